This is an optimization exercise on Yosys and OpenROAD, whose aim is small area, a short achievable clock period and few clock cycles, not a production implementation. Function was checked by simulation only, so behaviour that the tests miss may differ from the original. Runs are listed by start time; runs that overlapped did not see each other's results, and the first one shown may already differ from the original design. Some runs may be left out. An edit can pass the tests and still lose a function that they never use.

File: flow/design.v
module angle_step (
    input  wire        clk,
    input  wire        rst,         
    input  wire        cfg_we,
    input  wire [4:0]  cfg_k,
    input  wire        s_valid,
    output wire        s_ready,
    input  wire [63:0] s_time,      
    input  wire [63:0] s_pos,       
    output wire        r_valid,
    input  wire        r_ready,
    output wire [31:0] r_angle,     
    output wire [63:0] r_time,      
    output wire [31:0] late_cnt,
    output wire [31:0] ovs_cnt,
    output wire        idle
);
    localparam [63:0] LATE_TICKS = 64'd24_000_000;   
    localparam [63:0] MIN_GAP    = 64'd12_000;       
    localparam [2:0] S_IDLE  = 3'd0,
                     S_STEP  = 3'd1,
                     S_MUL   = 3'd2,
                     S_DIV   = 3'd3,
                     S_CHECK = 3'd4,
                     S_OUT   = 3'd5;
    reg [2:0]   state;
    reg [4:0]   k;
    reg         have_prev;
    reg [63:0]  t_a, p_a;           
    reg [63:0]  t_b, p_b;           
    reg         hw_valid;
    reg [63:0]  hw;                 
    reg         last_valid;
    reg [63:0]  last_tc;            
    reg [63:0]  n;                  
    reg [63:0]  n_last;             
    reg [63:0]  mcand;              
    reg [63:0]  mplier;             
    reg [127:0] prod;
    reg [6:0]   cnt;
    reg [63:0]  divisor;            
    reg [64:0]  rem;
    reg [63:0]  quot;               
    reg [31:0]  late_r, ovs_r;
    reg [31:0]  r_angle_q;
    reg [63:0]  r_time_q;
    wire [4:0]  shift = 5'd32 - k;
    wire signed [63:0] p_b_sh = $signed(p_b) >>> shift;      
    wire signed [63:0] s_pos_sh = $signed(s_pos) >>> shift;
    wire [63:0] n_lo_new = p_b_sh + 64'd1;
    wire [63:0] n_hi_new = s_pos_sh;
    wire [63:0] hw_next  = hw + 64'd1;
    wire        use_hw   = hw_valid && ($signed(hw_next) > $signed(n_lo_new));
    wire [63:0] s_n      = n << shift;
    wire        forward  = $signed(p_b) > $signed(p_a);
    wire [64:0] rem_sh   = {rem[63:0], quot[63]};
    wire [64:0] rem_sub  = rem_sh - {1'b0, divisor};
    wire [63:0] tc       = t_a + quot;
    wire        is_late  = (t_b - tc) > LATE_TICKS;
    wire        is_ovs   = last_valid && ((tc - last_tc) < MIN_GAP);
    assign s_ready  = (state == S_IDLE);
    assign idle     = (state == S_IDLE);
    assign r_valid  = (state == S_OUT);
    assign r_angle  = r_angle_q;
    assign r_time   = r_time_q;
    assign late_cnt = late_r;
    assign ovs_cnt  = ovs_r;
    always @(posedge clk) begin
        if (rst) begin
            state      <= S_IDLE;
            k          <= 5'd10;
            have_prev  <= 1'b0;
            t_a        <= 64'd0;
            p_a        <= 64'd0;
            t_b        <= 64'd0;
            p_b        <= 64'd0;
            hw_valid   <= 1'b0;
            hw         <= 64'd0;
            last_valid <= 1'b0;
            last_tc    <= 64'd0;
            n          <= 64'd0;
            n_last     <= 64'd0;
            mcand      <= 64'd0;
            mplier     <= 64'd0;
            prod       <= 128'd0;
            cnt        <= 7'd0;
            divisor    <= 64'd0;
            rem        <= 65'd0;
            quot       <= 64'd0;
            late_r     <= 32'd0;
            ovs_r      <= 32'd0;
            r_angle_q  <= 32'd0;
            r_time_q   <= 64'd0;
        end else begin
            case (state)
            S_IDLE: begin
                if (cfg_we) begin
                    if (cfg_k >= 5'd6 && cfg_k <= 5'd16)
                        k <= cfg_k;
                    hw_valid   <= 1'b0;
                    last_valid <= 1'b0;
                end else if (s_valid) begin
                    if (!have_prev) begin
                        have_prev <= 1'b1;
                        t_b       <= s_time;
                        p_b       <= s_pos;
                    end else if (s_time > t_b) begin
                        t_a    <= t_b;
                        p_a    <= p_b;
                        t_b    <= s_time;
                        p_b    <= s_pos;
                        n      <= use_hw ? hw_next : n_lo_new;
                        n_last <= n_hi_new;
                        state  <= S_STEP;
                    end
                end
            end
            S_STEP: begin
                if (!forward || $signed(n) > $signed(n_last)) begin
                    state <= S_IDLE;
                end else begin
                    mcand   <= s_n - p_a;
                    mplier  <= t_b - t_a;
                    prod    <= 128'd0;
                    divisor <= p_b - p_a;
                    cnt     <= 7'd0;
                    state   <= S_MUL;
                end
            end
            S_MUL: begin
                if (mplier[0])
                    prod <= prod + ({64'd0, mcand} << cnt[5:0]);
                mplier <= mplier >> 1;
                cnt    <= cnt + 7'd1;
                if (cnt == 7'd63) begin
                    cnt   <= 7'd0;
                    state <= S_DIV;
                end
            end
            S_DIV: begin
                if (cnt == 7'd0) begin
                    rem  <= {1'b0, ((prod + {65'd0, divisor[63:1]}) >> 64)};
                    quot <= prod[63:0] + {1'b0, divisor[63:1]};
                    cnt  <= 7'd1;
                end else begin
                    if (!rem_sub[64]) begin
                        rem  <= rem_sub;
                        quot <= {quot[62:0], 1'b1};
                    end else begin
                        rem  <= rem_sh;
                        quot <= {quot[62:0], 1'b0};
                    end
                    cnt <= cnt + 7'd1;
                    if (cnt == 7'd64)
                        state <= S_CHECK;
                end
            end
            S_CHECK: begin
                hw_valid <= 1'b1;
                hw       <= n;
                n        <= n + 64'd1;
                if (is_late) begin
                    if (late_r != 32'hFFFF_FFFF)
                        late_r <= late_r + 32'd1;
                    state <= S_STEP;
                end else if (is_ovs) begin
                    if (ovs_r != 32'hFFFF_FFFF)
                        ovs_r <= ovs_r + 32'd1;
                    state <= S_STEP;
                end else begin
                    last_valid <= 1'b1;
                    last_tc    <= tc;
                    r_angle_q  <= s_n[31:0];
                    r_time_q   <= tc;
                    state      <= S_OUT;
                end
            end
            S_OUT: begin
                if (r_ready)
                    state <= S_STEP;
            end
            default: state <= S_IDLE;
            endcase
        end
    end
endmodule
File: flow/run.sh
#!/bin/bash
# synth_recipe.tcl (not shown) runs the flow's synth.tcl, then flattens the netlist and writes it again
# the make line also repeats each setting of config.mk as NAME=value (left out here)
make -C /OpenROAD-flow-scripts/flow DESIGN_CONFIG=/design/flow/config.mk WORK_HOME=/design/flow/orfs CLKGATE_MAP_FILE= SYNTH_SCRIPT=/design/flow/synth_recipe.tcl finish
File: flow/config.mk
export PLATFORM = sky130hd
export DESIGN_NAME = angle_step
export DESIGN_NICKNAME = angle_step
export VERILOG_FILES = /design/flow/design.v
export SDC_FILE = /design/flow/constraint.sdc
export NUM_CORES = 4
export LEC_CHECK = 0
export CAP_MARGIN = 20
export CORE_MARGIN = 2
export CORE_UTILIZATION = 40
export PLACE_DENSITY = 0.6
export SLEW_MARGIN = 20
File: flow/constraint.sdc
create_clock -name core_clock -period 14.0 [get_ports {clk}]
set_input_delay 2.8000 -clock core_clock [delete_from_list [all_inputs] [get_ports {clk}]]
set_output_delay 2.8000 -clock core_clock [all_outputs]
set_load 0.01 [all_outputs]
==> out/qor.yml, run 1 <==
grt_start_max_net_pins: 184
crit_path_max_incr_delay_ns: 1.01
end_kind: "flip-flop"
synth_area_per_cell_um2: 7.48
fp.dieArea_um2: 258000
synth-edff-count: 0
required_ns: 14.75
ioPinCount: 301
hp-start: "p_a[62]"
die_w_um: 508
r2r_setup_slack_ns: 2.65
grt_pass1_wl_um: 613000
clkSlewWorstSetupHoldPaths_ns: 0.06
cts_tree: "done"
remaining_drc_errors: 0
via_per_inst: 6.02
crit_family: "simple AND/OR/NAND/NOR gates"
finalHoldViolCount: 0
post-cts-setup-buffer-count: 0
wl_per_cell_um: 24.5
yosysSeqAreaShare: 0.212
cts.sinks: 1074
setup_tns_ns: 0
rsz0062_at_grt: "no"
grtUsageTotal: 0.308
slowest_stage: "ha_4"
path_common_cell: "a21oi_1"
core_um2: 252000
path_max_fanout: 107
gr-total-overflow: 0
num_rows: 184
period_needed_ns: 11.35
wl_um: 413000
period_share: 0.811
cts_buffer_depth: 3
reg2reg_from: "k[0]"
synth_ff_type: "dfxtp_1"
hold_path_class: "flip-flop to flip-flop"
gp_congestion: 1.06
clock_latency_ns: 0.84
slew_violations: 0
syn-cell-area_um2: 102000
largest_register_ffs: 128
vias: 101503
worst_r2r_path_depth: 37
h-tree-depth: 4
place_hpwl_um: 326000
area_delta_synth_final_pct: 10.5
drive_above_1_share: 0.0665
finClkSkew_ns: 0.0594
top_register: "prod"
ant_nets: 0
port_buffers: 300
min_delay_path_depth: 2
postSynthCellCount: 13567
worstMarginPinSlew_ns: 1.27
antenna_found_initial: 30
critical_path_buf_inv_count: 5
firstDrtPassIters: 8
cts_resized: 0
finalSetupViolCount: 0
start_util: 0.403
async_flop_share: 0
status: "timing/DRC/antenna clean"
fp.dieH_um: 508
hold_end: "p_a[62]"
cp.arrival_ns: 12.10
timing.fmax_mhz: 88.1
cts_hold_buffers: 0
cts_buffers: 141
ys_ff_latch: 1074
max-slew-margin-rel: 0.146
cap_violations: 0
yosys_warnings: 2
reg2reg_to: "n[20]"
synthDistinctLibCells: 114
num-nets-final: 14346
root_buffer: "clkbuf_16"
drtIter0Drc: 9631
path_class: "flip-flop to flip-flop"
grt_pass1_vias: 95203
worst_setup_path_start_kind: "flip-flop"
## layout by cell type (no fill, tap or decap), types with 123 or more instances in the layout
cell | netlist | routed
a211oi_1 | 213 | 211
a21o_1 | 447 | 447
a21oi_1 | 1346 | 1345
a31oi_1 | 146 | 145
and2_1 | 127 | 125
and3_1 | 158 | 157
clkbuf_16 | 0 | 145
clkdlybuf4s50_1 | 0 | 299
dfxtp_1 | 1074 | 1067
ha_1 | 817 | 816
inv_1 | 651 | 651
mux2i_1 | 459 | 459
mux4_2 | 228 | 228
nand2_1 | 1834 | 1832
nand2b_1 | 171 | 170
nand3_1 | 369 | 369
nand4_1 | 193 | 193
nor2_1 | 1286 | 1277
nor2b_1 | 184 | 184
nor3_1 | 210 | 209
o211ai_1 | 123 | 123
o21ai_0 | 697 | 697
xnor2_1 | 421 | 418
xor2_1 | 275 | 274
## cells by family after synthesis
group                      count (synthesis)  share of synthesized area
buffers and inverters                   1413                     0.0536
xor gates and xnor gates                 701                     0.0612
AOI/OAI and AO/OA                       3801                      0.236
muxes                                    810                      0.110
adders and majority gates                834                      0.103
DFF                                     1074                      0.212
and+or+nand+nor                         4934                      0.224
## per-stage QoR
stage | area [um^2] | hold slack, ns | setup slack, ns | util | std cells
floorplan | 102000 | 0.436 | 3.09 | - | 13567
global placement | 107000 | 0.442 | 2.91 | 0.425 | 16586
detailed placement | 107000 | 0.447 | 2.86 | 0.425 | 16587
CTS | 112000 | 0.454 | 2.81 | 0.445 | 16845
global route | 112000 | 0.465 | 1.81 | 0.445 | 16865
finish | 112000 | 0.453 | 2.65 | 0.445 | 16869
## Yosys cell counts, drive strengths merged (33+ instances only)
library cell | number | area (um^2)
a211o | 33 | 289
a311oi | 56 | 490
mux4 | 228 | 5130
dfxtp | 1074 | 21500
a221oi | 75 | 657
a31oi | 147 | 935
mux2i | 460 | 4610
and3 | 158 | 988
ha | 817 | 10200
nand4 | 195 | 1230
buf | 135 | 639
xor2 | 275 | 2410
clkbuf | 622 | 2340
a211oi | 214 | 1620
a22oi | 36 | 270
o22ai | 54 | 338
o31ai | 54 | 410
inv | 653 | 2450
nor2 | 1286 | 4830
a21oi | 1346 | 6740
o21bai | 89 | 668
nand3 | 369 | 1850
nand3b | 33 | 248
o21ai | 708 | 3550
or2 | 70 | 438
o21a | 78 | 586
a21o | 447 | 3360
mux2 | 122 | 1370
nor3 | 211 | 1060
nor2b | 184 | 1150
and2 | 127 | 795
and4 | 33 | 289
nor4 | 56 | 357
nand2 | 1835 | 6890
nand2b | 171 | 1070
xnor2 | 421 | 3690
or3 | 93 | 582
o211ai | 125 | 948
## metal layers
metal  up-vias  global-route usage  wire, um
met5         -                   0        40
met4         6               0.155     23700
met3       848              0.0442     27600
met2      3702               0.497    186000
met1     48398               0.401    175000
li1      48549                   -         -
## worst reg2reg max path, delay by kind of cell (launching register included)
kind,cells,cell delay [ns]
AND/OR/NAND/NOR,18,4.47
buffers and inverters,5,2.03
adder cells (fa/ha/maj),3,1.55
AO/OA/AOI/OAI,7,1.30
multiplexers,4,1.10
flip-flops,1,0.82
## worst max-delay path by stage
stage / startpoint / slack [ns] / cells after the start / endpoint
after global placement: k[0] / 2.91 / 37 / n[61]
after global routing: k[0] / 1.81 / 35 / n[7]
after detailed placement: k[0] / 2.86 / 37 / n[61]
after floorplan: k[0] / 3.09 / 49 / n[4]
after CTS: k[0] / 2.81 / 37 / n[20]
final: k[0] / 2.65 / 37 / n[20]
## layout make-up
cell class,count,area (um^2)
Fill cell,25967,140000
Antenna cell,23,57.6
Timing Repair Buffer,430,4100
Multi-Input combinational cell,11080,74800
Sequential cell,1074,21500
Inverter,656,2460
Clock buffer,199,4150
Clock inverter,59,831
Tap cell,3348,4190
Testbench counts, summed over its fixed seeds: cycles 2,194,638.
Power of run 1 is not shown: the default activity estimate is doubtful for this run.
==> run 2: changes to the inputs <==
==> flow/design.v (replaced) <==
module angle_step (
    input  wire        clk,
    input  wire        rst,         
    input  wire        cfg_we,
    input  wire [4:0]  cfg_k,
    input  wire        s_valid,
    output wire        s_ready,
    input  wire [63:0] s_time,      
    input  wire [63:0] s_pos,       
    output wire        r_valid,
    input  wire        r_ready,
    output wire [31:0] r_angle,     
    output wire [63:0] r_time,      
    output wire [31:0] late_cnt,
    output wire [31:0] ovs_cnt,
    output wire        idle
);
    localparam [63:0] LATE_TICKS = 64'd24_000_000;   
    localparam [63:0] MIN_GAP    = 64'd12_000;       
    localparam [1:0] S_IDLE = 2'd0,
                     S_LOOP = 2'd1,
                     S_FIN  = 2'd2,
                     S_RUN  = 2'd3;
    reg [1:0]   state;
    reg [4:0]   k;
    reg         have_prev;
    reg         hw_valid;
    reg         last_valid;
    reg         out_v;
    reg         lead;               
    reg [5:0]   cnt;                
    reg [63:0]  t_b, p_b;           
    reg [64:0]  nxt;                
    reg [63:0]  dq;                 
    reg [63:0]  x;                  
    reg [63:0]  d;                  
    reg [63:0]  qb;
    reg [63:0]  ra, rb;
    reg [63:0]  tc;                 
    reg [63:0]  last_tc;            
    reg [31:0]  ang;
    reg [31:0]  late_r, ovs_r;
    wire [4:0]  sh   = 5'd0 - k;                        
    wire [64:0] unit = 65'd1 << sh;                     
    wire [64:0] pb_x  = {p_b[63], p_b};
    wire [64:0] first = (pb_x & ~(unit - 65'd1)) + unit;    
    wire        use_n = hw_valid && ($signed(nxt) > $signed(first));
    wire [64:0] start = use_n ? nxt : first;
    wire        act   = $signed(start) <= $signed({s_pos[63], s_pos});
    assign s_ready = (state == S_IDLE) && !cfg_we;
    wire accept = s_valid && s_ready;
    wire        b    = dq[63];
    wire [66:0] ua   = {2'b0, ra, 1'b0} + (b ? {3'b0, x} : 67'd0);
    wire [66:0] ua1  = ua - {3'b0, d};
    wire [66:0] ua2  = ua - {2'b0, d, 1'b0};
    wire [66:0] ub   = {2'b0, rb, 1'b0} + (b ? {2'b0, unit} : 67'd0);
    wire [66:0] ub1  = ub - {3'b0, d};
    wire [66:0] ub2  = ub - {2'b0, d, 1'b0};
    wire        ca2  = !ua2[66], ca1 = !ua1[66];
    wire        cb2  = !ub2[66], cb1 = !ub1[66];
    wire        ca_lo = ca1 && !ca2, cb_lo = cb1 && !cb2;
    wire [62:0] dq_hi = dq[62:0] + {62'd0, ca2};
    wire [63:0] qb_hi = qb + {63'd0, cb2};
    wire        skip16 = lead && (dq[63:48] == 16'd0);
    wire        skip4  = lead && (dq[63:60] == 4'd0);
    wire        fin  = (state == S_FIN);
    wire [63:0] yadd = fin ? {1'b0, d[63:1]} : rb;
    wire [63:0] zadd = fin ? dq : qb;
    wire [64:0] ur   = {1'b0, ra} + {1'b0, yadd};
    wire [64:0] ur1  = ur - {1'b0, d};
    wire        cr   = !ur1[64];
    wire [63:0] tc_n = tc + zadd + {63'd0, cr};
    wire [64:0] nxt_n   = nxt + unit;
    wire        last_st = $signed(nxt_n) > $signed(pb_x);
    wire        is_late = (t_b - tc) > LATE_TICKS;
    wire        is_ovs  = last_valid && ((tc - last_tc) < MIN_GAP);
    wire        can_go  = !out_v || r_ready;
    assign idle     = (state == S_IDLE) && !out_v;
    assign r_valid  = out_v;
    assign r_angle  = ang;
    assign r_time   = last_tc;
    assign late_cnt = late_r;
    assign ovs_cnt  = ovs_r;
    always @(posedge clk) begin
        if (rst) begin
            state      <= S_IDLE;
            k          <= 5'd10;
            have_prev  <= 1'b0;
            hw_valid   <= 1'b0;
            last_valid <= 1'b0;
            out_v      <= 1'b0;
            late_r     <= 32'd0;
            ovs_r      <= 32'd0;
        end else begin
            if (out_v && r_ready)
                out_v <= 1'b0;
            case (state)
            S_IDLE: begin
                if (cfg_we) begin
                    if (cfg_k >= 5'd6 && cfg_k <= 5'd16)
                        k <= cfg_k;
                    hw_valid   <= 1'b0;
                    last_valid <= 1'b0;
                end else if (accept) begin
                    if (!have_prev || s_time > t_b) begin
                        have_prev <= 1'b1;
                        t_b       <= s_time;
                        p_b       <= s_pos;
                    end
                    if (have_prev && s_time > t_b && act) begin
                        dq    <= s_time - t_b;
                        d     <= s_pos - p_b;
                        x     <= start[63:0] - p_b;
                        tc    <= t_b;
                        nxt   <= start;
                        ra    <= 64'd0;
                        rb    <= 64'd0;
                        qb    <= 64'd0;
                        cnt   <= 6'd0;
                        lead  <= 1'b1;
                        state <= S_LOOP;
                    end
                end
            end
            S_LOOP: begin
                if (skip16) begin
                    dq  <= {dq[47:0], 16'd0};
                    cnt <= cnt + 6'd16;
                end else if (skip4) begin
                    dq  <= {dq[59:0], 4'd0};
                    cnt <= cnt + 6'd4;
                end else begin
                    ra  <= ca2 ? ua2[63:0] : ca1 ? ua1[63:0] : ua[63:0];
                    rb  <= cb2 ? ub2[63:0] : cb1 ? ub1[63:0] : ub[63:0];
                    dq  <= {dq_hi, ca_lo};
                    qb  <= {qb_hi[62:0], cb_lo};
                    if (b)
                        lead <= 1'b0;
                    cnt <= cnt + 6'd1;
                    if (cnt == 6'd63)
                        state <= S_FIN;
                end
            end
            S_FIN: begin
                ra    <= cr ? ur1[63:0] : ur[63:0];
                tc    <= tc_n;
                state <= S_RUN;
            end
            S_RUN: begin
                if (can_go) begin
                    hw_valid <= 1'b1;
                    if (is_late) begin
                        if (late_r != 32'hFFFF_FFFF)
                            late_r <= late_r + 32'd1;
                    end else if (is_ovs) begin
                        if (ovs_r != 32'hFFFF_FFFF)
                            ovs_r <= ovs_r + 32'd1;
                    end else begin
                        out_v      <= 1'b1;
                        last_valid <= 1'b1;
                        last_tc    <= tc;
                        ang        <= nxt[31:0];
                    end
                    nxt <= nxt_n;
                    ra  <= cr ? ur1[63:0] : ur[63:0];
                    tc  <= tc_n;
                    if (last_st)
                        state <= S_IDLE;
                end
            end
            endcase
        end
    end
endmodule
==> run 2 against run 1 <==
Synthesized cell count down 14%. Cell area decreased by 6.3%. Die area down 6.9%. Via count down 9.3%. Worst setup slack got worse by 2.0 ns. Sequential share of layout area rose by 3.5 points. Area after synthesis decreased by 6.9%. Final cell count is 11% lower. Non-clock buffer count fell by 23. Wire length is 5.1% lower. Hold slack improved by 0.044 ns.
==> out/qor.yml, run 2 <==
fp.dieArea_um2: 240000  # -6.9%
grt_pass1_wl_um: 568000  # -7.4%
wl_um: 392000  # -5.1%
cp.arrival_ns: 13.84  # +1.74 ns
path_max_fanout: 18  # -83%
ioPinCount: 301  # unchanged
whs_ns: 0.497  # +0.0444 ns
cts_tree: "done"
cap_violations: 0  # unchanged
antenna_found_initial: 41  # +37%
place_hpwl_um: 322000  # -1.3%
most-common-layout-cells: "a21oi_1 (1222), ha_1 (1105), nor2_1 (997)"
area_delta_synth_final_pct: 11.2
synthDistinctLibCells: 101  # -11%
syn-cell-area_um2: 94500  # -6.9%
synth_top_area_frac: 0.236  # +0.0246
grtUsageTotal: 0.311  # +0.00240
top_register: "nxt"
core_um2: 235000  # -6.7%
yosys-top-cells-count: "a21oi_1 (1222), ha_1 (1109), nor2_1 (1002)"
hold_end: "ovs_r[18]"
clock_latency_ns: 0.83  # about the same
worst_r2r_path_depth: 41  # +11%
min_delay_path_depth: 2  # unchanged
yosys.area.top_type: "edfxtp_1"
dp.cells: 14793  # -11%
end_kind: "flip-flop"
layout_commonest_cell: "a21oi_1"
grt_pass1_vias: 86200  # -9.5%
start_util: 0.402  # -0.000905
largest_register_ffs: 65  # -49%
timing.fmax_mhz: 75.0  # -15%
path_class: "flip-flop to flip-flop"
grt_start_max_net_pins: 89  # -52%
drtIter0Drc: 9618  # -0.13%
period_needed_ns: 13.33  # +1.98 ns
cts_buffer_depth: 3  # unchanged
vias: 92024  # -9.3%
max-slew-margin-rel: 0.160  # +0.0139
grt_busiest_layer: "met2"
worstMarginPinSlew_ns: 1.25  # -0.0179 ns
synth-edff-count: 744  # +744
num-nets-final: 13016  # -9.3%
dpl-instance-area_um2: 101000  # -5.6%
stdcell_area_um2: 105000  # -6.3%
yosysMostFrequentCell: "a21oi_1"
status: "timing/DRC/antenna clean"
worst_setup_path_start_kind: "flip-flop"
remaining_drc_errors: 0  # unchanged
synth_area_per_cell_um2: 8.14  # +8.8%
firstDrtPassIters: 6  # -2
cts_hold_buffers: 0  # unchanged
num_rows: 178  # -3.3%
fp.dieH_um: 490  # -3.5%
r2r_setup_slack_ns: 0.67  # -1.98 ns
gr-usage-met1: 0.412  # +0.0113
cts.sinks: 819  # -24%
h-tree-depth: 3  # -1
reg2reg_from: "k[4]"
period_share: 0.952  # +0.141
die_w_um: 490  # -3.5%
wl_per_cell_um: 26.1  # +6.6%
required_ns: 14.51  # -0.24 ns
grt_use_met3: 0.0447  # +0.000441
finClkSkew_ns: 0.0776  # +0.0182 ns
path_common_cell: "nand2_1"
yosysSeqAreaShare: 0.252  # +0.0405
setup_tns_ns: 0  # unchanged
slowest_stage: "dfxtp_1"
postSynthCellCount: 11608  # -14%
crit_path_max_incr_delay_ns: 0.70  # -0.31 ns
hp-start: "ovs_r[18]"
async_flop_share: 0  # unchanged
gp_congestion: 1.04  # -2.2%
slew_violations: 0  # unchanged
met2_usage: 0.485  # -0.0127
synthTopCellsByArea: "edfxtp_1 (24%), ha_1 (15%), a21oi_1 (6.5%)"
cts_buffers: 109  # -23%
via_per_inst: 6.13  # +1.9%
rsz0062_at_grt: "no"
clkSlewWorstSetupHoldPaths_ns: 0.06  # about the same
finalSetupViolCount: 0  # unchanged
reg2reg_to: "x[62]"
port_buffers: 300  # unchanged
drive_above_1_share: 0.0511  # -0.0153
root_buffer: "clkbuf_16"
synth_ff_type: "edfxtp_1"
gr-total-overflow: 0  # unchanged
ys_ff_latch: 819  # -24%
ant_nets: 0  # unchanged
yosys_warnings: 1  # -1
hold_path_class: "flip-flop to flip-flop"
stdcell_count: 15015  # -11%
finalHoldViolCount: 0  # unchanged
==> run 2: cell count changes after synthesis, moves of 105 or more <==
| cell | previous run | this run |
|---|---|---|
| a211oi_1 | 213 | 108 |
| a21oi_1 | 1346 | 1222 |
| clkbuf_1 | 617 | 323 |
| dfxtp_1 | 1074 | 75 |
| edfxtp_1 | 0 | 744 |
| ha_1 | 817 | 1109 |
| mux2i_1 | 459 | 92 |
| mux4_2 | 228 | 0 |
| nand2_1 | 1834 | 931 |
| nor2_1 | 1286 | 1002 |
| o21ai_0 | 697 | 803 |
| xnor2_1 | 421 | 596 |
| xor2_1 | 275 | 386 |
==> run 2: cell type report <==
| class | instances | area [um^2] |
|---|---|---|
| Clock buffer | 134 | 2980 |
| Clock inverter | 74 | 936 |
| Fill cell | 23275 | 130000 |
| Antenna cell | 14 | 35.0 |
| Tap cell | 3150 | 3940 |
| Timing Repair Buffer | 407 | 3860 |
| Multi-Input combinational cell | 9739 | 66900 |
| Inverter | 678 | 2550 |
| Sequential cell | 819 | 23800 |
==> run 2: logic make-up after synthesis <==
kind of cell	Yosys count	share of synthesized area
AND/OR/NAND/NOR	3620	0.185
flip-flops	819	0.252
XOR/XNOR	982	0.0910
AO/OA/AOI/OAI	3737	0.248
multiplexers	276	0.0317
buffers and inverters	1050	0.0421
adder cells (fa/ha/maj)	1124	0.150
==> run 2: worst max-delay path: cells and delay by family (launching register included) <==
family | cells | cell delay [ns]
and+or+nand+nor | 13 | 2.97
AOI/OAI and AO/OA | 22 | 7.31
DFF | 1 | 0.70
adders and majority gates | 3 | 1.19
buffers and inverters | 1 | 0.55
xor gates and xnor gates | 2 | 0.28
==> run 2: worst max path at each step <==
stage | slack [ns] | cells after the start | from | endpoint
after global routing | 0.07 | 48 | k[4] | x[62]
after detailed placement | 0.84 | 50 | k[0] | nxt[54]
final | 0.67 | 41 | k[4] | x[62]
after floorplan | 1.07 | 42 | k[2] | qb[0]
after CTS | 0.75 | 50 | k[0] | nxt[58]
after global placement | 0.86 | 50 | k[0] | nxt[58]
==> run 2: per-layer routing <==
metal / vias up / wire, um
li1: 43202 / -
met1: 44170 / 166000
met2: 3891 / 172000
met3: 753 / 30000
met4: 8 / 24100
met5: - / 53
==> run 2: repair_timing <==
action,4_1_cts,5_1_grt
endpoints found under the setup margin,0,75
gates resized for setup,0,4
setup buffers,0,0
==> run 2: metrics by stage <==
stage                util  setup slack, ns
CTS                 0.447            0.751
detailed placement  0.430            0.841
global placement    0.430            0.856
global route        0.447           0.0721
floorplan               -             1.07
finish              0.447            0.672
Testbench counts for the RTL of run 2, summed over its fixed seeds: cycles 108,193.
Power of run 2 is not shown: the default activity estimate is doubtful for this run.
==> run 3: changes to the inputs <==
--- a/flow/design.v
+++ b/flow/design.v
@@ -31,5 +31,5 @@
     reg [5:0]   cnt;                
     reg [63:0]  t_b, p_b;           
-    reg [64:0]  nxt;                
+    reg [63:0]  hs;                 
     reg [63:0]  dq;                 
     reg [63:0]  x;                  
@@ -42,19 +42,26 @@
     reg [31:0]  late_r, ovs_r;
     wire [4:0]  sh   = 5'd0 - k;                        
-    wire [64:0] unit = 65'd1 << sh;                     
-    wire [64:0] pb_x  = {p_b[63], p_b};
-    wire [64:0] first = (pb_x & ~(unit - 65'd1)) + unit;    
-    wire        use_n = hw_valid && ($signed(nxt) > $signed(first));
-    wire [64:0] start = use_n ? nxt : first;
-    wire        act   = $signed(start) <= $signed({s_pos[63], s_pos});
+    wire [63:0] unit = 64'd1 << sh;                     
+    wire [63:0] lo   = unit - 64'd1;                    
+    wire [63:0] pa_al = p_b & ~lo;
+    wire [63:0] pb_al = p_b & ~lo;
+    wire        use_n = hw_valid && ($signed(hs) > $signed(p_b));
+    wire [63:0] base  = use_n ? hs : pa_al;
+    wire        act   = $signed(base) < $signed(s_pos & ~lo);
+    wire [63:0] inc_in = (state == S_IDLE) ? base : hs;
+    wire [63:0] inc_o  = ((inc_in | lo) + 64'd1) & ~lo;   
+    wire [64:0] dtw    = {1'b0, s_time} - {1'b0, t_b};
+    wire        later  = !dtw[64] && (dtw[63:0] != 64'd0);
     assign s_ready = (state == S_IDLE) && !cfg_we;
     wire accept = s_valid && s_ready;
     wire        b    = dq[63];
-    wire [66:0] ua   = {2'b0, ra, 1'b0} + (b ? {3'b0, x} : 67'd0);
-    wire [66:0] ua1  = ua - {3'b0, d};
-    wire [66:0] ua2  = ua - {2'b0, d, 1'b0};
-    wire [66:0] ub   = {2'b0, rb, 1'b0} + (b ? {2'b0, unit} : 67'd0);
-    wire [66:0] ub1  = ub - {3'b0, d};
-    wire [66:0] ub2  = ub - {2'b0, d, 1'b0};
+    wire [66:0] bx   = b ? {3'b0, x} : 67'd0;
+    wire [66:0] bu   = b ? {3'b0, unit} : 67'd0;
+    wire [66:0] ua   = {2'b0, ra, 1'b0} + bx;
+    wire [66:0] ua1  = {2'b0, ra, 1'b0} + bx - {3'b0, d};
+    wire [66:0] ua2  = {2'b0, ra, 1'b0} + bx - {2'b0, d, 1'b0};
+    wire [66:0] ub   = {2'b0, rb, 1'b0} + bu;
+    wire [66:0] ub1  = {2'b0, rb, 1'b0} + bu - {3'b0, d};
+    wire [66:0] ub2  = {2'b0, rb, 1'b0} + bu - {2'b0, d, 1'b0};
     wire        ca2  = !ua2[66], ca1 = !ua1[66];
     wire        cb2  = !ub2[66], cb1 = !ub1[66];
@@ -68,12 +75,15 @@
     wire [63:0] zadd = fin ? dq : qb;
     wire [64:0] ur   = {1'b0, ra} + {1'b0, yadd};
-    wire [64:0] ur1  = ur - {1'b0, d};
+    wire [64:0] ur1  = {1'b0, ra} + {1'b0, yadd} - {1'b0, d};
     wire        cr   = !ur1[64];
     wire [63:0] tc_n = tc + zadd + {63'd0, cr};
-    wire [64:0] nxt_n   = nxt + unit;
-    wire        last_st = $signed(nxt_n) > $signed(pb_x);
+    wire        last_st = (hs == pb_al);
     wire        is_late = (t_b - tc) > LATE_TICKS;
     wire        is_ovs  = last_valid && ((tc - last_tc) < MIN_GAP);
     wire        can_go  = !out_v || r_ready;
+    wire        cnt_up  = can_go && (state == S_RUN) && (is_late || is_ovs);
+    wire [31:0] cnt_in  = is_late ? late_r : ovs_r;
+    wire [31:0] cnt_inc = cnt_in + 32'd1;
+    wire        cnt_sat = (cnt_in == 32'hFFFF_FFFF);
     assign idle     = (state == S_IDLE) && !out_v;
     assign r_valid  = out_v;
@@ -95,4 +105,10 @@
             if (out_v && r_ready)
                 out_v <= 1'b0;
+            if (cnt_up && !cnt_sat) begin
+                if (is_late)
+                    late_r <= cnt_inc;
+                else
+                    ovs_r  <= cnt_inc;
+            end
             case (state)
             S_IDLE: begin
@@ -103,21 +119,22 @@
                     last_valid <= 1'b0;
                 end else if (accept) begin
-                    if (!have_prev || s_time > t_b) begin
+                    if (!have_prev || later) begin
                         have_prev <= 1'b1;
                         t_b       <= s_time;
                         p_b       <= s_pos;
                     end
-                    if (have_prev && s_time > t_b && act) begin
-                        dq    <= s_time - t_b;
-                        d     <= s_pos - p_b;
-                        x     <= start[63:0] - p_b;
-                        tc    <= t_b;
-                        nxt   <= start;
-                        ra    <= 64'd0;
-                        rb    <= 64'd0;
-                        qb    <= 64'd0;
-                        cnt   <= 6'd0;
-                        lead  <= 1'b1;
-                        state <= S_LOOP;
+                    if (have_prev && later && act) begin
+                        dq       <= dtw[63:0];
+                        d        <= s_pos - p_b;
+                        x        <= inc_o - p_b;
+                        tc       <= t_b;
+                        hs       <= inc_o;
+                        hw_valid <= 1'b1;
+                        ra       <= 64'd0;
+                        rb       <= 64'd0;
+                        qb       <= 64'd0;
+                        cnt      <= 6'd0;
+                        lead     <= 1'b1;
+                        state    <= S_LOOP;
                     end
                 end
@@ -149,22 +166,16 @@
             S_RUN: begin
                 if (can_go) begin
-                    hw_valid <= 1'b1;
-                    if (is_late) begin
-                        if (late_r != 32'hFFFF_FFFF)
-                            late_r <= late_r + 32'd1;
-                    end else if (is_ovs) begin
-                        if (ovs_r != 32'hFFFF_FFFF)
-                            ovs_r <= ovs_r + 32'd1;
-                    end else begin
+                    if (!is_late && !is_ovs) begin
                         out_v      <= 1'b1;
                         last_valid <= 1'b1;
                         last_tc    <= tc;
-                        ang        <= nxt[31:0];
+                        ang        <= hs[31:0];
                     end
-                    nxt <= nxt_n;
-                    ra  <= cr ? ur1[63:0] : ur[63:0];
-                    tc  <= tc_n;
+                    ra <= cr ? ur1[63:0] : ur[63:0];
+                    tc <= tc_n;
                     if (last_st)
                         state <= S_IDLE;
+                    else
+                        hs <= inc_o;
                 end
             end
==> run 3 against run 2 <==
Synthesized cell count decreased by 2.6%. Global-route usage up 0.71 points. Clock skew rose by 0.010 ns. Worst setup slack got worse by 0.036 ns. Sequential share of layout area grew 0.38 points. Final cell count down 2.8%. Maximum frequency fell by 0.27%. Critical path depth grew 6. First-iteration DRC count increased by 2.2%. Count of clock-buffer cells in the layout shrank 15. Critical endpoint is now tc[60].
==> out/qor.yml, run 3 <==
start_util: 0.403  # +0.000958
die_w_um: 486  # -0.86%
most-common-layout-cells: "a21oi_1 (1107), nand2_1 (1006), ha_1 (994)"
cts_resized: 0  # unchanged
post-cts-setup-buffer-count: 0  # unchanged
place_hpwl_um: 317000  # -1.4%
wl_per_cell_um: 26.8  # +2.8%
remaining_drc_errors: 0  # unchanged
finalSetupViolCount: 0  # unchanged
root_buffer: "clkbuf_16"
gr-total-overflow: 0  # unchanged
required_ns: 14.56  # +0.05 ns
hold_end: "hw_valid"
max-slew-margin-rel: 0.140  # -0.0198
grtUsageTotal: 0.318  # +0.00712
grt_pass1_wl_um: 568000  # about the same
via_per_inst: 6.24  # +1.8%
ys_ff_latch: 818  # -0.12%
synth_top_area_frac: 0.240  # +0.00385
fp.dieArea_um2: 236000  # -1.7%
grt_pass1_vias: 84043  # -2.5%
yosysSeqAreaShare: 0.256  # +0.00413
ioPinCount: 301  # unchanged
antenna_found_initial: 33  # -20%
cts_tree: "done"
status: "timing/DRC/antenna clean"
synthDistinctLibCells: 124  # +23%
hp-start: "hw_valid"
cp.arrival_ns: 13.92  # +0.08 ns
yosys.area_share.simple: 0.185  # about the same
cts_buffers: 107  # -1.8%
slew_violations: 0  # unchanged
stdcell_area_um2: 103000  # -1.8%
clock_latency_ns: 0.82  # about the same
worst_r2r_path_depth: 47  # +15%
cts_buffer_depth: 3  # unchanged
period_needed_ns: 13.36  # +0.0360 ns
fillerInstances: 22936  # -1.5%
path_max_fanout: 45  # +27
slowest_stage: "a211oi_1"
timing.fmax_mhz: 74.8  # -0.27%
fp.dieH_um: 486  # -0.86%
port_buffers: 300  # unchanged
firstDrtPassIters: 8  # +2
cts_hold_buffers: 0  # unchanged
yosys_warnings: 1  # unchanged
period_share: 0.955  # +0.00257
end_kind: "flip-flop"
path_class: "flip-flop to flip-flop"
dp.cells: 14368  # -2.9%
area_delta_synth_final_pct: 11.1  # about the same
finClkSkew_ns: 0.0877  # +0.0101 ns
vias: 91033  # -1.1%
gp_congestion: 1.01  # -2.5%
syn-cell-area_um2: 92800  # -1.7%
async_flop_share: 0  # unchanged
core_um2: 230000  # -2.0%
synth_area_per_cell_um2: 8.21  # +0.86%
synth_comb_area_leader: "compound AO/OA/AOI/OAI gates"
stdcell_count: 14591  # -2.8%
synth_compound_area_frac: 0.257  # +0.00871
grt_start_max_net_pins: 125  # +40%
seq_area_um2: 23800  # -0.13%
synth-edff-count: 743  # -0.13%
yosys-top-cells-count: "a21oi_1 (1109), nand2_1 (1010), ha_1 (998)"
worstMarginPinSlew_ns: 1.29  # +0.0402 ns
postSynthCellCount: 11309  # -2.6%
hold_path_class: "flip-flop to flip-flop"
synth_xor_area_frac: 0.0933  # +0.00227
drive_above_1_share: 0.0525  # +0.00136
worst_setup_path_start_kind: "flip-flop"
r2r_setup_slack_ns: 0.64  # -0.04 ns
reg2reg_from: "state[0]"
crit_path_max_incr_delay_ns: 0.81  # +0.11 ns
yosysMostFrequentCell: "a21oi_1"
muxShareOfSynthArea: 0.0296  # -0.00204
rsz0062_at_grt: "no"
drtIter0Drc: 9833  # +2.2%
synth_ff_type: "edfxtp_1"
synth_adder_area_share: 0.138  # -0.0125
layout_commonest_cell: "a21oi_1"
path_common_cell: "a21oi_1"
finalHoldViolCount: 0  # unchanged
wl_um: 392000  # about the same
dpl-instance-area_um2: 99300  # -1.7%
yosys.area.top_type: "edfxtp_1"
synthTopCellsByArea: "edfxtp_1 (24%), ha_1 (13%), a21oi_1 (6.0%)"
num-nets-final: 12601  # -3.2%
cts.sinks: 818  # -0.12%
min_delay_path_depth: 2  # unchanged
h-tree-depth: 3  # unchanged
clkSlewWorstSetupHoldPaths_ns: 0.06  # about the same
ant_nets: 0  # unchanged
setup_tns_ns: 0  # unchanged
reg2reg_to: "tc[60]"
multi_input_area_um2: 65400  # -2.2%
num_rows: 176  # -1.1%
cap_violations: 0  # unchanged
[run 3: changes by cell type after synthesis, moves of 23 or more]
cell	change
a21oi_1	-113
xnor2_1	-27
inv_1	-69
nor2_1	-119
mux2_2	-37
o21ai_0	-79
and3_1	-36
o21ai_1	+23
xor2_1	+34
nand2_1	+79
ha_1	-111
a211oi_1	+74
buf_2	+25
nand2b_1	-38
[run 3: kinds of logic (layout without fill, tap and decap cells)]
family	count (synthesis)	count (layout)
multiplexers	256	256
buffers and inverters	1003	1238
other	0	21
adder cells (fa/ha/maj)	1012	1012
AND/OR/NAND/NOR	3527	3527
XOR/XNOR	989	989
flip-flops	818	818
AO/OA/AOI/OAI	3704	3704
[run 3: worst max path at each step]
stage | startpoint | endpoint | slack [ns]
2_1_floorplan | p_b[58] | qb[0] | -0.65
3_3_place_gp | state[0] | tc[60] | 1.03
3_5_place_dp | state[0] | tc[60] | 1.12
4_1_cts | state[0] | tc[60] | 1.07
5_1_grt | state[0] | tc[60] | 0.02
6_report | state[0] | tc[60] | 0.64
[run 3: layer usage]
layer / vias to the layer above / share of wire / track usage
met1: 44044 / 0.44 / 0.444
met3: 665 / 0.080 / 0.0515
met5: - / 0.00020 / 0
li1: 42349 / - / -
met4: 12 / 0.047 / 0.135
met2: 3963 / 0.43 / 0.484
[run 3: per-stage QoR]
step                setup WS (ns)  utilization  hold slack [ns]
floorplan                  -0.654            -            0.437
global placement             1.03        0.431            0.449
detailed placement           1.12        0.431            0.461
CTS                          1.07        0.448            0.470
global route               0.0204        0.448            0.511
finish                      0.636        0.448            0.470
[run 3: worst max-delay path, delay by kind of cell, from the launching register on]
| kind | cells | cell delay, ns |
|---|---|---|
| AOI/OAI and AO/OA | 28 | 7.77 |
| xor gates and xnor gates | 3 | 0.56 |
| adders and majority gates | 5 | 2.17 |
| buffers and inverters | 3 | 0.40 |
| DFF | 1 | 0.35 |
| muxes | 1 | 0.42 |
| and+or+nand+nor | 7 | 1.34 |
[run 3: final cells by class]
type	count	share of cell area
inverter	610	0.0222
clock buffer	119	0.0264
sequential	818	0.231
clock inverter	83	0.0102
timing repair buffer	426	0.0390
tap	3026	0.0367
multi-input combinational	9488	0.634
antenna	21	0.000509
Testbench counts for the RTL of run 3, summed over its fixed seeds: cycles 108,193.
Power of run 3 is not shown: the default activity estimate is doubtful for this run.
==> run 4: changes to the inputs <==
--- a/flow/design.v
+++ b/flow/design.v
@@ -29,5 +29,7 @@
     reg         out_v;
     reg         lead;               
+    reg         prep;               
     reg [5:0]   cnt;                
+    reg         late_f, ovs_f;      
     reg [63:0]  t_b, p_b;           
     reg [63:0]  hs;                 
@@ -44,26 +46,42 @@
     wire [63:0] unit = 64'd1 << sh;                     
     wire [63:0] lo   = unit - 64'd1;                    
-    wire [63:0] pa_al = p_b & ~lo;
+    wire st_idle = (state == S_IDLE);
+    wire st_loop = (state == S_LOOP) && !prep;
+    wire st_prep = (state == S_LOOP) && prep;
+    wire st_fin  = (state == S_FIN);
+    wire st_run  = (state == S_RUN);
     wire [63:0] pb_al = p_b & ~lo;
     wire        use_n = hw_valid && ($signed(hs) > $signed(p_b));
-    wire [63:0] base  = use_n ? hs : pa_al;
+    wire [63:0] base  = use_n ? hs : pb_al;
     wire        act   = $signed(base) < $signed(s_pos & ~lo);
-    wire [63:0] inc_in = (state == S_IDLE) ? base : hs;
+    wire [63:0] inc_in = st_idle ? base : hs;
     wire [63:0] inc_o  = ((inc_in | lo) + 64'd1) & ~lo;   
-    wire [64:0] dtw    = {1'b0, s_time} - {1'b0, t_b};
-    wire        later  = !dtw[64] && (dtw[63:0] != 64'd0);
-    assign s_ready = (state == S_IDLE) && !cfg_we;
+    assign s_ready = st_idle && !cfg_we;
     wire accept = s_valid && s_ready;
     wire        b    = dq[63];
-    wire [66:0] bx   = b ? {3'b0, x} : 67'd0;
-    wire [66:0] bu   = b ? {3'b0, unit} : 67'd0;
-    wire [66:0] ua   = {2'b0, ra, 1'b0} + bx;
-    wire [66:0] ua1  = {2'b0, ra, 1'b0} + bx - {3'b0, d};
-    wire [66:0] ua2  = {2'b0, ra, 1'b0} + bx - {2'b0, d, 1'b0};
-    wire [66:0] ub   = {2'b0, rb, 1'b0} + bu;
-    wire [66:0] ub1  = {2'b0, rb, 1'b0} + bu - {3'b0, d};
-    wire [66:0] ub2  = {2'b0, rb, 1'b0} + bu - {2'b0, d, 1'b0};
-    wire        ca2  = !ua2[66], ca1 = !ua1[66];
-    wire        cb2  = !ub2[66], cb1 = !ub1[66];
+    wire [66:0] a_a  = st_loop ? {2'b0, ra, 1'b0} : st_prep ? {3'b0, p_b} : {3'b0, ra};
+    wire [66:0] a_b  = st_loop ? (b ? {3'b0, x} : 67'd0) :
+                       st_fin  ? {4'b0, d[63:1]} :
+                       st_run  ? {3'b0, rb} : 67'd0;
+    wire [66:0] a_c1 = st_prep ? {3'b0, rb} : {3'b0, d};
+    wire [66:0] pa   = a_a + a_b;
+    wire [66:0] pa1  = pa - a_c1;
+    wire [66:0] pa2  = pa - {2'b0, d, 1'b0};
+    wire [66:0] b_a  = st_loop ? {2'b0, rb, 1'b0} : st_idle ? {3'b0, s_time} :
+                       st_prep ? {3'b0, x} : {3'b0, tc};
+    wire [66:0] b_b  = st_loop ? (b ? {3'b0, unit} : 67'd0) :
+                       st_fin  ? {3'b0, dq} :
+                       st_run  ? {3'b0, qb} : 67'd0;
+    wire        cr   = !pa1[66];                        
+    wire        b_ci = (st_fin || st_run) && cr;
+    wire [67:0] pbw  = {b_a, b_ci} + {b_b, b_ci};
+    wire [66:0] pb   = pbw[67:1];
+    wire [66:0] b_c1 = st_loop ? {3'b0, d} : st_prep ? {3'b0, rb} : {3'b0, last_tc};
+    wire [66:0] b_c2 = st_loop ? {2'b0, d, 1'b0} : {3'b0, t_b};
+    wire [66:0] pb1  = pb - b_c1;
+    wire [66:0] pb2  = pb - b_c2;
+    wire        later = s_time > t_b;
+    wire        ca2  = !pa2[66], ca1 = !pa1[66];
+    wire        cb2  = !pb2[66], cb1 = !pb1[66];
     wire        ca_lo = ca1 && !ca2, cb_lo = cb1 && !cb2;
     wire [62:0] dq_hi = dq[62:0] + {62'd0, ca2};
@@ -71,20 +89,16 @@
     wire        skip16 = lead && (dq[63:48] == 16'd0);
     wire        skip4  = lead && (dq[63:60] == 4'd0);
-    wire        fin  = (state == S_FIN);
-    wire [63:0] yadd = fin ? {1'b0, d[63:1]} : rb;
-    wire [63:0] zadd = fin ? dq : qb;
-    wire [64:0] ur   = {1'b0, ra} + {1'b0, yadd};
-    wire [64:0] ur1  = {1'b0, ra} + {1'b0, yadd} - {1'b0, d};
-    wire        cr   = !ur1[64];
-    wire [63:0] tc_n = tc + zadd + {63'd0, cr};
+    wire        res_now   = !late_f && !ovs_f;
+    wire        late_nx   = (pb2[63:0] != 64'd0) && (pb2[63:0] < (64'd0 - LATE_TICKS));
+    wire        gap_small = (pb1[63:0] < MIN_GAP);
+    wire        inc_small = ({1'b0, qb} + {64'd0, cr}) < {1'b0, MIN_GAP};
+    wire        ovs_nx    = (st_run && res_now) ? inc_small : (last_valid && gap_small);
     wire        last_st = (hs == pb_al);
-    wire        is_late = (t_b - tc) > LATE_TICKS;
-    wire        is_ovs  = last_valid && ((tc - last_tc) < MIN_GAP);
     wire        can_go  = !out_v || r_ready;
-    wire        cnt_up  = can_go && (state == S_RUN) && (is_late || is_ovs);
-    wire [31:0] cnt_in  = is_late ? late_r : ovs_r;
+    wire        cnt_up  = can_go && st_run && !res_now;
+    wire [31:0] cnt_in  = late_f ? late_r : ovs_r;
     wire [31:0] cnt_inc = cnt_in + 32'd1;
     wire        cnt_sat = (cnt_in == 32'hFFFF_FFFF);
-    assign idle     = (state == S_IDLE) && !out_v;
+    assign idle     = st_idle && !out_v;
     assign r_valid  = out_v;
     assign r_angle  = ang;
@@ -106,5 +120,5 @@
                 out_v <= 1'b0;
             if (cnt_up && !cnt_sat) begin
-                if (is_late)
+                if (late_f)
                     late_r <= cnt_inc;
                 else
@@ -125,15 +139,15 @@
                     end
                     if (have_prev && later && act) begin
-                        dq       <= dtw[63:0];
-                        d        <= s_pos - p_b;
-                        x        <= inc_o - p_b;
+                        dq       <= pb2[63:0];
+                        x        <= inc_o;
+                        rb       <= p_b;
                         tc       <= t_b;
                         hs       <= inc_o;
                         hw_valid <= 1'b1;
                         ra       <= 64'd0;
-                        rb       <= 64'd0;
                         qb       <= 64'd0;
                         cnt      <= 6'd0;
                         lead     <= 1'b1;
+                        prep     <= 1'b1;
                         state    <= S_LOOP;
                     end
@@ -141,4 +155,10 @@
             end
             S_LOOP: begin
+                if (prep) begin
+                    x    <= pb1[63:0];
+                    d    <= pa1[63:0];
+                    rb   <= 64'd0;
+                    prep <= 1'b0;
+                end
                 if (skip16) begin
                     dq  <= {dq[47:0], 16'd0};
@@ -147,7 +167,7 @@
                     dq  <= {dq[59:0], 4'd0};
                     cnt <= cnt + 6'd4;
-                end else begin
-                    ra  <= ca2 ? ua2[63:0] : ca1 ? ua1[63:0] : ua[63:0];
-                    rb  <= cb2 ? ub2[63:0] : cb1 ? ub1[63:0] : ub[63:0];
+                end else if (!prep) begin
+                    ra  <= ca2 ? pa2[63:0] : ca1 ? pa1[63:0] : pa[63:0];
+                    rb  <= cb2 ? pb2[63:0] : cb1 ? pb1[63:0] : pb[63:0];
                     dq  <= {dq_hi, ca_lo};
                     qb  <= {qb_hi[62:0], cb_lo};
@@ -160,11 +180,13 @@
             end
             S_FIN: begin
-                ra    <= cr ? ur1[63:0] : ur[63:0];
-                tc    <= tc_n;
-                state <= S_RUN;
+                ra     <= cr ? pa1[63:0] : pa[63:0];
+                tc     <= pb[63:0];
+                late_f <= late_nx;
+                ovs_f  <= ovs_nx;
+                state  <= S_RUN;
             end
             S_RUN: begin
                 if (can_go) begin
-                    if (!is_late && !is_ovs) begin
+                    if (res_now) begin
                         out_v      <= 1'b1;
                         last_valid <= 1'b1;
@@ -172,6 +194,8 @@
                         ang        <= hs[31:0];
                     end
-                    ra <= cr ? ur1[63:0] : ur[63:0];
-                    tc <= tc_n;
+                    ra     <= cr ? pa1[63:0] : pa[63:0];
+                    tc     <= pb[63:0];
+                    late_f <= late_nx;
+                    ovs_f  <= ovs_nx;
                     if (last_st)
                         state <= S_IDLE;
==> run 4 against run 3 <==
Flip-flop and latch count grew 3. Clock skew shrank 0.047 ns. Sequential share of layout area grew 1.7 points. Synthesized cell count shrank 18%. Cell area shrank 6.5%. Critical path type unchanged. Critical endpoint is now qb[62]. Largest cell class unchanged. Highest routed layer unchanged.
==> out/qor.yml, run 4 <==
crit_family: "compound AO/OA/AOI/OAI gates"
place_hpwl_um: 344000  # +8.5%
synth_ff_type: "edfxtp_1"
synthDistinctLibCells: 114  # -8.1%
synth-edff-count: 746  # +0.40%
drive_above_1_share: 0.179  # +0.127
seq_area_um2: 23900  # +0.39%
fp.dieH_um: 441  # -9.2%
yosysMostFrequentCell: "a21oi_1"
grtUsageTotal: 0.421  # +0.103
syn-cell-area_um2: 76500  # -18%
worstMarginPinSlew_ns: 1.25  # -0.0413 ns
synth_area_per_cell_um2: 8.26  # +0.62%
hp-start: "tc[61]"
period_needed_ns: 13.55  # +0.190 ns
start_util: 0.403  # -0.000494
wl_met1_um: 154000  # -11%
reg2reg_from: "state[0]"
h-tree-depth: 3  # unchanged
gr-total-overflow: 0  # unchanged
vias: 82234  # -9.7%
startpoint: "state[0]"
fp.dieArea_um2: 195000  # -17%
ys_ff_latch: 821  # +0.37%
num-nets-final: 11285  # -10%
stdcell_count: 13166  # -9.8%
wl_per_cell_um: 32.1  # +20%
wl_um: 423000  # +8.0%
highest_layer: "met5"
core_um2: 190000  # -18%
cts_hold_buffers: 0  # unchanged
cp.arrival_ns: 14.20  # +0.28 ns
yosysSeqAreaShare: 0.313  # +0.0560
remaining_drc_errors: 0  # unchanged
dp.cells: 12935  # -10%
cap_violations: 0  # unchanged
path_class: "flip-flop to flip-flop"
period_share: 0.968  # +0.0136
slew_violations: 0  # unchanged
fillerInstances: 18386  # -20%
finalHoldViolCount: 0  # unchanged
drtIter0Drc: 9347  # -4.9%
synth_top_area_frac: 0.293  # +0.0526
r2r_setup_slack_ns: 0.45  # -0.19 ns
grt_pass1_vias: 78032  # -7.2%
ant_nets: 0  # unchanged
root_buffer: "clkbuf_16"
clock_latency_ns: 0.82  # about the same
yosys_warnings: 1  # unchanged
crit_path_max_incr_delay_ns: 0.59  # -0.22 ns
hold_path_class: "flip-flop to flip-flop"
area_delta_synth_final_pct: 26.1
finClkSkew_ns: 0.0406  # -0.0470 ns
critical_path_buf_inv_count: 12  # +9
slowest_stage: "or4_4"
antenna_found_initial: 13  # -61%
status: "timing/DRC/antenna clean"
required_ns: 14.65  # +0.09 ns
via_per_inst: 6.25  # +0.11%
die_w_um: 441  # -9.2%
max-slew-margin-rel: 0.164  # +0.0244
ioPinCount: 301  # unchanged
layout_commonest_cell: "buf_4"
wl_met3_um: 30700  # -1.5%
gp_congestion: 1.06  # +5.0%
cts_buffers: 104  # -2.8%
yosys.area.top_type: "edfxtp_1"
firstDrtPassIters: 7  # -1
wl_met2_um: 189000  # +12%
grt_pass1_wl_um: 584000  # +2.9%
synthTopCellsByArea: "edfxtp_1 (29%), ha_1 (9.6%), a21oi_1 (6.8%)"
timing.fmax_mhz: 73.8  # -1.4%
most-common-layout-cells: "buf_4 (1399), a21oi_1 (1022), nand2_1 (972)"
num_rows: 160  # -9.1%
worst_setup_path_start_kind: "flip-flop"
yosys-top-cells-count: "a21oi_1 (1045), nand2_1 (977), nor2_1 (899)"
port_buffers: 300  # unchanged
end_kind: "flip-flop"
multi_input_area_um2: 50200  # -23%
grt_start_max_net_pins: 109  # -13%
clkSlewWorstSetupHoldPaths_ns: 0.06  # about the same
path_max_fanout: 10  # -78%
async_flop_share: 0  # unchanged
cts_tree: "done"
path_common_cell: "buf_4"
cts.sinks: 821  # +0.37%
postSynthCellCount: 9259  # -18%
finalSetupViolCount: 0  # unchanged
cts_buffer_depth: 3  # unchanged
run 4: cell types whose count changed after synthesis, sizes merged, moves of 92 or more:
cell    change
and2      -109
ha        -411
o21a       -92
a21o      -199
xor2      -172
a211oi    -118
inv       -237
o21ai     -158
xnor2     -197
clkbuf    +134
mux2i     +253
mux2      -107
run 4: per-stage QoR:
stage	TNS, ns	setup WS (ns)	utilization	cell area [um^2]	hold slack, ns
3_3_place_gp	-26.07	-0.654	0.482	91600	0.429
3_5_place_dp	-47.20	-0.799	0.482	91600	0.431
6_report	0	0.445	0.508	96500	0.448
4_1_cts	0	0.00404	0.503	95600	0.447
2_1_floorplan	0	0.0427	-	76500	0.426
5_1_grt	-0.107	-0.0559	0.508	96400	0.454
run 4: final cells by class:
type | instances | share of cell area
Antenna cell | 14 | 0.000363
Clock buffer | 129 | 0.0289
Clock inverter | 64 | 0.00979
Inverter | 374 | 0.0146
Multi-Input combinational cell | 7525 | 0.520
Sequential cell | 821 | 0.248
Tap cell | 2511 | 0.0326
Timing Repair Buffer | 1728 | 0.145
run 4: kinds of logic (layout without fill, tap and decap cells):
| logic type | after synthesis | in the layout | share of synthesized area |
|---|---|---|---|
| AO/OA/AOI/OAI | 2878 | 2878 | 0.235 |
| XOR/XNOR | 620 | 620 | 0.0710 |
| adder cells (fa/ha/maj) | 594 | 594 | 0.0977 |
| buffers and inverters | 913 | 2295 | 0.0454 |
| flip-flops | 821 | 821 | 0.313 |
| multiplexers | 402 | 402 | 0.0534 |
| other | 0 | 14 | 0 |
| AND/OR/NAND/NOR | 3031 | 3031 | 0.185 |
run 4: repair_timing:
item	in CTS	in global routing
setup buffers	5	18
pin swaps	14	68
hold endpoints to repair	0	0
gates resized for setup	38	139
endpoints found under the setup margin	130	149
gates cloned	0	1
run 4: path summary, 6_finish.rpt:
kind                               endpoint  cells past startpoint
worst max-delay path                 qb[62]                     65
worst min-delay path            last_tc[61]                      0
worst max register to register       qb[62]                     65
worst min register to register  last_tc[61]                      0
run 4: per-layer routing:
metal / GRT usage / vias to the layer above
met5: 0 / -
met4: 0.401 / 4
met3: 0.0688 / 1343
met2: 0.670 / 4286
met1: 0.478 / 39732
li1: - / 36869
Testbench counts for the RTL of run 4, summed over its fixed seeds: cycles 108,193.
Power of run 4 is not shown: the default activity estimate is doubtful for this run.
==> run 5: changes to the inputs <==
--- a/flow/design.v
+++ b/flow/design.v
@@ -18,9 +18,11 @@
     localparam [63:0] LATE_TICKS = 64'd24_000_000;   
     localparam [63:0] MIN_GAP    = 64'd12_000;       
-    localparam [1:0] S_IDLE = 2'd0,
-                     S_LOOP = 2'd1,
-                     S_FIN  = 2'd2,
-                     S_RUN  = 2'd3;
-    reg [1:0]   state;
+    localparam [2:0] S_IDLE = 3'd0,
+                     S_LOOP = 3'd1,
+                     S_RND  = 3'd2,
+                     S_FIN  = 3'd3,
+                     S_RUN  = 3'd4;
+    reg [2:0]   state;
+    reg         c_q;                
     reg [4:0]   k;
     reg         have_prev;
@@ -28,5 +30,4 @@
     reg         last_valid;
     reg         out_v;
-    reg         lead;               
     reg         prep;               
     reg [5:0]   cnt;                
@@ -49,4 +50,5 @@
     wire st_loop = (state == S_LOOP) && !prep;
     wire st_prep = (state == S_LOOP) && prep;
+    wire st_rnd  = (state == S_RND);
     wire st_fin  = (state == S_FIN);
     wire st_run  = (state == S_RUN);
@@ -62,6 +64,6 @@
     wire [66:0] a_a  = st_loop ? {2'b0, ra, 1'b0} : st_prep ? {3'b0, p_b} : {3'b0, ra};
     wire [66:0] a_b  = st_loop ? (b ? {3'b0, x} : 67'd0) :
-                       st_fin  ? {4'b0, d[63:1]} :
-                       st_run  ? {3'b0, rb} : 67'd0;
+                       st_rnd  ? {4'b0, d[63:1]} :
+                       (st_fin || st_run) ? {3'b0, rb} : 67'd0;
     wire [66:0] a_c1 = st_prep ? {3'b0, rb} : {3'b0, d};
     wire [66:0] pa   = a_a + a_b;
@@ -74,5 +76,5 @@
                        st_run  ? {3'b0, qb} : 67'd0;
     wire        cr   = !pa1[66];                        
-    wire        b_ci = (st_fin || st_run) && cr;
+    wire        b_ci = (st_fin || st_run) && c_q;
     wire [67:0] pbw  = {b_a, b_ci} + {b_b, b_ci};
     wire [66:0] pb   = pbw[67:1];
@@ -85,12 +87,20 @@
     wire        cb2  = !pb2[66], cb1 = !pb1[66];
     wire        ca_lo = ca1 && !ca2, cb_lo = cb1 && !cb2;
-    wire [62:0] dq_hi = dq[62:0] + {62'd0, ca2};
-    wire [63:0] qb_hi = qb + {63'd0, cb2};
-    wire        skip16 = lead && (dq[63:48] == 16'd0);
-    wire        skip4  = lead && (dq[63:60] == 4'd0);
+    wire [62:0] dq_p1 = dq[62:0] + 63'd1;               
+    wire [63:0] qb_p1 = qb + 64'd1;
+    wire [62:0] dq_hi = ca2 ? dq_p1 : dq[62:0];
+    wire [63:0] qb_hi = cb2 ? qb_p1 : qb;
+    wire [63:0] nm1 = (dq[63:32] == 32'd0) ? {dq[31:0], 32'd0}  : dq;
+    wire [63:0] nm2 = (nm1[63:48] == 16'd0) ? {nm1[47:0], 16'd0} : nm1;
+    wire [63:0] nm3 = (nm2[63:56] == 8'd0)  ? {nm2[55:0], 8'd0}  : nm2;
+    wire [63:0] nm4 = (nm3[63:60] == 4'd0)  ? {nm3[59:0], 4'd0}  : nm3;
+    wire [63:0] nm5 = (nm4[63:62] == 2'd0)  ? {nm4[61:0], 2'd0}  : nm4;
+    wire [63:0] nm6 = (nm5[63] == 1'b0)     ? {nm5[62:0], 1'b0}  : nm5;
+    wire [5:0]  nlz = {dq[63:32] == 32'd0, nm1[63:48] == 16'd0, nm2[63:56] == 8'd0,
+                       nm3[63:60] == 4'd0, nm4[63:62] == 2'd0, nm5[63] == 1'b0};
     wire        res_now   = !late_f && !ovs_f;
     wire        late_nx   = (pb2[63:0] != 64'd0) && (pb2[63:0] < (64'd0 - LATE_TICKS));
     wire        gap_small = (pb1[63:0] < MIN_GAP);
-    wire        inc_small = ({1'b0, qb} + {64'd0, cr}) < {1'b0, MIN_GAP};
+    wire        inc_small = ({1'b0, qb} + {64'd0, c_q}) < {1'b0, MIN_GAP};
     wire        ovs_nx    = (st_run && res_now) ? inc_small : (last_valid && gap_small);
     wire        last_st = (hs == pb_al);
@@ -147,6 +157,4 @@
                         ra       <= 64'd0;
                         qb       <= 64'd0;
-                        cnt      <= 6'd0;
-                        lead     <= 1'b1;
                         prep     <= 1'b1;
                         state    <= S_LOOP;
@@ -159,26 +167,25 @@
                     d    <= pa1[63:0];
                     rb   <= 64'd0;
+                    dq   <= nm6;
+                    cnt  <= nlz;
                     prep <= 1'b0;
-                end
-                if (skip16) begin
-                    dq  <= {dq[47:0], 16'd0};
-                    cnt <= cnt + 6'd16;
-                end else if (skip4) begin
-                    dq  <= {dq[59:0], 4'd0};
-                    cnt <= cnt + 6'd4;
-                end else if (!prep) begin
+                end else begin
                     ra  <= ca2 ? pa2[63:0] : ca1 ? pa1[63:0] : pa[63:0];
                     rb  <= cb2 ? pb2[63:0] : cb1 ? pb1[63:0] : pb[63:0];
                     dq  <= {dq_hi, ca_lo};
                     qb  <= {qb_hi[62:0], cb_lo};
-                    if (b)
-                        lead <= 1'b0;
                     cnt <= cnt + 6'd1;
                     if (cnt == 6'd63)
-                        state <= S_FIN;
+                        state <= S_RND;
                 end
+            end
+            S_RND: begin
+                ra     <= cr ? pa1[63:0] : pa[63:0];
+                c_q    <= cr;
+                state  <= S_FIN;
             end
             S_FIN: begin
                 ra     <= cr ? pa1[63:0] : pa[63:0];
+                c_q    <= cr;
                 tc     <= pb[63:0];
                 late_f <= late_nx;
@@ -195,4 +202,5 @@
                     end
                     ra     <= cr ? pa1[63:0] : pa[63:0];
+                    c_q    <= cr;
                     tc     <= pb[63:0];
                     late_f <= late_nx;
@@ -204,4 +212,5 @@
                 end
             end
+            default: state <= S_IDLE;
             endcase
         end
==> run 5 against run 4 <==
Still clean on timing, DRC and antenna. First-iteration DRC count increased by 5.5%. Area after synthesis increased by 1.8%. Cell area shrank 9.3%. Wire length decreased by 5.3%. Clock skew up 0.0051 ns. Die area increased by 1.8%. Via count down 3.6%. Maximum frequency up 11%. Hold slack better by 0.0033 ns. Count of clock-buffer cells in the layout increased by 2. Synthesized cell count is 3.9% higher. Critical path type unchanged. Critical endpoint is now ovs_f. Largest cell class unchanged. Highest routed layer unchanged.
==> out/qor.yml, run 5 <==
setup_slack_ns: 1.83  # +1.39 ns
stdcell_count: 12314  # -6.5%
period_share: 0.869  # -0.0993
layout_commonest_cell: "nand2_1"
whs_ns: 0.451  # +0.00325 ns
async_flop_share: 0  # unchanged
status: "timing/DRC/antenna clean"
gr-total-overflow: 0  # unchanged
fp.dieArea_um2: 198000  # +1.8%
max-slew-margin-rel: 0.144  # -0.0199
finClkSkew_ns: 0.0457  # +0.00511 ns
synth_xor_area_frac: 0.0737  # +0.00271
place_hpwl_um: 318000  # -7.7%
cts_buffer_depth: 3  # unchanged
via_per_inst: 6.44  # +3.1%
antenna_found_initial: 23  # +10
yosysMostFrequentCell: "nand2_1"
remaining_drc_errors: 0  # unchanged
crit_cells: 32  # -51%
fp.dieH_um: 445  # +0.88%
start_util: 0.403  # +0.000802
end_kind: "flip-flop"
synth_area_per_cell_um2: 8.09  # -2.1%
ys_ff_latch: 822  # +0.12%
muxShareOfSynthArea: 0.0368  # -0.0166
grt_pass1_vias: 75391  # -3.4%
rsz0062_at_grt: "no"
setup_tns_ns: 0  # unchanged
die_w_um: 445  # +0.88%
grt_start_max_net_pins: 129  # +18%
clock_latency_ns: 0.81  # about the same
critical_path_buf_inv_count: 1  # -11
core_um2: 193000  # +1.6%
cts_buffers: 108  # +3.8%
worst_setup_path_start_kind: "flip-flop"
gp_congestion: 1.04  # -2.1%
ioPinCount: 301  # unchanged
area_delta_synth_final_pct: 12.4
crit_family: "simple AND/OR/NAND/NOR gates"
yosys-top-cells-count: "nand2_1 (1076), nor2_1 (959), a21oi_1 (928)"
hold_path_class: "flip-flop to flip-flop"
wl_per_cell_um: 32.5  # +1.3%
period_needed_ns: 12.17  # -1.39 ns
worstMarginPinSlew_ns: 1.27  # +0.0246 ns
postSynthCellCount: 9622  # +3.9%
yosysSeqAreaShare: 0.307  # -0.00521
drive_above_1_share: 0.0582  # -0.121
h-tree-depth: 3  # unchanged
synth_ff_type: "edfxtp_1"
path_max_fanout: 24  # +14
pre_cts_ws_ns: 1.53  # +2.33 ns
yosys.area_share.simple: 0.188  # +0.00333
firstDrtPassIters: 9  # +2
most-common-layout-cells: "nand2_1 (1071), nor2_1 (949), a21oi_1 (924)"
slew_violations: 0  # unchanged
yosys.area.top_type: "edfxtp_1"
path_class: "flip-flop to flip-flop"
worst_r2r_path_depth: 32  # -51%
cts.sinks: 822  # +0.12%
synth_compound_area_frac: 0.251  # +0.0162
syn-cell-area_um2: 77800  # +1.8%
finalHoldViolCount: 0  # unchanged
cts_tree: "done"
num_rows: 161  # +0.63%
cts_hold_buffers: 0  # unchanged
root_buffer: "clkbuf_16"
vias: 79304  # -3.6%
synthTopCellsByArea: "edfxtp_1 (29%), ha_1 (9.0%), a21oi_1 (6.0%)"
synth_adder_area_share: 0.0942  # -0.00353
dp.cells: 12101  # -6.4%
yosys_warnings: 1  # unchanged
port_buffers: 300  # unchanged
wl_um: 401000  # -5.3%
timing.fmax_mhz: 82.2  # +11%
synth_comb_area_leader: "compound AO/OA/AOI/OAI gates"
min_delay_path_depth: 0  # unchanged
cts_resized: 0  # -100%
cap_violations: 0  # unchanged
clkSlewWorstSetupHoldPaths_ns: 0.07  # about the same
synth_top_area_frac: 0.288  # -0.00513
ant_nets: 0  # unchanged
synthDistinctLibCells: 113  # -0.88%
fillerInstances: 19339  # +5.2%
cp.arrival_ns: 12.79  # -1.41 ns
drtIter0Drc: 9864  # +5.5%
finalSetupViolCount: 0  # unchanged
num-nets-final: 10388  # -7.9%
grtUsageTotal: 0.390  # -0.0307
post-cts-setup-buffer-count: 0  # -5
synth-edff-count: 746  # unchanged
required_ns: 14.63  # -0.02 ns
crit_path_max_incr_delay_ns: 0.66  # +0.07 ns
grt_pass1_wl_um: 557000  # -4.7%
slowest_stage: "xnor2_1"
run 5: cell count changes after synthesis, sizes merged, moves of 42 or more:
cell	previous run	this run
inv	371	436
nor3	119	166
a221oi	89	47
nand2	977	1076
o211ai	46	120
o21ai	596	789
nand4	190	148
a222oi	17	71
a21oi	1046	931
nand3	288	211
nor2	899	959
a22oi	96	46
o22ai	85	156
mux2i	358	240
run 5: cells by family (layout without fill, tap and decap cells):
| logic type | after synthesis | count (layout) |
|---|---|---|
| AND/OR/NAND/NOR | 3181 | 3181 |
| AO/OA/AOI/OAI | 3112 | 3112 |
| buffers and inverters | 993 | 1147 |
| flip-flops | 822 | 822 |
| XOR/XNOR | 647 | 647 |
| adder cells (fa/ha/maj) | 586 | 586 |
| multiplexers | 281 | 281 |
| other | 0 | 12 |
run 5: worst paths after layout:
check | startpoint | to | slack [ns]
worst min-delay path | tc[57] | last_tc[57] | 0.45
worst min register to register | tc[57] | last_tc[57] | 0.45
worst max-delay path | state[1] | ovs_f | 1.83
worst max register to register | state[1] | ovs_f | 1.83
run 5: area by class of cell:
class	count	area, um^2	area share
multi-input combinational	7807	50400	0.576
sequential	822	23900	0.273
timing repair buffer	508	4650	0.0531
tap	2526	3160	0.0361
clock buffer	131	2870	0.0328
inverter	438	1650	0.0189
clock inverter	70	771	0.00881
antenna	12	30.0	0.000343
run 5: through the flow:
stage | util | area [um^2]
3_5_place_dp | 0.434 | 83800
2_1_floorplan | - | 77800
6_report | 0.453 | 87500
3_3_place_gp | 0.434 | 83800
5_1_grt | 0.453 | 87500
4_1_cts | 0.453 | 87500
run 5: layer usage:
metal	share of wire	global-route usage
met2	0.44	0.610
met3	0.084	0.0730
met4	0.10	0.330
met5	0.000047	0
met1	0.37	0.462
Testbench counts for the RTL of run 5, summed over its fixed seeds: cycles 96,340.
Power of run 5 is not shown: the default activity estimate is doubtful for this run.
==> run 6: changes to the inputs <==
--- a/flow/design.v
+++ b/flow/design.v
@@ -62,14 +62,14 @@
     wire accept = s_valid && s_ready;
     wire        b    = dq[63];
-    wire [66:0] a_a  = st_loop ? {2'b0, ra, 1'b0} : st_prep ? {3'b0, p_b} : {3'b0, ra};
+    wire [66:0] a_a  = st_loop ? {2'b0, ra, 1'b0} : {3'b0, ra};
     wire [66:0] a_b  = st_loop ? (b ? {3'b0, x} : 67'd0) :
                        st_rnd  ? {4'b0, d[63:1]} :
                        (st_fin || st_run) ? {3'b0, rb} : 67'd0;
-    wire [66:0] a_c1 = st_prep ? {3'b0, rb} : {3'b0, d};
+    wire [66:0] a_c1 = {3'b0, d};
     wire [66:0] pa   = a_a + a_b;
     wire [66:0] pa1  = pa - a_c1;
     wire [66:0] pa2  = pa - {2'b0, d, 1'b0};
-    wire [66:0] b_a  = st_loop ? {2'b0, rb, 1'b0} : st_idle ? {3'b0, s_time} :
-                       st_prep ? {3'b0, x} : {3'b0, tc};
+    wire [66:0] b_a  = (state == S_LOOP) ? {2'b0, rb, 1'b0} : st_idle ? {3'b0, s_time} :
+                       {3'b0, tc};
     wire [66:0] b_b  = st_loop ? (b ? {3'b0, unit} : 67'd0) :
                        st_fin  ? {3'b0, dq} :
@@ -79,5 +79,5 @@
     wire [67:0] pbw  = {b_a, b_ci} + {b_b, b_ci};
     wire [66:0] pb   = pbw[67:1];
-    wire [66:0] b_c1 = st_loop ? {3'b0, d} : st_prep ? {3'b0, rb} : {3'b0, last_tc};
+    wire [66:0] b_c1 = (state == S_LOOP) ? {3'b0, d} : {3'b0, last_tc};
     wire [66:0] b_c2 = st_loop ? {2'b0, d, 1'b0} : {3'b0, t_b};
     wire [66:0] pb1  = pb - b_c1;
@@ -150,10 +150,10 @@
                     if (have_prev && later && act) begin
                         dq       <= pb2[63:0];
-                        x        <= inc_o;
-                        rb       <= p_b;
+                        ra       <= s_pos;          
+                        d        <= p_b;            
+                        rb       <= inc_o[63:1];
                         tc       <= t_b;
                         hs       <= inc_o;
                         hw_valid <= 1'b1;
-                        ra       <= 64'd0;
                         qb       <= 64'd0;
                         prep     <= 1'b1;
@@ -166,4 +166,5 @@
                     x    <= pb1[63:0];
                     d    <= pa1[63:0];
+                    ra   <= 64'd0;
                     rb   <= 64'd0;
                     dq   <= nm6;
--- a/flow/config.mk
+++ b/flow/config.mk
@@ -9,4 +9,5 @@
 export CORE_MARGIN = 2
 export CORE_UTILIZATION = 40
+export CTS_BUF_LIST = sky130_fd_sc_hd__clkbuf_4 sky130_fd_sc_hd__clkbuf_8
 export PLACE_DENSITY = 0.6
 export SLEW_MARGIN = 20
==> run 6 against run 5 <==
Still clean on timing, DRC and antenna. Core utilization fell by 0.074 points. Flip-flop and latch count unchanged. Register-to-register slack better by 0.34 ns. Worst setup slack better by 0.34 ns. Global-route usage fell by 3.9 points. Die area hardly changed. Hold slack lost 0.0090 ns. Final cell count decreased by 0.17%. Largest cell class unchanged. Highest routed layer unchanged.
==> out/qor.yml, run 6 <==
root_buffer: "clkbuf_8"
grt_start_max_net_pins: 96  # -26%
gr-total-overflow: 0  # unchanged
remaining_drc_errors: 0  # unchanged
drive_above_1_share: 0.0678  # +0.00957
grt_use_met3: 0.0621  # -0.0109
crit_family: "compound AO/OA/AOI/OAI gates"
rsz0062_at_grt: "no"
async_flop_share: 0  # unchanged
clock_latency_ns: 0.99  # +0.18 ns
finClkSkew_ns: 0.0709  # +0.0251 ns
place_hpwl_um: 284000  # -11%
most-common-layout-cells: "nand2_1 (1283), nor2_1 (758), edfxtp_1 (746)"
slew_violations: 0  # unchanged
cts_tree: "done"
drtIter0Drc: 10632  # +7.8%
setup_tns_ns: 0  # unchanged
firstDrtPassIters: 9  # unchanged
area_delta_synth_final_pct: 12.2
cap_violations: 0  # unchanged
yosysSeqAreaShare: 0.307  # about the same
end_kind: "flip-flop"
postSynthCellCount: 9492  # -1.4%
max-slew-margin-rel: 0.195  # +0.0505
required_ns: 14.58  # -0.05 ns
syn-cell-area_um2: 77900  # about the same
wl_per_cell_um: 29.4  # -9.5%
synthTopCellsByArea: "edfxtp_1 (29%), ha_1 (9.0%), nand2_1 (6.2%)"
critical_path_buf_inv_count: 5  # +4
crit_path_max_incr_delay_ns: 1.08  # +0.42 ns
cts_resized: 0  # unchanged
timing.fmax_mhz: 84.6  # +2.9%
num-nets-final: 10324  # -0.62%
cts_hold_buffers: 0  # unchanged
num_rows: 161  # unchanged
wl_um: 362000  # -9.7%
yosys_warnings: 1  # unchanged
period_share: 0.845  # -0.0244
ant_nets: 0  # unchanged
vias: 78093  # -1.5%
finalHoldViolCount: 0  # unchanged
cts_buffers: 165  # +53%
fp.dieArea_um2: 198000  # about the same
layout_commonest_cell: "nand2_1"
synth_top_area_frac: 0.288  # about the same
slowest_stage: "nor4_2"
cp.arrival_ns: 12.41  # -0.38 ns
grt_pass1_wl_um: 512000  # -8.0%
cts.sinks: 822  # unchanged
antenna_found_initial: 24  # +4.3%
gr-usage-met1: 0.448  # -0.0144
gp_congestion: 1.06  # +1.6%
period_needed_ns: 11.82  # -0.342 ns
synth_area_per_cell_um2: 8.20  # +1.4%
fillerInstances: 19224  # -0.59%
fp.dieH_um: 445  # about the same
yosys-top-cells-count: "nand2_1 (1288), nor2_1 (767), edfxtp_1 (746)"
synth-edff-count: 746  # unchanged
path_max_fanout: 60  # +150%
ioPinCount: 301  # unchanged
path_common_cell: "a21o_1"
worst_setup_path_start_kind: "flip-flop"
synthDistinctLibCells: 122  # +8.0%
grt_pass1_vias: 72600  # -3.7%
clkSlewWorstSetupHoldPaths_ns: 0.06  # about the same
ys_ff_latch: 822  # unchanged
start_util: 0.403  # about the same
yosysMostFrequentCell: "nand2_1"
status: "timing/DRC/antenna clean"
via_per_inst: 6.35  # -1.4%
grt_busiest_layer: "met2"
synth_ff_type: "edfxtp_1"
yosys.area.top_type: "edfxtp_1"
h-tree-depth: 4  # +1
die_w_um: 445  # about the same
cts_buffer_depth: 3  # unchanged
finalSetupViolCount: 0  # unchanged
grtUsageTotal: 0.351  # -0.0388
worstMarginPinSlew_ns: 1.20  # -0.0769 ns
core_um2: 193000  # unchanged
path_class: "flip-flop to flip-flop"
met2_usage: 0.527  # -0.0824
post-cts-setup-buffer-count: 0  # unchanged
port_buffers: 300  # unchanged
hold_path_class: "flip-flop to flip-flop"
==> run 6: cell types whose count changed in the layout (fill, tap and decap cells not counted), moves of 53 or more <==
cell	delta
o22ai_1	-112
clkbuf_4	+53
a21oi_1	-240
clkbuf_16	-109
nand3_1	+153
o21ai_0	-117
o211ai_1	-59
clkbuf_8	+172
nand2_1	+212
a31oi_1	+56
a22oi_1	+60
nor2_1	-191
mux2i_1	+70
==> run 6: worst paths after layout <==
check,depth (start not counted),slack [ns],to,start
hold reg to reg,0,0.44,last_tc[36],tc[36]
setup / recovery,32,2.18,rb[42],p_b[63]
hold / removal,0,0.44,last_tc[36],tc[36]
setup reg to reg,32,2.18,rb[42],p_b[63]
==> run 6: cell type report <==
| cell class | instances | area, um^2 | share of cell area |
|---|---|---|---|
| Inverter | 477 | 1800 | 0.0206 |
| Antenna cell | 14 | 35.0 | 0.000401 |
| Sequential cell | 822 | 23900 | 0.274 |
| Tap cell | 2526 | 3160 | 0.0362 |
| Clock inverter | 72 | 664 | 0.00761 |
| Multi-Input combinational cell | 7667 | 50400 | 0.577 |
| Clock buffer | 231 | 2850 | 0.0326 |
| Timing Repair Buffer | 484 | 4480 | 0.0513 |
==> run 6: cell families after synthesis <==
kind of cell               Yosys count  synth area share
AOI/OAI and AO/OA                 2752             0.232
xor gates and xnor gates           624            0.0715
adders and majority gates          579            0.0933
buffers and inverters             1003            0.0490
DFF                                822             0.307
muxes                              356            0.0469
and+or+nand+nor                   3356             0.200
==> run 6: routing by layer <==
layer	up-vias	wire length (um)
met5	-	42
met4	6	32000
met3	965	32300
met2	4366	155000
met1	37435	143000
li1	35321	-
==> run 6: stage by stage <==
stage	std cells	hold slack (ns)	util	area, um^2	worst slack (ns)
2_1_floorplan	9492	0.426	-	77900	0.882
3_3_place_gp	11975	0.434	0.434	83800	2.12
3_5_place_dp	11975	0.435	0.434	83800	2.03
4_1_cts	12278	0.446	0.452	87300	2.71
5_1_grt	12291	0.456	0.453	87300	2.03
6_report	12293	0.443	0.453	87400	2.18
Testbench counts for the RTL of run 6, summed over its fixed seeds: cycles 96,340.
Power of run 6 is not shown: the default activity estimate is doubtful for this run.
==> run 7: changes to the inputs <==
--- a/flow/design.v
+++ b/flow/design.v
@@ -34,5 +34,5 @@
     reg         late_f, ovs_f;      
     reg [63:0]  t_b, p_b;           
-    reg [63:0]  hs;                 
+    reg [63:16] hs;                 
     reg [63:0]  dq;                 
     reg [63:0]  x;                  
@@ -42,9 +42,23 @@
     reg [63:0]  tc;                 
     reg [63:0]  last_tc;            
-    reg [31:0]  ang;
+    reg [31:16] ang;
     reg [31:0]  late_r, ovs_r;
-    wire [4:0]  sh   = 5'd0 - k;                        
-    wire [63:0] unit = 64'd1 << sh;                     
-    wire [63:0] lo   = unit - 64'd1;                    
+    wire [63:0] unit, lo;
+    genvar gi;
+    generate
+        for (gi = 0; gi < 64; gi = gi + 1) begin : g_unit
+            if (gi < 16) begin : g_lo
+                assign unit[gi] = 1'b0;
+                assign lo[gi]   = 1'b1;
+            end else if (gi <= 26) begin : g_mid
+                assign unit[gi] = (k == 32 - gi);
+                assign lo[gi]   = (k < 32 - gi);
+            end else begin : g_hi
+                assign unit[gi] = 1'b0;
+                assign lo[gi]   = 1'b0;
+            end
+        end
+    endgenerate
+    wire [63:0] hs64 = {hs, 16'd0};
     wire st_idle = (state == S_IDLE);
     wire st_loop = (state == S_LOOP) && !prep;
@@ -54,17 +68,17 @@
     wire st_run  = (state == S_RUN);
     wire [63:0] pb_al = p_b & ~lo;
-    wire        use_n = hw_valid && ($signed(hs) > $signed(p_b));
-    wire [63:0] base  = use_n ? hs : pb_al;
+    wire        use_n;              
+    wire [63:0] base  = use_n ? hs64 : pb_al;
     wire        act   = $signed(base) < $signed(s_pos & ~lo);
-    wire [63:0] inc_in = st_idle ? base : hs;
+    wire [63:0] inc_in = st_idle ? base : hs64;
     wire [63:0] inc_o  = ((inc_in | lo) + 64'd1) & ~lo;   
     assign s_ready = st_idle && !cfg_we;
     wire accept = s_valid && s_ready;
     wire        b    = dq[63];
-    wire [66:0] a_a  = st_loop ? {2'b0, ra, 1'b0} : {3'b0, ra};
+    wire [66:0] a_a  = st_loop ? {2'b0, ra, 1'b0} : {{3{st_idle & ra[63]}}, ra};
     wire [66:0] a_b  = st_loop ? (b ? {3'b0, x} : 67'd0) :
                        st_rnd  ? {4'b0, d[63:1]} :
                        (st_fin || st_run) ? {3'b0, rb} : 67'd0;
-    wire [66:0] a_c1 = {3'b0, d};
+    wire [66:0] a_c1 = {{3{st_idle & d[63]}}, d};
     wire [66:0] pa   = a_a + a_b;
     wire [66:0] pa1  = pa - a_c1;
@@ -83,5 +97,6 @@
     wire [66:0] pb1  = pb - b_c1;
     wire [66:0] pb2  = pb - b_c2;
-    wire        later = s_time > t_b;
+    assign      use_n = hw_valid && pa1[66];
+    wire        later = !pb2[66] && (pb2[63:0] != 64'd0);
     wire        ca2  = !pa2[66], ca1 = !pa1[66];
     wire        cb2  = !pb2[66], cb1 = !pb1[66];
@@ -102,7 +117,7 @@
     wire        late_nx   = (pb2[63:0] != 64'd0) && (pb2[63:0] < (64'd0 - LATE_TICKS));
     wire        gap_small = (pb1[63:0] < MIN_GAP);
-    wire        inc_small = ({1'b0, qb} + {64'd0, c_q}) < {1'b0, MIN_GAP};
+    wire        inc_small = c_q ? (qb < MIN_GAP - 64'd1) : (qb < MIN_GAP);
     wire        ovs_nx    = (st_run && res_now) ? inc_small : (last_valid && gap_small);
-    wire        last_st = (hs == pb_al);
+    wire        last_st = (hs64 == pb_al);
     wire        can_go  = !out_v || r_ready;
     wire        cnt_up  = can_go && st_run && !res_now;
@@ -112,5 +127,5 @@
     assign idle     = st_idle && !out_v;
     assign r_valid  = out_v;
-    assign r_angle  = ang;
+    assign r_angle  = {ang, 16'd0};
     assign r_time   = last_tc;
     assign late_cnt = late_r;
@@ -147,12 +162,12 @@
                         t_b       <= s_time;
                         p_b       <= s_pos;
+                        ra        <= s_pos;         
                     end
                     if (have_prev && later && act) begin
                         dq       <= pb2[63:0];
-                        ra       <= s_pos;          
                         d        <= p_b;            
                         rb       <= inc_o[63:1];
                         tc       <= t_b;
-                        hs       <= inc_o;
+                        hs       <= inc_o[63:16];
                         hw_valid <= 1'b1;
                         qb       <= 64'd0;
@@ -200,5 +215,5 @@
                         last_valid <= 1'b1;
                         last_tc    <= tc;
-                        ang        <= hs[31:0];
+                        ang        <= hs[31:16];
                     end
                     ra     <= cr ? pa1[63:0] : pa[63:0];
@@ -207,8 +222,10 @@
                     late_f <= late_nx;
                     ovs_f  <= ovs_nx;
-                    if (last_st)
+                    if (last_st) begin
+                        ra    <= p_b;               
+                        d     <= hs64;
                         state <= S_IDLE;
-                    else
-                        hs <= inc_o;
+                    end else
+                        hs <= inc_o[63:16];
                 end
             end
--- a/flow/config.mk
+++ b/flow/config.mk
@@ -9,5 +9,4 @@
 export CORE_MARGIN = 2
 export CORE_UTILIZATION = 40
-export CTS_BUF_LIST = sky130_fd_sc_hd__clkbuf_4 sky130_fd_sc_hd__clkbuf_8
 export PLACE_DENSITY = 0.6
 export SLEW_MARGIN = 20
==> run 7 against run 6 <==
Final cell count down 11%. Die area shrank 8.9%. First-iteration DRC count fell by 9.2%. Area after synthesis down 9.0%. Cell area fell by 8.6%. Largest cell class unchanged. Register-to-register slack got worse by 1.3 ns. Hold slack improved by 0.0041 ns. Via count down 9.1%. Worst setup slack got worse by 1.3 ns.
==> out/qor.yml, run 7 <==
h-tree-depth: 3  # -1
slew_violations: 0  # unchanged
crit_path_max_incr_delay_ns: 0.74  # -0.34 ns
cts_buffers: 101  # -39%
cts.sinks: 790  # -3.9%
path_max_fanout: 44  # -27%
yosysSeqAreaShare: 0.324  # +0.0168
gp_congestion: 1.04  # -1.5%
place_hpwl_um: 262000  # -7.9%
vias: 71010  # -9.1%
antenna_found_initial: 9  # -63%
root_buffer: "clkbuf_16"
core_um2: 176000  # -8.7%
grt_start_max_net_pins: 153  # +59%
cts_resized: 0  # unchanged
clkSlewWorstSetupHoldPaths_ns: 0.06  # about the same
yosys.area.top_type: "edfxtp_1"
timing.fmax_mhz: 76.2  # -9.9%
cap_violations: 0  # unchanged
gr-total-overflow: 0  # unchanged
die_w_um: 425  # -4.6%
fp.dieH_um: 425  # -4.6%
ant_nets: 0  # unchanged
port_buffers: 284  # -5.3%
finClkSkew_ns: 0.0439  # -0.0269 ns
stdcell_area_um2: 79800  # -8.6%
grt_pass1_vias: 66099  # -9.0%
wl_um: 337000  # -6.9%
grtUsageTotal: 0.358  # +0.00723
via_per_inst: 6.47  # +1.8%
period_share: 0.937  # +0.0928
end_kind: "flip-flop"
worstMarginPinSlew_ns: 1.37  # +0.171 ns
ys_ff_latch: 790  # -3.9%
clock_latency_ns: 0.78  # -0.21 ns
most-common-layout-cells: "nand2_1 (1260), edfxtp_1 (714), a21oi_1 (655)"
cts_hold_buffers: 0  # unchanged
yosysMostFrequentCell: "nand2_1"
period_needed_ns: 13.12  # +1.30 ns
synth_top_area_frac: 0.303  # +0.0148
worst_setup_path_start_kind: "flip-flop"
finalHoldViolCount: 0  # unchanged
status: "timing/DRC/antenna clean"
synth_ff_type: "edfxtp_1"
post-cts-setup-buffer-count: 0  # unchanged
cts_buffer_depth: 3  # unchanged
postSynthCellCount: 8473  # -11%
max-slew-margin-rel: 0.0825  # -0.112
drtIter0Drc: 9649  # -9.2%
finalSetupViolCount: 0  # unchanged
drive_above_1_share: 0.0540  # -0.0138
layout_commonest_cell: "nand2_1"
syn-cell-area_um2: 70900  # -9.0%
cp.arrival_ns: 13.57  # +1.16 ns
dpl-instance-area_um2: 76600  # -8.6%
required_ns: 14.44  # -0.14 ns
synth_area_per_cell_um2: 8.36  # +2.0%
path_class: "flip-flop to flip-flop"
rsz0062_at_grt: "no"
yosys_warnings: 1  # unchanged
yosys-top-cells-count: "nand2_1 (1263), edfxtp_1 (714), a21oi_1 (658)"
hold_path_class: "flip-flop to flip-flop"
area_delta_synth_final_pct: 12.7
async_flop_share: 0  # unchanged
remaining_drc_errors: 0  # unchanged
start_util: 0.402  # -0.00108
wl_per_cell_um: 30.7  # +4.3%
ioPinCount: 301  # unchanged
synthTopCellsByArea: "edfxtp_1 (30%), ha_1 (7.8%), nand2_1 (6.7%)"
fp.dieArea_um2: 181000  # -8.9%
firstDrtPassIters: 9  # unchanged
synthDistinctLibCells: 99  # -19%
num_rows: 154  # -4.3%
synth-edff-count: 714  # -4.3%
num-nets-final: 9131  # -12%
slowest_stage: "a21boi_4"
grt_pass1_wl_um: 474000  # -7.4%
cts_tree: "done"
[run 7: final timing paths]
path              cells after the start  slack (ns)  startpoint         end
setup / recovery                     51        0.88    state[2]      rb[22]
hold / removal                        0        0.45       tc[4]  last_tc[4]
setup reg to reg                     51        0.88    state[2]      rb[22]
hold reg to reg                       0        0.45       tc[4]  last_tc[4]
[run 7: cell type report]
| class | count | area [um^2] |
|---|---|---|
| inverter | 330 | 1240 |
| multi-input combinational | 6856 | 45000 |
| clock buffer | 130 | 2720 |
| antenna | 4 | 10.0 |
| tap | 2340 | 2930 |
| clock inverter | 59 | 534 |
| sequential | 790 | 23000 |
| fill | 17360 | 96300 |
| timing repair buffer | 469 | 4470 |
[run 7: cell families after synthesis]
group | count (synthesis) | synth area share
fa+ha+maj | 445 | 0.0792
other cells | 1 | 0.0000529
flops | 790 | 0.324
buf+inv | 842 | 0.0460
simple gates | 2881 | 0.185
compound gates | 2506 | 0.232
mux | 421 | 0.0604
xor+xnor | 587 | 0.0726
[run 7: layer usage]
layer | wire, um | track usage | vias up
li1 | - | - | 31568
met1 | 127000 | 0.440 | 34187
met2 | 150000 | 0.570 | 4310
met3 | 29600 | 0.0571 | 941
met4 | 29900 | 0.260 | 4
met5 | 26 | 0 | -
[run 7: through the flow]
stage,hold slack [ns],utilization,setup TNS [ns],worst slack (ns),instances
finish,0.447,0.453,0,0.877,10978
global route,0.451,0.453,0,0.277,10974
floorplan,0.424,-,-0.831,-0.00650,8488
detailed placement,0.434,0.435,0,0.624,10784
CTS,0.447,0.453,0,1.22,10973
global placement,0.431,0.435,0,0.758,10784
[run 7: worst max-delay path, delay by kind of cell (launching register included)]
| kind | cells | cell delay, ns |
|---|---|---|
| XOR/XNOR | 1 | 0.42 |
| AO/OA/AOI/OAI | 19 | 5.37 |
| adder cells (fa/ha/maj) | 3 | 0.92 |
| multiplexers | 1 | 0.59 |
| buffers and inverters | 6 | 1.18 |
| AND/OR/NAND/NOR | 21 | 3.74 |
| flip-flops | 1 | 0.53 |
Testbench counts for the RTL of run 7, summed over its fixed seeds: cycles 96,340.
Power of run 7 is not shown: the default activity estimate is doubtful for this run.
==> run 8: changes to the inputs <==
--- a/flow/design.v
+++ b/flow/design.v
@@ -68,5 +68,5 @@
     wire st_run  = (state == S_RUN);
     wire [63:0] pb_al = p_b & ~lo;
-    wire        use_n;              
+    wire        use_n = hw_valid && ($signed(hs64) > $signed(p_b));
     wire [63:0] base  = use_n ? hs64 : pb_al;
     wire        act   = $signed(base) < $signed(s_pos & ~lo);
@@ -76,9 +76,9 @@
     wire accept = s_valid && s_ready;
     wire        b    = dq[63];
-    wire [66:0] a_a  = st_loop ? {2'b0, ra, 1'b0} : {{3{st_idle & ra[63]}}, ra};
+    wire [66:0] a_a  = st_loop ? {2'b0, ra, 1'b0} : {3'b0, ra};
     wire [66:0] a_b  = st_loop ? (b ? {3'b0, x} : 67'd0) :
                        st_rnd  ? {4'b0, d[63:1]} :
                        (st_fin || st_run) ? {3'b0, rb} : 67'd0;
-    wire [66:0] a_c1 = {{3{st_idle & d[63]}}, d};
+    wire [66:0] a_c1 = {3'b0, d};
     wire [66:0] pa   = a_a + a_b;
     wire [66:0] pa1  = pa - a_c1;
@@ -97,6 +97,5 @@
     wire [66:0] pb1  = pb - b_c1;
     wire [66:0] pb2  = pb - b_c2;
-    assign      use_n = hw_valid && pa1[66];
-    wire        later = !pb2[66] && (pb2[63:0] != 64'd0);
+    wire        later = s_time > t_b;
     wire        ca2  = !pa2[66], ca1 = !pa1[66];
     wire        cb2  = !pb2[66], cb1 = !pb1[66];
@@ -162,8 +161,8 @@
                         t_b       <= s_time;
                         p_b       <= s_pos;
-                        ra        <= s_pos;         
                     end
                     if (have_prev && later && act) begin
                         dq       <= pb2[63:0];
+                        ra       <= s_pos;          
                         d        <= p_b;            
                         rb       <= inc_o[63:1];
@@ -222,9 +221,7 @@
                     late_f <= late_nx;
                     ovs_f  <= ovs_nx;
-                    if (last_st) begin
-                        ra    <= p_b;               
-                        d     <= hs64;
+                    if (last_st)
                         state <= S_IDLE;
-                    end else
+                    else
                         hs <= inc_o[63:16];
                 end
==> run 8 against run 7 <==
Final cell count up 1.5%. Synthesized cell count up 1.5%. Area after synthesis increased by 1.2%. Critical endpoint is now dq[56]. Highest routed layer unchanged.
==> out/qor.yml, run 8 <==
crit_path_max_incr_delay_ns: 0.86  # +0.12 ns
path_class: "flip-flop to flip-flop"
finalHoldViolCount: 0  # unchanged
synth_ff_type: "edfxtp_1"
die_w_um: 427  # +0.58%
place_hpwl_um: 252000  # -3.5%
fp.dieArea_um2: 183000  # +1.2%
num_rows: 155  # +0.65%
vias: 70620  # -0.55%
cap_violations: 0  # unchanged
root_buffer: "clkbuf_16"
whs_ns: 0.421  # -0.0253 ns
setup_tns_ns: 0  # unchanged
num-nets-final: 9358  # +2.5%
end_kind: "flip-flop"
reg2reg_from: "state[0]"
drtIter0Drc: 9713  # +0.66%
postSynthCellCount: 8601  # +1.5%
start_util: 0.402  # about the same
wl_per_cell_um: 28.7  # -6.6%
cts_tree: "done"
period_share: 0.841  # -0.0962
synth_top_area_frac: 0.299  # -0.00349
period_needed_ns: 11.78  # -1.35 ns
cts_buffers: 100  # -0.99%
grt_start_max_net_pins: 149  # -2.6%
layout_commonest_cell: "nand2_1"
via_per_inst: 6.34  # -2.0%
yosysSeqAreaShare: 0.320  # -0.00373
slew_violations: 0  # unchanged
grtUsageTotal: 0.338  # -0.0207
path_common_cell: "o21ai_0"
worstMarginPinSlew_ns: 1.24  # -0.126 ns
cp.arrival_ns: 12.24  # -1.33 ns
cts.sinks: 790  # unchanged
most-common-layout-cells: "nand2_1 (1147), edfxtp_1 (714), nor2_1 (657), a21oi_1 (657), o21ai_0 (657)"
remaining_drc_errors: 0  # unchanged
antenna_found_initial: 24  # +15
seq_area_um2: 23000  # about the same
synthTopCellsByArea: "edfxtp_1 (30%), ha_1 (9.2%), nand2_1 (6.0%)"
cts_buffer_depth: 3  # unchanged
ys_ff_latch: 790  # unchanged
yosys_warnings: 1  # unchanged
yosys.area.top_type: "edfxtp_1"
clock_latency_ns: 0.78  # about the same
port_buffers: 284  # unchanged
reg2reg_to: "dq[56]"
hold_end: "last_tc[34]"
h-tree-depth: 3  # unchanged
synth-edff-count: 714  # unchanged
multi_input_area_um2: 45500  # +1.1%
min_delay_path_depth: 0  # unchanged
timing.fmax_mhz: 84.9  # +11%
finalSetupViolCount: 0  # unchanged
ant_nets: 0  # unchanged
r2r_setup_slack_ns: 2.22  # +1.35 ns
core_um2: 178000  # +1.2%
status: "timing/DRC/antenna clean"
yosysMostFrequentCell: "nand2_1"
max-slew-margin-rel: 0.166  # +0.0836
required_ns: 14.47  # +0.03 ns
ioPinCount: 301  # unchanged
rsz0062_at_grt: "no"
synth_area_per_cell_um2: 8.33  # -0.34%
wl_um: 319000  # -5.2%
cts_resized: 0  # unchanged
worst_setup_path_start_kind: "flip-flop"
path_max_fanout: 73  # +66%
drive_above_1_share: 0.0537  # -0.000273
grt_pass1_vias: 65010  # -1.6%
gr-total-overflow: 0  # unchanged
hp-start: "tc[34]"
hold_path_class: "flip-flop to flip-flop"
syn-cell-area_um2: 71700  # +1.2%
area_delta_synth_final_pct: 12.3
gp_congestion: 1.04  # -0.66%
finClkSkew_ns: 0.0549  # +0.0110 ns
post-cts-setup-buffer-count: 0  # unchanged
grt_pass1_wl_um: 454000  # -4.4%
async_flop_share: 0  # unchanged
clkSlewWorstSetupHoldPaths_ns: 0.07  # about the same
yosys-top-cells-count: "nand2_1 (1150), edfxtp_1 (714), nor2_1 (666)"
firstDrtPassIters: 9  # unchanged
synthDistinctLibCells: 108  # +9.1%
fillerInstances: 17537  # +1.0%
cts_hold_buffers: 0  # unchanged
slowest_stage: "o21ai_2"
fp.dieH_um: 427  # +0.58%
worst_r2r_path_depth: 40  # -22%
-- run 8: cells by family after synthesis --
group | synth area share
adders and majority gates | 0.0968
other | 0.0000523
xor gates and xnor gates | 0.0705
and+or+nand+nor | 0.178
muxes | 0.0526
buffers and inverters | 0.0501
AOI/OAI and AO/OA | 0.231
DFF | 0.320
-- run 8: final cells by class --
cell class	count	share of cell area
Antenna cell	16	0.000497
Tap cell	2355	0.0366
Multi-Input combinational cell	6890	0.565
Sequential cell	790	0.285
Clock inverter	49	0.00577
Inverter	470	0.0221
Timing Repair Buffer	436	0.0505
Clock buffer	136	0.0345
-- run 8: how the worst max path moves through the flow --
stage | start | slack (ns) | to | depth (start not counted)
floorplan | hs[16] | 2.81 | hs[16] | 31
global placement | s_time[13] | 2.07 | late_f | 36
detailed placement | s_time[15] | 2.10 | late_f | 36
CTS | state[0] | 2.48 | dq[56] | 40
global route | state[0] | 1.66 | dq[56] | 40
finish | state[0] | 2.22 | dq[56] | 40
-- run 8: through the flow --
stage,setup slack (ns),utilization,cell area (um^2),instances
2_1_floorplan,2.81,-,71700,8616
3_3_place_gp,2.07,0.433,77200,10941
3_5_place_dp,2.10,0.433,77200,10941
4_1_cts,2.48,0.451,80400,11126
5_1_grt,1.66,0.452,80500,11136
6_report,2.22,0.452,80500,11142
-- run 8: routing by layer --
layer	share of wire	routed length, um	global-route usage	vias to the layer above
li1	-	-	-	31709
met4	0.050	15800	0.145	6
met1	0.43	138000	0.483	34370
met5	0.00013	41	0	-
met2	0.41	131000	0.485	3976
met3	0.11	35200	0.0735	559
-- run 8: worst max-delay path: cells and delay by family (launching register included) --
kind            cells  cell delay, ns
compound gates     21            5.97
simple gates       11            2.42
buf+inv             4            1.33
fa+ha+maj           2            0.66
flops               1            0.61
xor+xnor            2            0.40
Testbench counts for the RTL of run 8, summed over its fixed seeds: cycles 96,340.
Power of run 8 is not shown: the default activity estimate is doubtful for this run.
==> run 9: changes to the inputs <==
--- a/flow/config.mk
+++ b/flow/config.mk
@@ -9,4 +9,5 @@
 export CORE_MARGIN = 2
 export CORE_UTILIZATION = 40
+export CTS_BUF_LIST = sky130_fd_sc_hd__clkbuf_4 sky130_fd_sc_hd__clkbuf_8
 export PLACE_DENSITY = 0.6
 export SLEW_MARGIN = 20
==> run 9 against run 8 <==
Clock skew increased by 0.0093 ns. Via count rose by 0.51%. Still clean. Hold slack better by 0.014 ns. Critical path depth shrank 3. Worst setup slack better by 0.16 ns. Area after synthesis is the same. Sequential share of layout area about the same. Register-to-register slack better by 0.16 ns. Flip-flop and latch count is the same.
==> out/qor.yml, run 9 <==
status: "timing/DRC/antenna clean"
slowest_stage: "o21ai_2"
dp.cells: 10941  # unchanged
via_per_inst: 6.31  # -0.43%
yosys-top-cells-count: "nand2_1 (1150), edfxtp_1 (714), nor2_1 (666)"
core_um2: 178000  # unchanged
num-nets-final: 9415  # +0.61%
ys_ff_latch: 790  # unchanged
wl_per_cell_um: 28.5  # -0.73%
cts_buffer_depth: 3  # unchanged
cts_resized: 0  # unchanged
ant_nets: 0  # unchanged
num_rows: 155  # unchanged
worst_setup_path_start_kind: "flip-flop"
hp-start: "tc[55]"
grtUsageTotal: 0.339  # +0.00149
synth_area_per_cell_um2: 8.33  # unchanged
most-common-layout-cells: "nand2_1 (1147), edfxtp_1 (714), nor2_1 (657), a21oi_1 (657), o21ai_0 (657)"
synthDistinctLibCells: 108  # unchanged
vias: 70979  # +0.51%
r2r_setup_slack_ns: 2.38  # +0.16 ns
whs_ns: 0.435  # +0.0136 ns
finClkSkew_ns: 0.0642  # +0.00933 ns
h-tree-depth: 4  # +1
grt_pass1_vias: 65591  # +0.89%
path_class: "flip-flop to flip-flop"
synth_ff_type: "edfxtp_1"
gp_congestion: 1.04  # unchanged
postSynthCellCount: 8601  # unchanged
layout_commonest_cell: "nand2_1"
root_buffer: "clkbuf_8"
timing.fmax_mhz: 86.1  # +1.3%
die_w_um: 427  # unchanged
antenna_found_initial: 19  # -21%
cts.sinks: 790  # unchanged
syn-cell-area_um2: 71700  # unchanged
area_delta_synth_final_pct: 12.3  # about the same
fp.dieArea_um2: 183000  # unchanged
drtIter0Drc: 9674  # -0.40%
start_util: 0.402  # unchanged
max-slew-margin-rel: 0.164  # -0.00252
drive_above_1_share: 0.0651  # +0.0114
yosys_warnings: 1  # unchanged
period_share: 0.830  # -0.0111
worstMarginPinSlew_ns: 1.25  # +0.00808 ns
synth_top_area_frac: 0.299  # unchanged
crit_path_max_incr_delay_ns: 0.84  # -0.02 ns
seq_area_um2: 23000  # unchanged
remaining_drc_errors: 0  # unchanged
port_buffers: 284  # unchanged
required_ns: 14.67  # +0.20 ns
grt_pass1_wl_um: 455000  # +0.25%
fp.dieH_um: 427  # unchanged
period_needed_ns: 11.62  # -0.155 ns
finalSetupViolCount: 0  # unchanged
ioPinCount: 301  # unchanged
stdcell_count: 11247  # +0.94%
wl_um: 320000  # +0.20%
multi_input_area_um2: 45500  # unchanged
synth-edff-count: 714  # unchanged
cts_hold_buffers: 0  # unchanged
cts_buffers: 157  # +57%
clock_latency_ns: 0.98  # +0.20 ns
fillerInstances: 17576  # +0.22%
yosysSeqAreaShare: 0.320  # unchanged
hold_path_class: "flip-flop to flip-flop"
path_max_fanout: 61  # -16%
yosys.area.top_type: "edfxtp_1"
setup_tns_ns: 0  # unchanged
async_flop_share: 0  # unchanged
post-cts-setup-buffer-count: 0  # unchanged
place_hpwl_um: 252000  # unchanged
worst_r2r_path_depth: 37  # -7.5%
grt_start_max_net_pins: 149  # unchanged
cp.arrival_ns: 12.30  # +0.06 ns
slew_violations: 0  # unchanged
reg2reg_to: "dq[56]"
cts_tree: "done"
firstDrtPassIters: 10  # +1
min_delay_path_depth: 0  # unchanged
cap_violations: 0  # unchanged
synthTopCellsByArea: "edfxtp_1 (30%), ha_1 (9.2%), nand2_1 (6.0%)"
rsz0062_at_grt: "no"
gr-total-overflow: 0  # unchanged
end_kind: "flip-flop"
yosysMostFrequentCell: "nand2_1"
clkSlewWorstSetupHoldPaths_ns: 0.06  # about the same
reg2reg_from: "state[0]"
hold_end: "last_tc[55]"
finalHoldViolCount: 0  # unchanged
## run 9: worst max path at each step
| stage | start | to | depth (start not counted) |
|---|---|---|---|
| detailed placement | s_time[15] | late_f | 36 |
| CTS | state[0] | dq[27] | 38 |
| global route | state[0] | dq[56] | 40 |
| finish | state[0] | dq[56] | 37 |
| floorplan | hs[16] | hs[16] | 31 |
| global placement | s_time[13] | late_f | 36 |
## run 9: worst max-delay path: cells and delay by family (launching register included)
| kind | cells | cell delay [ns] |
|---|---|---|
| AO/OA/AOI/OAI | 23 | 6.30 |
| XOR/XNOR | 2 | 0.40 |
| adder cells (fa/ha/maj) | 2 | 0.62 |
| buffers and inverters | 4 | 1.22 |
| flip-flops | 1 | 0.61 |
| AND/OR/NAND/NOR | 6 | 2.14 |
## run 9: per-stage QoR
| step | utilization | area (um^2) | setup slack [ns] |
|---|---|---|---|
| 6_report | 0.452 | 80500 | 2.38 |
| 5_1_grt | 0.451 | 80500 | 1.71 |
| 4_1_cts | 0.451 | 80400 | 2.58 |
| 3_5_place_dp | 0.433 | 77200 | 2.10 |
| 3_3_place_gp | 0.433 | 77200 | 2.07 |
| 2_1_floorplan | - | 71700 | 2.81 |
## run 9: cell type report
| cell class | count | share of cell area |
|---|---|---|
| antenna | 16 | 0.000498 |
| inverter | 470 | 0.0221 |
| clock inverter | 84 | 0.00822 |
| sequential | 790 | 0.285 |
| multi-input combinational | 6890 | 0.565 |
| clock buffer | 206 | 0.0319 |
| timing repair buffer | 436 | 0.0505 |
| tap | 2355 | 0.0366 |
## run 9: cell families (layout without fill, tap and decap cells)
kind of cell / after synthesis / after routing / share of synthesized area
AO/OA/AOI/OAI: 2584 / 2584 / 0.231
XOR/XNOR: 571 / 571 / 0.0705
adder cells (fa/ha/maj): 556 / 556 / 0.0968
buffers and inverters: 936 / 1196 / 0.0501
flip-flops: 790 / 790 / 0.320
multiplexers: 367 / 367 / 0.0526
other: 1 / 32 / 0.0000523
AND/OR/NAND/NOR: 2796 / 2796 / 0.178
## run 9: per-layer routing
| layer | global-route usage | routed length (um) |
|---|---|---|
| met2 | 0.488 | 131000 |
| met3 | 0.0756 | 36800 |
| met1 | 0.482 | 137000 |
| met5 | 0 | 13 |
| met4 | 0.148 | 15400 |
Power of run 9 is not shown: the default activity estimate is doubtful for this run.
==> run 10: changes to the inputs <==
--- a/flow/config.mk
+++ b/flow/config.mk
@@ -11,3 +11,4 @@
 export CTS_BUF_LIST = sky130_fd_sc_hd__clkbuf_4 sky130_fd_sc_hd__clkbuf_8
 export PLACE_DENSITY = 0.6
+export SETUP_SLACK_MARGIN = 3.0
 export SLEW_MARGIN = 20
==> run 10 against run 9 <==
Critical path depth is 8 lower. First-iteration DRC count is 5.6% higher. Synthesized cell count stayed put. Global-route usage is 0.089 points higher. Flip-flop and latch count stayed put. Worst setup slack better by 0.51 ns. Hold slack worse by 0.024 ns. Cell area is 0.42% higher. Via count is 0.22% higher.
==> out/qor.yml, run 10 <==
yosys_warnings: 1  # unchanged
syn-cell-area_um2: 71700  # unchanged
layout_commonest_cell: "nand2_1"
end_kind: "flip-flop"
cts_tree: "done"
synth_comb_area_leader: "compound AO/OA/AOI/OAI gates"
die_w_um: 427  # unchanged
fp.dieArea_um2: 183000  # unchanged
synth_compound_area_frac: 0.231  # unchanged
synthDistinctLibCells: 108  # unchanged
slowest_stage: "o31ai_2"
finalHoldViolCount: 0  # unchanged
whs_ns: 0.410  # -0.0245 ns
h-tree-depth: 4  # unchanged
via_per_inst: 6.32  # +0.15%
synth_ff_type: "edfxtp_1"
synth_area_per_cell_um2: 8.33  # unchanged
required_ns: 14.63  # -0.04 ns
firstDrtPassIters: 10  # unchanged
ys_ff_latch: 790  # unchanged
finClkSkew_ns: 0.0604  # -0.00386 ns
status: "timing/DRC/antenna clean"
synth-edff-count: 714  # unchanged
port_buffers: 284  # unchanged
path_class: "input pin to flip-flop"
synthTopCellsByArea: "edfxtp_1 (30%), ha_1 (9.2%), nand2_1 (6.0%)"
multi_input_area_um2: 45700  # +0.56%
grt_pass1_vias: 65354  # -0.36%
timing.fmax_mhz: 90.0  # +4.6%
grt_pass1_wl_um: 455000  # +0.17%
wl_per_cell_um: 28.8  # +1.2%
period_needed_ns: 11.11  # -0.514 ns
dpl-instance-area_um2: 77100  # about the same
async_flop_share: 0  # unchanged
most-common-layout-cells: "nand2_1 (1147), edfxtp_1 (714), o21ai_0 (655)"
crit_path_max_incr_delay_ns: 0.68  # -0.16 ns
r2r_setup_slack_ns: 3.24  # +0.86 ns
grtUsageTotal: 0.340  # +0.000891
num_rows: 155  # unchanged
cp.arrival_ns: 11.74  # -0.56 ns
wl_um: 324000  # +1.2%
root_buffer: "clkbuf_8"
drtIter0Drc: 10218  # +5.6%
num-nets-final: 9424  # +0.096%
cts_buffer_depth: 3  # unchanged
yosysSeqAreaShare: 0.320  # unchanged
fin_util: 0.453  # +0.00191
synth_xor_area_frac: 0.0705  # unchanged
cts.sinks: 790  # unchanged
path_common_cell: "a211oi_1"
postSynthCellCount: 8601  # unchanged
max-slew-margin-rel: 0.208  # +0.0444
place_hpwl_um: 254000  # +0.45%
yosys.area_share.simple: 0.178  # unchanged
seq_area_um2: 23000  # about the same
area_delta_synth_final_pct: 12.7
clock_latency_ns: 0.94  # -0.04 ns
yosysMostFrequentCell: "nand2_1"
slew_violations: 0  # unchanged
synth_top_area_frac: 0.299  # unchanged
cts_buffers: 159  # +1.3%
path_max_fanout: 99  # +62%
rsz0062_at_grt: "yes"
hold_path_class: "flip-flop to flip-flop"
setup_tns_ns: 0  # unchanged
grt_start_max_net_pins: 129  # -13%
start_util: 0.402  # unchanged
clkSlewWorstSetupHoldPaths_ns: 0.07  # about the same
vias: 71132  # +0.22%
fillerInstances: 17561  # -0.085%
finalSetupViolCount: 0  # unchanged
yosys-top-cells-count: "nand2_1 (1150), edfxtp_1 (714), nor2_1 (666)"
synth_adder_area_share: 0.0968  # unchanged
gp_congestion: 1.02  # -1.7%
fp.dieH_um: 427  # unchanged
cap_violations: 0  # unchanged
remaining_drc_errors: 0  # unchanged
stdcell_area_um2: 80800  # +0.42%
worst_setup_path_start_kind: "input pin"
core_um2: 178000  # unchanged
period_share: 0.793  # -0.0367
gr-total-overflow: 0  # unchanged
yosys.area.top_type: "edfxtp_1"
ant_nets: 0  # unchanged
worstMarginPinSlew_ns: 1.18  # -0.0705 ns
muxShareOfSynthArea: 0.0526  # unchanged
ioPinCount: 301  # unchanged
drive_above_1_share: 0.0692  # +0.00404
antenna_found_initial: 28  # +9
[run 10: area by class of cell]
type | instances | share of cell area
timing repair buffer | 441 | 0.0513
clock inverter | 70 | 0.00698
inverter | 470 | 0.0220
sequential | 790 | 0.284
antenna | 21 | 0.000650
clock buffer | 215 | 0.0327
tap | 2355 | 0.0365
multi-input combinational | 6892 | 0.566
[run 10: cells by family after synthesis]
logic type | Yosys count
mux | 367
fa+ha+maj | 556
flops | 790
xor+xnor | 571
simple gates | 2796
buf+inv | 936
other cells | 1
compound gates | 2584
[run 10: final timing paths]
kind                                start          end  cells past startpoint
worst min register to register     tc[63]  last_tc[63]                      0
worst max register to register       prep        dq[0]                     37
worst max-delay path            s_time[0]       rb[11]                     29
worst min-delay path               tc[63]  last_tc[63]                      0
[run 10: worst max-delay path: cells and delay by family]
kind,cells,cell delay (ns)
mux,1,0.62
simple gates,5,0.53
compound gates,15,4.63
xor+xnor,1,0.53
buf+inv,4,1.08
fa+ha+maj,3,1.29
[run 10: what timing repair did]
action	4_1_cts	5_1_grt
hold buffers	0	0
cloned	0	3
setup buffers	1	10
endpoints found under the setup margin	39	240
resized for setup	8	48
pin swaps	0	7
[run 10: metal layers]
layer,share of wire,GRT usage
met1,0.43,0.487
met4,0.044,0.135
met3,0.11,0.0748
met5,0.00018,0
met2,0.41,0.492
[run 10: stage by stage]
step	setup WS (ns)	cells
detailed placement	1.81	10934
floorplan	4.26	8616
finish	2.89	11254
global placement	2.03	10933
CTS	2.89	11220
global route	2.88	11246
Power of run 10 is not shown: the default activity estimate is doubtful for this run.
==> run 11: changes to the inputs <==
--- a/flow/config.mk
+++ b/flow/config.mk
@@ -8,7 +8,7 @@
 export CAP_MARGIN = 20
 export CORE_MARGIN = 2
-export CORE_UTILIZATION = 40
+export CORE_UTILIZATION = 45
 export CTS_BUF_LIST = sky130_fd_sc_hd__clkbuf_4 sky130_fd_sc_hd__clkbuf_8
-export PLACE_DENSITY = 0.6
+export PLACE_DENSITY = 0.65
 export SETUP_SLACK_MARGIN = 3.0
 export SLEW_MARGIN = 20
==> run 11 against run 10 <==
Area after synthesis stayed put. Global-route usage is 2.8 points higher. Critical path depth grew 3. Critical endpoint is now qb[50]. Core utilization grew 5.3 points. Highest routed layer unchanged. Largest cell class unchanged.
==> out/qor.yml, run 11 <==
cp.arrival_ns: 11.42  # -0.32 ns
async_flop_share: 0  # unchanged
reg2reg_from: "dq[63]"
cts.sinks: 790  # unchanged
max-slew-margin-rel: 0.0716  # -0.136
wl_per_cell_um: 28.3  # -1.9%
drive_above_1_share: 0.0697  # +0.000537
hp-start: "tc[34]"
num_rows: 146  # -5.8%
cts_tree: "done"
ioPinCount: 301  # unchanged
num-nets-final: 9417  # -0.074%
syn-cell-area_um2: 71700  # unchanged
postSynthCellCount: 8601  # unchanged
period_share: 0.771  # -0.0227
synthTopCellsByArea: "edfxtp_1 (30%), ha_1 (9.2%), nand2_1 (6.0%)"
cts_buffer_depth: 3  # unchanged
cts_buffers: 155  # -2.5%
finalSetupViolCount: 0  # unchanged
r2r_setup_slack_ns: 3.25  # about the same
end_kind: "flip-flop"
ys_ff_latch: 790  # unchanged
period_needed_ns: 10.79  # -0.318 ns
cts_hold_buffers: 0  # unchanged
dp.cells: 10652  # -2.6%
drtIter0Drc: 9889  # -3.2%
finClkSkew_ns: 0.0570  # -0.00340 ns
setup_tns_ns: 0  # unchanged
synth_ff_type: "edfxtp_1"
rsz0062_at_grt: "yes"
port_buffers: 284  # unchanged
reg2reg_to: "dq[37]"
fp.dieArea_um2: 163000  # -11%
path_max_fanout: 11  # -89%
timing.fmax_mhz: 92.7  # +2.9%
required_ns: 14.63  # about the same
area_delta_synth_final_pct: 11.9
endpoint: "qb[50]"
ant_nets: 0  # unchanged
grtUsageTotal: 0.368  # +0.0277
cap_violations: 0  # unchanged
grt_start_max_net_pins: 130  # +0.78%
slowest_stage: "or3_1"
crit_path_max_incr_delay_ns: 0.71  # +0.03 ns
core_um2: 158000  # -11%
layout_commonest_cell: "nand2_1"
via_per_inst: 6.45  # +2.1%
dpl-instance-area_um2: 76800  # -0.42%
fp.dieH_um: 403  # -5.7%
seq_area_um2: 23000  # about the same
most-common-layout-cells: "nand2_1 (1147), edfxtp_1 (714), nor2_1 (655), o21ai_0 (655), a21oi_1 (649)"
stdcell_count: 10952  # -2.7%
yosysSeqAreaShare: 0.320  # unchanged
grt_pass1_vias: 65173  # -0.28%
worstMarginPinSlew_ns: 1.38  # +0.203 ns
clkSlewWorstSetupHoldPaths_ns: 0.07  # about the same
clock_latency_ns: 0.95  # about the same
startpoint: "s_time[1]"
fillerInstances: 15103  # -14%
gp_congestion: 1.01  # -0.69%
gr-total-overflow: 0  # unchanged
yosysMostFrequentCell: "nand2_1"
synthDistinctLibCells: 108  # unchanged
start_util: 0.453  # +0.0504
die_w_um: 403  # -5.7%
synth-edff-count: 714  # unchanged
yosys-top-cells-count: "nand2_1 (1150), edfxtp_1 (714), nor2_1 (666)"
vias: 70688  # -0.62%
stdcell_area_um2: 80200  # -0.70%
synth_top_area_frac: 0.299  # unchanged
place_hpwl_um: 243000  # -4.3%
grt_pass1_wl_um: 441000  # -3.1%
h-tree-depth: 4  # unchanged
path_class: "input pin to flip-flop"
finalHoldViolCount: 0  # unchanged
wl_um: 309000  # -4.5%
worst_setup_path_start_kind: "input pin"
hold_path_class: "flip-flop to flip-flop"
worst_r2r_path_depth: 40  # +8.1%
root_buffer: "clkbuf_8"
remaining_drc_errors: 0  # unchanged
yosys_warnings: 1  # unchanged
multi_input_area_um2: 45700  # about the same
status: "timing/DRC/antenna clean"
synth_area_per_cell_um2: 8.33  # unchanged
antenna_found_initial: 32  # +14%
slew_violations: 0  # unchanged
yosys.area.top_type: "edfxtp_1"
firstDrtPassIters: 10  # unchanged
run 11: cell counts after synthesis:
Identical to the previous run, type by type.
run 11: worst min path at each step:
| stage | end | cells past startpoint |
|---|---|---|
| final | last_tc[34] | 0 |
| after floorplan | last_tc[0] | 0 |
| after global routing | last_tc[34] | 0 |
| after detailed placement | last_tc[46] | 0 |
| after global placement | last_tc[50] | 0 |
| after CTS | last_tc[34] | 0 |
run 11: area by class of cell:
cell class / instances / area share
multi-input cells: 6890 / 0.570
flip-flops and latches: 790 / 0.286
repair buffers: 440 / 0.0512
clock buffers: 226 / 0.0336
well taps: 2072 / 0.0323
inverters: 470 / 0.0221
clock inverters: 51 / 0.00433
diodes: 13 / 0.000405
run 11: cells by family (layout without fill, tap and decap cells):
family / Yosys count / count (layout) / synth area share
compound gates: 2584 / 2584 / 0.231
buf+inv: 936 / 1187 / 0.0501
fa+ha+maj: 556 / 556 / 0.0968
simple gates: 2796 / 2796 / 0.178
xor+xnor: 571 / 571 / 0.0705
mux: 367 / 367 / 0.0526
other cells: 1 / 29 / 0.0000523
flops: 790 / 790 / 0.320
run 11: through the flow:
stage	utilization	hold WS [ns]	setup WS [ns]
after floorplan	-	0.426	4.26
after global placement	0.485	0.429	2.10
after detailed placement	0.485	0.434	2.03
after CTS	0.505	0.428	3.06
after global routing	0.507	0.429	2.81
final	0.507	0.429	3.21
run 11: what timing repair did:
| item | in CTS | in global routing |
|---|---|---|
| gates resized for setup | 8 | 46 |
| endpoints found under the setup margin | 125 | 213 |
| setup buffers | 4 | 6 |
| pin swaps | 1 | 6 |
run 11: critical path: cells and delay by family:
kind | cells | cell delay, ns
fa+ha+maj | 2 | 0.73
compound gates | 19 | 4.80
xor+xnor | 2 | 0.49
simple gates | 7 | 1.91
buf+inv | 2 | 0.65
run 11: routing by layer:
layer / track usage / share of wire / wire, um
met5: 0 / 0.00024 / 74
met1: 0.524 / 0.42 / 130000
met2: 0.512 / 0.40 / 123000
met4: 0.174 / 0.053 / 16500
met3: 0.0978 / 0.13 / 39900
Power of run 11 is not shown: the default activity estimate is doubtful for this run.
==> run 12: changes to the inputs <==
--- a/flow/config.mk
+++ b/flow/config.mk
@@ -11,4 +11,4 @@
 export CTS_BUF_LIST = sky130_fd_sc_hd__clkbuf_4 sky130_fd_sc_hd__clkbuf_8
 export PLACE_DENSITY = 0.65
-export SETUP_SLACK_MARGIN = 3.0
+export SETUP_SLACK_MARGIN = 5.0
 export SLEW_MARGIN = 20
==> run 12 against run 11 <==
Still clean on timing, DRC and antenna. Die area unchanged. Count of clock-buffer cells in the layout down 36. Cell area up 7.0%. Register-to-register slack better by 1.6 ns.
==> out/qor.yml, run 12 <==
via_per_inst: 6.52  # +1.0%
synth_top_area_frac: 0.299  # unchanged
fin_util: 0.542  # +0.0356
synthTopCellsByArea: "edfxtp_1 (30%), ha_1 (9.2%), nand2_1 (6.0%)"
antenna_found_initial: 19  # -41%
worst_setup_path_start_kind: "input pin"
met2_usage: 0.539  # +0.0263
num_rows: 146  # unchanged
gr-usage-met1: 0.537  # +0.0125
gp_congestion: 1.05  # +3.4%
clkSlewWorstSetupHoldPaths_ns: 0.07  # about the same
h-tree-depth: 4  # unchanged
core_um2: 158000  # unchanged
synth_area_per_cell_um2: 8.33  # unchanged
wl_per_cell_um: 29.0  # +2.5%
reg2reg_to: "late_f"
gr-total-overflow: 0  # unchanged
status: "timing/DRC/antenna clean"
period_needed_ns: 9.39  # -1.40 ns
vias: 73035  # +3.3%
most-common-layout-cells: "nand2_1 (1112), edfxtp_1 (714), nor2_1 (640)"
clock_latency_ns: 0.98  # +0.03 ns
startpoint: "s_time[8]"
yosys.area.top_type: "edfxtp_1"
syn-cell-area_um2: 71700  # unchanged
cts_hold_buffers: 0  # unchanged
rsz0062_at_grt: "yes"
path_class: "input pin to flip-flop"
synthDistinctLibCells: 108  # unchanged
postSynthCellCount: 8601  # unchanged
crit_path_max_incr_delay_ns: 0.54  # -0.17 ns
fillerInstances: 14558  # -3.6%
setup_tns_ns: 0  # unchanged
grtUsageTotal: 0.380  # +0.0125
endpoint: "late_f"
cts_tree: "done"
yosys-top-cells-count: "nand2_1 (1150), edfxtp_1 (714), nor2_1 (666)"
slowest_stage: "or4b_4"
required_ns: 14.66  # +0.03 ns
port_buffers: 284  # unchanged
grt_pass1_vias: 67093  # +2.9%
synth_ff_type: "edfxtp_1"
grt_busiest_layer: "met2"
drtIter0Drc: 10854  # +9.8%
cap_violations: 0  # unchanged
yosysMostFrequentCell: "nand2_1"
finalHoldViolCount: 0  # unchanged
whs_ns: 0.444  # +0.0144 ns
worst_r2r_path_depth: 36  # -10%
remaining_drc_errors: 0  # unchanged
start_util: 0.453  # unchanged
r2r_setup_slack_ns: 4.81  # +1.56 ns
finClkSkew_ns: 0.0617  # +0.00472 ns
grt_use_met3: 0.0993  # +0.00146
hold_path_class: "flip-flop to flip-flop"
period_share: 0.671  # -0.0996
yosys_warnings: 1  # unchanged
fp.dieH_um: 403  # unchanged
ys_ff_latch: 790  # unchanged
cts_buffers: 151  # -2.6%
end_kind: "flip-flop"
cp.arrival_ns: 10.06  # -1.36 ns
max-slew-margin-rel: 0.166  # +0.0944
finalSetupViolCount: 0  # unchanged
drive_above_1_share: 0.138  # +0.0684
reg2reg_from: "state[1]"
cts_buffer_depth: 3  # unchanged
slew_violations: 0  # unchanged
ant_nets: 0  # unchanged
fp.dieArea_um2: 163000  # unchanged
place_hpwl_um: 245000  # +0.76%
worstMarginPinSlew_ns: 1.24  # -0.143 ns
layout_commonest_cell: "nand2_1"
async_flop_share: 0  # unchanged
synth-edff-count: 714  # unchanged
grt_start_max_net_pins: 103  # -21%
die_w_um: 403  # unchanged
num-nets-final: 9670  # +2.7%
path_max_fanout: 3  # -8
wl_um: 324000  # +4.8%
root_buffer: "clkbuf_8"
yosysSeqAreaShare: 0.320  # unchanged
ioPinCount: 301  # unchanged
grt_pass1_wl_um: 457000  # +3.6%
firstDrtPassIters: 10  # unchanged
timing.fmax_mhz: 106  # +15%
cts.sinks: 790  # unchanged
area_delta_synth_final_pct: 19.8
[run 12: cell counts after synthesis]
Identical to the previous run, type by type.
[run 12: worst min path at each step]
stage	from	to	slack, ns	cells after the start
after floorplan	tc[0]	last_tc[0]	0.43	0
after global placement	tc[41]	last_tc[41]	0.43	0
after detailed placement	tc[39]	last_tc[39]	0.43	0
after CTS	tc[37]	last_tc[37]	0.44	0
after global routing	tc[39]	last_tc[39]	0.45	0
final	tc[37]	last_tc[37]	0.44	0
[run 12: layout make-up]
type                            instances  area, um^2  area share
Tap cell                             2072        2590      0.0302
Antenna cell                           12        30.0    0.000350
Inverter                              470        1800      0.0209
Sequential cell                       790       23000       0.267
Timing Repair Buffer                  687        6490      0.0756
Clock inverter                         80         815     0.00948
Multi-Input combinational cell       6900       48800       0.568
Clock buffer                          190        2370      0.0276
[run 12: critical path: cells and delay by family]
family,cells,cell delay [ns]
adder cells (fa/ha/maj),2,0.48
XOR/XNOR,1,0.18
AND/OR/NAND/NOR,18,3.96
AO/OA/AOI/OAI,12,2.34
buffers and inverters,2,0.27
[run 12: kinds of logic (layout without fill, tap and decap cells)]
kind of cell               Yosys count  in the layout  share of synthesized area
other                                1             28                  0.0000523
AOI/OAI and AO/OA                 2584           2586                      0.231
adders and majority gates          556            556                     0.0968
muxes                              367            367                     0.0526
DFF                                790            790                      0.320
buffers and inverters              936           1427                     0.0501
xor gates and xnor gates           571            571                     0.0705
and+or+nand+nor                   2796           2804                      0.178
[run 12: through the flow]
step / std cells / cell area, um^2 / worst slack [ns]
2_1_floorplan: 8616 / 71900 / 4.69
3_3_place_gp: 10652 / 76800 / 1.03
3_5_place_dp: 10653 / 76800 / 1.15
4_1_cts: 11077 / 83800 / 4.50
5_1_grt: 11194 / 85900 / 4.43
6_report: 11201 / 85900 / 4.61
[run 12: repair_timing]
item	4_1_cts	5_1_grt
gates cloned	10	9
setup endpoints to repair	727	564
pin swaps	168	166
setup buffers	144	102
endpoints found under the hold margin	0	0
resized for setup	597	223
[run 12: routing by layer]
layer,part of all wire,up-vias
met1,0.40,35062
met4,0.057,0
met5,0,-
li1,-,32365
met3,0.13,790
met2,0.40,4818
Power of run 12 is not shown: the default activity estimate is doubtful for this run.
==> run 13: changes to the inputs <==
--- a/flow/config.mk
+++ b/flow/config.mk
@@ -8,7 +8,7 @@
 export CAP_MARGIN = 20
 export CORE_MARGIN = 2
-export CORE_UTILIZATION = 45
+export CORE_UTILIZATION = 50
 export CTS_BUF_LIST = sky130_fd_sc_hd__clkbuf_4 sky130_fd_sc_hd__clkbuf_8
-export PLACE_DENSITY = 0.65
-export SETUP_SLACK_MARGIN = 5.0
+export PLACE_DENSITY = 0.7
+export SETUP_SLACK_MARGIN = 4.0
 export SLEW_MARGIN = 20
==> run 13 against run 12 <==
Still clean on timing, DRC and antenna. Synthesized cell count did not move. Final cell count decreased by 3.5%. Die area decreased by 9.9%. Highest routed layer is now met5.
==> out/qor.yml, run 13 <==
cts_buffers: 153  # +1.3%
end_kind: "flip-flop"
yosys_warnings: 1  # unchanged
root_buffer: "clkbuf_8"
stdcell_area_um2: 81900  # -4.7%
yosysSeqAreaShare: 0.320  # unchanged
cts_buffer_depth: 3  # unchanged
start_util: 0.505  # +0.0525
finalSetupViolCount: 0  # unchanged
synthDistinctLibCells: 108  # unchanged
worstMarginPinSlew_ns: 1.24  # +0.00190 ns
remaining_drc_errors: 0  # unchanged
drtIter0Drc: 10389  # -4.3%
finClkSkew_ns: 0.0716  # +0.00992 ns
antenna_found_initial: 18  # -1
whs_ns: 0.414  # -0.0291 ns
worst_r2r_path_depth: 39  # +8.3%
fillerInstances: 12997  # -11%
required_ns: 14.63  # -0.03 ns
critical_path_buf_inv_count: 3  # +1
cts_tree: "done"
ioPinCount: 301  # unchanged
die_w_um: 383  # -5.1%
gr-total-overflow: 0  # unchanged
core_um2: 142000  # -10%
crit_cells: 28  # -20%
timing.fmax_mhz: 99.7  # -6.3%
cap_violations: 0  # unchanged
vias: 71349  # -2.3%
slew_violations: 0  # unchanged
fp.dieArea_um2: 146000  # -9.9%
slowest_stage: "xnor2_1"
synth_top_area_frac: 0.299  # unchanged
yosysMostFrequentCell: "nand2_1"
cts_hold_buffers: 0  # unchanged
place_hpwl_um: 238000  # -2.7%
setup_tns_ns: 0  # unchanged
path_max_fanout: 8  # +5
ant_nets: 0  # unchanged
path_class: "input pin to flip-flop"
fp.dieH_um: 383  # -5.1%
ys_ff_latch: 790  # unchanged
finalHoldViolCount: 0  # unchanged
most-common-layout-cells: "nand2_1 (1139), edfxtp_1 (714), nor2_1 (649)"
grtUsageTotal: 0.401  # +0.0205
max-slew-margin-rel: 0.166  # +0.000202
synth-edff-count: 714  # unchanged
cp.arrival_ns: 10.65  # +0.59 ns
port_buffers: 284  # unchanged
grt_pass1_wl_um: 435000  # -4.7%
synthTopCellsByArea: "edfxtp_1 (30%), ha_1 (9.2%), nand2_1 (6.0%)"
rsz0062_at_grt: "yes"
reg2reg_from: "state[0]"
syn-cell-area_um2: 71700  # unchanged
synth_ff_type: "edfxtp_1"
postSynthCellCount: 8601  # unchanged
async_flop_share: 0  # unchanged
status: "timing/DRC/antenna clean"
via_per_inst: 6.60  # +1.2%
h-tree-depth: 4  # unchanged
wl_um: 307000  # -5.2%
area_delta_synth_final_pct: 14.2
dpl-instance-area_um2: 76600  # -0.35%
drive_above_1_share: 0.0924  # -0.0457
clock_latency_ns: 0.93  # -0.05 ns
cts.sinks: 790  # unchanged
crit_family: "compound AO/OA/AOI/OAI gates"
grt_start_max_net_pins: 149  # +45%
gp_congestion: 1.07  # +2.5%
period_needed_ns: 10.03  # +0.633 ns
grt_pass1_vias: 65354  # -2.6%
worst_setup_path_start_kind: "input pin"
crit_path_max_incr_delay_ns: 0.65  # +0.11 ns
synth_area_per_cell_um2: 8.33  # unchanged
hold_path_class: "flip-flop to flip-flop"
hp-start: "tc[21]"
period_share: 0.716  # +0.0452
hold_end: "last_tc[21]"
r2r_setup_slack_ns: 4.18  # -0.63 ns
num-nets-final: 9452  # -2.3%
min_delay_path_depth: 0  # unchanged
yosys.area.top_type: "edfxtp_1"
firstDrtPassIters: 10  # unchanged
yosys-top-cells-count: "nand2_1 (1150), edfxtp_1 (714), nor2_1 (666)"
layout_commonest_cell: "nand2_1"
num_rows: 138  # -5.5%
clkSlewWorstSetupHoldPaths_ns: 0.06  # about the same
wl_per_cell_um: 28.4  # -1.8%
reg2reg_to: "late_f"
==> run 13: cell type report <==
cell class / instances / area, um^2 / area share
sequential: 790 / 23000 / 0.280
clock buffer: 188 / 2420 / 0.0295
multi-input combinational: 6895 / 47000 / 0.574
timing repair buffer: 472 / 4500 / 0.0550
clock inverter: 93 / 795 / 0.00970
antenna: 14 / 35.0 / 0.000428
inverter: 470 / 1780 / 0.0218
tap: 1890 / 2360 / 0.0289
==> run 13: cell families after synthesis <==
kind of cell / count (synthesis) / share of synthesized area
and+or+nand+nor: 2796 / 0.178
AOI/OAI and AO/OA: 2584 / 0.231
buffers and inverters: 936 / 0.0501
DFF: 790 / 0.320
xor gates and xnor gates: 571 / 0.0705
adders and majority gates: 556 / 0.0968
muxes: 367 / 0.0526
other: 1 / 0.0000523
==> run 13: worst max path at each step <==
stage	start	end	slack (ns)
6_report	s_time[10]	late_f	3.97
5_1_grt	s_time[26]	late_f	3.88
4_1_cts	s_time[0]	late_f	3.71
3_5_place_dp	s_time[17]	late_f	1.78
3_3_place_gp	s_time[13]	late_f	1.84
2_1_floorplan	hs[16]	ra[0]	4.26
==> run 13: worst register-to-register path: cells and delay by family (launching register included) <==
kind / cells / cell delay, ns
XOR/XNOR: 1 / 0.22
adder cells (fa/ha/maj): 2 / 0.61
flip-flops: 1 / 0.41
AO/OA/AOI/OAI: 14 / 2.49
buffers and inverters: 5 / 1.72
AND/OR/NAND/NOR: 17 / 4.09
==> run 13: timing repair <==
item | CTS | global route
gates cloned | 3 | 2
resized for setup | 75 | 265
setup endpoints to repair | 413 | 328
setup buffers | 18 | 22
pin swaps | 14 | 55
hold endpoints to repair | 0 | 0
==> run 13: through the flow <==
stage                util  cells  setup WS, ns
global route        0.577  10806          3.88
floorplan               -   8616          4.26
detailed placement  0.540  10471          1.78
finish              0.577  10812          3.97
global placement    0.540  10471          1.84
CTS                 0.566  10773          3.71
==> run 13: layer usage <==
layer	up-vias	wire, um	global-route usage
met5	-	27	0
met4	4	14900	0.170
met3	680	44500	0.126
met2	4651	122000	0.554
met1	34105	126000	0.570
li1	31909	-	-
Power of run 13 is not shown: the default activity estimate is doubtful for this run.

[afterwards: timing with drivers on the ports]
In the flow no input, the clock included, has a driving cell. The finished layouts below were timed again as built, in two steps.
Step 1: set_driving_cell puts a clkbuf_16 on clk and a buf_2 on each other input, an assumption about the parent block.
Step 2 moves the port delays by t, midway between the first and last clock arrival at a register: inputs arrive t later, outputs are due t later. That takes back most of the time a late clock gives input paths.
Slacks: ideal / step 1 / step 2; pairs: ideal / step 1.
run | shift t [ns] | slack for setup (ns) | worst setup path at the end | worst register clock-pin slew, ns | cell pins on the clock port's net
run 1 | 0.917 | 2.648 / 2.648 / 2.648 | register to register | 0.07 / 0.07 | 1
run 2 | 0.899 | 0.672 / 0.672 / 0.672 | register to register | 0.07 / 0.07 | 1
run 3 | 0.872 | 0.636 / 0.636 / 0.636 | register to register | 0.07 / 0.07 | 1
run 4 | 0.899 | 0.445 / 0.445 / 0.445 | register to register | 0.07 / 0.07 | 1
run 5 | 0.885 | 1.835 / 1.835 / 1.201 | input to register | 0.07 / 0.07 | 1
run 6 | 1.034 | 2.177 / 2.177 / 1.618 | input to register | 0.07 / 0.07 | 1
run 7 | 0.836 | 0.877 / 0.877 / 0.299 | input to register | 0.07 / 0.07 | 1
run 8 | 0.851 | 2.224 / 2.224 / 1.829 | input to register | 0.07 / 0.07 | 1
run 9 | 1.028 | 2.379 / 2.379 / 1.825 | input to register | 0.08 / 0.08 | 1
run 10 | 1.000 | 2.893 / 2.952 / 1.952 | input to register | 0.07 / 0.07 | 1
run 11 | 1.010 | 3.211 / 3.235 / 2.226 | input to register | 0.07 / 0.07 | 1
run 12 | 1.028 | 4.606 / 4.526 / 3.498 | input to register | 0.08 / 0.08 | 1
run 13 | 0.985 | 3.973 / 4.035 / 3.049 | input to register | 0.08 / 0.08 | 1
After both steps every run listed still meets setup and hold. For run 12, which loses most, drivers alone change the setup slack by -0.080 ns; drivers and shift together by -1.108 ns.
